This design comes from an exercise in tuning for small area on the open sky130 flow, not from production work. At most, simulation tests tie the RTL to the original design; equivalence was not proved. The runs stand in the order in which they began. Some may have run side by side, so a run need not build on the results above it, and the first need not be the original design. Some runs may be left out. An edit can pass the tests and still lose a function that they never use. The RTL of runs 2 to 4 was laid out without a check of its function. Power figures rest on the tool's default switching activity, not on a simulated workload. The clock port is modelled as an ideal driver; clocking choices that lean on that would not hold on a real chip.

$ cat flow/config.mk
export PLATFORM = sky130hd
export DESIGN_NAME = mon_unit
export DESIGN_NICKNAME = mon_unit
export VERILOG_FILES = /design/flow/design.v
export SDC_FILE = /design/flow/constraint.sdc
export NUM_CORES = 4
export LEC_CHECK = 0
export CAP_MARGIN = 20
export CORE_MARGIN = 2
export CORE_UTILIZATION = 40
export SLEW_MARGIN = 20
$ cat flow/constraint.sdc
create_clock -name core_clock -period 22.0 [get_ports {clk}]
set_input_delay 4.4000 -clock core_clock [delete_from_list [all_inputs] [get_ports {clk}]]
set_output_delay 4.4000 -clock core_clock [all_outputs]
set_load 0.01 [all_outputs]
$ cat flow/design.v
module mon_unit (
    input             clk,
    input             rst,
    input             cfg_we,
    input             cfg_enable,
    input             cfg_tel_en,
    input             cfg_lim_en,
    input      [63:0] cfg_origin,
    input      [31:0] cfg_width,
    input      [63:0] cfg_limit_lo,
    input      [63:0] cfg_limit_hi,
    input             s_valid,
    input      [63:0] s_value,
    input      [2:0]  s_flags,
    input             close,
    input             restart,
    input             step,
    input             tel_ack,
    input             evt_ack,
    input      [6:0]  rd_addr,
    output reg [31:0] rd_data,
    output            evt
);
    localparam NBINS = 32;
    localparam [31:0] CNT_MAX = 32'hFFFF_FFFF;
    localparam [15:0] BIN_MAX = 16'hFFFF;
    localparam [63:0] SUM_MAX = 64'h7FFF_FFFF_FFFF_FFFF;
    localparam [63:0] SUM_MIN = 64'h8000_0000_0000_0000;
    integer k;
    reg        p_cfg_we, p_cfg_enable, p_cfg_tel_en, p_cfg_lim_en;
    reg [63:0] p_cfg_origin, p_cfg_limit_lo, p_cfg_limit_hi;
    reg [31:0] p_cfg_width;
    reg        p_valid;
    reg [63:0] p_value;
    reg [2:0]  p_flags;
    reg        p_close, p_restart, p_step, p_tel_ack, p_evt_ack;
    always @(posedge clk) begin
        if (rst) begin
            p_cfg_we       <= 1'b0;
            p_cfg_enable   <= 1'b0;
            p_cfg_tel_en   <= 1'b0;
            p_cfg_lim_en   <= 1'b0;
            p_cfg_origin   <= 64'd0;
            p_cfg_width    <= 32'd0;
            p_cfg_limit_lo <= 64'd0;
            p_cfg_limit_hi <= 64'd0;
            p_valid        <= 1'b0;
            p_value        <= 64'd0;
            p_flags        <= 3'd0;
            p_close        <= 1'b0;
            p_restart      <= 1'b0;
            p_step         <= 1'b0;
            p_tel_ack      <= 1'b0;
            p_evt_ack      <= 1'b0;
        end else begin
            p_cfg_we       <= cfg_we;
            p_cfg_enable   <= cfg_enable;
            p_cfg_tel_en   <= cfg_tel_en;
            p_cfg_lim_en   <= cfg_lim_en;
            p_cfg_origin   <= cfg_origin;
            p_cfg_width    <= cfg_width;
            p_cfg_limit_lo <= cfg_limit_lo;
            p_cfg_limit_hi <= cfg_limit_hi;
            p_valid        <= s_valid;
            p_value        <= s_value;
            p_flags        <= s_flags;
            p_close        <= close;
            p_restart      <= restart;
            p_step         <= step;
            p_tel_ack      <= tel_ack;
            p_evt_ack      <= evt_ack;
        end
    end
    reg        enable, tel_en, lim_en;
    reg [63:0] origin, limit_lo, limit_hi;
    reg [31:0] width;
    wire cfg_accept = p_cfg_we && (p_cfg_width != 32'd0) &&
                      !(p_cfg_lim_en && ($signed(p_cfg_limit_lo) > $signed(p_cfg_limit_hi)));
    always @(posedge clk) begin
        if (rst) begin
            enable   <= 1'b0;
            tel_en   <= 1'b0;
            lim_en   <= 1'b0;
            origin   <= 64'd0;
            width    <= 32'd1;
            limit_lo <= 64'd0;
            limit_hi <= 64'd0;
        end else if (cfg_accept) begin
            enable   <= p_cfg_enable;
            tel_en   <= p_cfg_tel_en;
            lim_en   <= p_cfg_lim_en;
            origin   <= p_cfg_origin;
            width    <= p_cfg_width;
            limit_lo <= p_cfg_limit_lo;
            limit_hi <= p_cfg_limit_hi;
        end
    end
    wire act      = enable && !p_cfg_we;
    wire do_close = act && p_close;
    wire do_clear = act && (p_close || p_restart);    
    wire smp      = act && p_valid;
    wire tel_ack_ev = p_tel_ack && !p_cfg_we;
    wire evt_ack_ev = p_evt_ack && !p_cfg_we;
    wire [64:0] diff     = {p_value[63], p_value} - {origin[63], origin};
    wire        is_under = diff[64];
    wire        is_over  = !is_under && (diff[63:0] >= {27'd0, width, 5'd0});
    reg [36:0] rem;
    reg [4:0]  bin_idx;
    always @* begin
        rem = diff[36:0];
        for (k = 4; k >= 0; k = k - 1) begin
            if (rem >= ({5'd0, width} << k)) begin
                rem        = rem - ({5'd0, width} << k);
                bin_idx[k] = 1'b1;
            end else begin
                bin_idx[k] = 1'b0;
            end
        end
    end
    reg [63:0] acc_min, acc_max, acc_sum;
    reg [31:0] acc_count;
    reg [15:0] acc_under, acc_over;
    reg [2:0]  acc_sflags;         
    reg        acc_partial, acc_stepped, acc_count_sat, acc_sum_sat;
    reg [15:0] hist [0:NBINS-1];
    wire [63:0] b_min   = do_clear ? 64'd0 : acc_min;
    wire [63:0] b_max   = do_clear ? 64'd0 : acc_max;
    wire [63:0] b_sum   = do_clear ? 64'd0 : acc_sum;
    wire [31:0] b_count = do_clear ? 32'd0 : acc_count;
    wire [15:0] b_under = do_clear ? 16'd0 : acc_under;
    wire [15:0] b_over  = do_clear ? 16'd0 : acc_over;
    wire first     = (b_count == 32'd0);
    wire cnt_full  = (b_count == CNT_MAX);
    wire [64:0] sum_wide = {b_sum[63], b_sum} + {p_value[63], p_value};
    wire        sum_ovf  = (sum_wide[64] != sum_wide[63]);
    wire [63:0] sum_next = sum_ovf ? (sum_wide[64] ? SUM_MIN : SUM_MAX) : sum_wide[63:0];
    always @(posedge clk) begin
        if (rst || cfg_accept) begin
            acc_min       <= 64'd0;
            acc_max       <= 64'd0;
            acc_sum       <= 64'd0;
            acc_count     <= 32'd0;
            acc_under     <= 16'd0;
            acc_over      <= 16'd0;
            acc_sflags    <= 3'd0;
            acc_partial   <= !rst;
            acc_stepped   <= 1'b0;
            acc_count_sat <= 1'b0;
            acc_sum_sat   <= 1'b0;
        end else if (act) begin
            if (do_clear) begin
                acc_sflags    <= 3'd0;
                acc_partial   <= p_restart;
                acc_stepped   <= 1'b0;
                acc_count_sat <= 1'b0;
                acc_sum_sat   <= 1'b0;
            end
            if (p_step)
                acc_stepped <= 1'b1;
            acc_min   <= b_min;
            acc_max   <= b_max;
            acc_sum   <= b_sum;
            acc_count <= b_count;
            acc_under <= b_under;
            acc_over  <= b_over;
            if (p_valid) begin
                acc_sflags <= (do_clear ? 3'd0 : acc_sflags) | p_flags;
                if (first || $signed(p_value) < $signed(b_min))
                    acc_min <= p_value;
                if (first || $signed(p_value) > $signed(b_max))
                    acc_max <= p_value;
                if (cnt_full) begin
                    acc_count_sat <= 1'b1;
                end else begin
                    acc_count <= b_count + 32'd1;
                    acc_sum   <= sum_next;
                    if (sum_ovf)
                        acc_sum_sat <= 1'b1;
                end
                if (is_under && b_under != BIN_MAX)
                    acc_under <= b_under + 16'd1;
                if (is_over && b_over != BIN_MAX)
                    acc_over <= b_over + 16'd1;
            end
        end
    end
    always @(posedge clk) begin
        if (rst || cfg_accept) begin
            for (k = 0; k < NBINS; k = k + 1)
                hist[k] <= 16'd0;
        end else if (do_clear) begin
            for (k = 0; k < NBINS; k = k + 1)
                hist[k] <= 16'd0;
            if (smp && !is_under && !is_over)
                hist[bin_idx] <= 16'd1;
        end else if (smp && !is_under && !is_over && hist[bin_idx] != BIN_MAX) begin
            hist[bin_idx] <= hist[bin_idx] + 16'd1;
        end
    end
    reg [63:0] res_min, res_max, res_sum;
    reg [31:0] res_count;
    reg [15:0] res_under, res_over;
    reg [7:0]  res_flags;
    reg [15:0] seq;
    reg [15:0] res_hist [0:NBINS-1];
    reg        pending;            
    reg [7:0]  skipped;
    wire skip_now = do_close && tel_en && pending;
    always @(posedge clk) begin
        if (rst || cfg_accept) begin
            res_min   <= 64'd0;
            res_max   <= 64'd0;
            res_sum   <= 64'd0;
            res_count <= 32'd0;
            res_under <= 16'd0;
            res_over  <= 16'd0;
            res_flags <= 8'd0;
            seq       <= 16'd0;
            pending   <= 1'b0;
            skipped   <= 8'd0;
            for (k = 0; k < NBINS; k = k + 1)
                res_hist[k] <= 16'd0;
        end else begin
            if (do_close) begin
                res_min   <= acc_min;
                res_max   <= acc_max;
                res_sum   <= acc_sum;
                res_count <= acc_count;
                res_under <= acc_under;
                res_over  <= acc_over;
                res_flags <= {skip_now, acc_sum_sat, acc_count_sat, acc_stepped,
                              acc_partial, acc_sflags};
                seq       <= seq + 16'd1;
                for (k = 0; k < NBINS; k = k + 1)
                    res_hist[k] <= hist[k];
            end
            if (do_close)
                pending <= tel_en;
            else if (tel_ack_ev)
                pending <= 1'b0;
            if (skip_now && skipped != 8'hFF)
                skipped <= skipped + 8'd1;
        end
    end
    reg evt_r;
    wire out_of_limits = lim_en && ($signed(p_value) < $signed(limit_lo) ||
                                    $signed(p_value) > $signed(limit_hi));
    always @(posedge clk) begin
        if (rst)
            evt_r <= 1'b0;
        else if (smp && out_of_limits)
            evt_r <= 1'b1;
        else if (evt_ack_ev)
            evt_r <= 1'b0;
    end
    assign evt = evt_r;
    wire [7:0] live_flags = {1'b0, acc_sum_sat, acc_count_sat, acc_stepped,
                             acc_partial, acc_sflags};
    wire [31:0] stat_word = {enable, 1'b0, skipped, 6'd0, seq};
    always @(posedge clk) begin
        if (rst) begin
            rd_data <= 32'd0;
        end else if (rd_addr[5]) begin
            rd_data <= {16'd0, rd_addr[6] ? res_hist[rd_addr[4:0]] : hist[rd_addr[4:0]]};
        end else begin
            case ({rd_addr[6], rd_addr[4:0]})
                6'h00: rd_data <= acc_min[31:0];
                6'h01: rd_data <= acc_min[63:32];
                6'h02: rd_data <= acc_max[31:0];
                6'h03: rd_data <= acc_max[63:32];
                6'h04: rd_data <= acc_sum[31:0];
                6'h05: rd_data <= acc_sum[63:32];
                6'h06: rd_data <= acc_count;
                6'h07: rd_data <= {16'd0, acc_under};
                6'h08: rd_data <= {16'd0, acc_over};
                6'h09: rd_data <= {8'd0, live_flags, seq};
                6'h0A: rd_data <= stat_word;
                6'h20: rd_data <= res_min[31:0];
                6'h21: rd_data <= res_min[63:32];
                6'h22: rd_data <= res_max[31:0];
                6'h23: rd_data <= res_max[63:32];
                6'h24: rd_data <= res_sum[31:0];
                6'h25: rd_data <= res_sum[63:32];
                6'h26: rd_data <= res_count;
                6'h27: rd_data <= {16'd0, res_under};
                6'h28: rd_data <= {16'd0, res_over};
                6'h29: rd_data <= {8'd0, res_flags, seq};
                6'h2A: rd_data <= stat_word;
                default: rd_data <= 32'd0;
            endcase
        end
    end
endmodule
$ cat flow/run.sh
#!/bin/bash
# synth_recipe.tcl (not shown) runs the flow's synth.tcl, then flattens the netlist and writes it again
# the make line also repeats each setting of config.mk as NAME=value (left out here)
make -C /OpenROAD-flow-scripts/flow DESIGN_CONFIG=/design/flow/config.mk WORK_HOME=/design/flow/orfs CLKGATE_MAP_FILE= SYNTH_SCRIPT=/design/flow/synth_recipe.tcl finish
==> results of run 1 <==
-- worst register-to-register path: cells and delay by family (launching register included) --
kind	cells	cell delay (ps)
muxes	3	590
xor gates and xnor gates	1	120
buffers and inverters	8	1690
AOI/OAI and AO/OA	47	10090
DFF	1	370
adders and majority gates	6	2080
and+or+nand+nor	28	5740
-- power groups by stage --
stage	registers, uW	clock network (uW)	logic (uW)
2_1_floorplan	4260	0	8810
6_report	4270	4160	13300
3_3_place_gp	4350	0	12600
5_1_grt	4270	4330	14200
3_5_place_dp	4350	0	12500
4_1_cts	4260	4180	12600
-- sequential cells by signal, indices dropped and copies added (netlist names), 64 cells and up --
register,cells
p_cfg_limit_lo,64
origin,64
limit_lo,64
acc_min,64
res_hist,512
p_cfg_origin,64
limit_hi,64
res_max,64
hist,512
res_sum,64
res_min,64
p_value,64
acc_max,64
acc_sum,64
p_cfg_limit_hi,64
-- area by class of cell --
class                   count  area [um^2]  area share, %
multi-input cells        9547        61650          46.89
flip-flops and latches   2137        47920          36.44
inverters                 386         1449          1.102
clock buffers             324         6661          5.067
repair buffers            805         7721          5.873
clock inverters           112         1356          1.032
well taps                3743         4683          3.562
diodes                     14        35.03        0.02665
-- worst max path at each step --
stage | cells past startpoint | end | start
2_1_floorplan | 113 | hist[0][0]$_SDFFCE_PN0P_ | p_value[1]$_SDFF_PP0_
3_3_place_gp | 98 | hist[30][14]$_SDFFCE_PN0P_ | origin[1]$_SDFFE_PP0P_
3_5_place_dp | 95 | hist[7][13]$_SDFFCE_PN0P_ | origin[1]$_SDFFE_PP0P_
4_1_cts | 94 | hist[18][3]$_SDFFCE_PN0P_ | origin[1]$_SDFFE_PP0P_
5_1_grt | 98 | hist[13][3]$_SDFFCE_PN0P_ | origin[1]$_SDFFE_PP0P_
6_report | 93 | hist[18][10]$_SDFFCE_PN0P_ | origin[1]$_SDFFE_PP0P_
-- placed cells by master, fill, tap and decap left out, types with 65 or more instances in the layout --
master	n
clkbuf_16	243
a211oi_1	78
edfxtp_1	513
a22o_1	156
xor2_1	129
xnor2_1	152
nor3_1	298
clkdlybuf4s50_1	336
nor2_1	890
nand2_1	2156
o21ai_0	337
and3_1	194
ha_1	645
nand2b_1	124
a221oi_1	136
a21oi_1	1522
and2_1	98
a2111oi_2	66
a22oi_1	304
inv_1	384
a21o_1	224
mux2i_1	137
nor2b_1	413
a2111oi_0	85
nand3_1	150
mux4_2	160
dfxtp_1	1624
nand4_1	194
buf_4	389
and4_1	65
nor4_1	72
o21a_1	65
-- through the flow --
stage | instance area (um^2) | std cells
3_3_place_gp | 122000 | 16540
5_1_grt | 131500 | 17060
2_1_floorplan | 113900 | 13010
4_1_cts | 130100 | 16980
3_5_place_dp | 122100 | 16540
6_report | 131500 | 17070
-- kinds of logic after synthesis --
logic type                 Yosys count
AOI/OAI and AO/OA                 3448
xor gates and xnor gates           282
adders and majority gates          652
buffers and inverters             1330
DFF                               2137
muxes                              331
and+or+nand+nor                   4833
-- what timing repair did --
action | CTS | global route
pin swaps | 0 | 28
hold buffers | 0 | 0
endpoints found under the setup margin | 656 | 1024
cloned | 0 | 10
resized for setup | 3 | 72
setup buffers | 0 | 62
hold endpoints to repair | 0 | 0
-- routing by layer --
metal | vias up | track usage [%] | part of all wire, %
li1 | 46920 | - | -
met1 | 50470 | 40.75 | 38
met2 | 6439 | 50.02 | 44
met3 | 1576 | 7.346 | 11
met4 | 20 | 21.39 | 7.7
met5 | - | 0 | 0.028
==> summary.txt, run 1 <==
Post-route antenna net violation count -> 0
Reg-to-reg startpoint -> origin[1]$_SDFFE_PP0P_
DRC Markers -> 0
Crit share post-route -> 95.53%
Hold EP -> origin[62]$_SDFFE_PP0P_
Setup CP Type -> reg -> reg
Worst slack, placed -> -101.3 ps
RePlAce Congestion -> 0.9808
Pin count of the biggest net entering global routing -> 226
Clock sink count -> 2137
Die Y-Extent -> 537.2 um
Switching fraction of total power -> 48.30%
XOR/XNOR Fraction of Synth Area -> 2.172%
Reg-to-Reg End -> hist[18][10]$_SDFFCE_PN0P_
Number of synthesized flops with an enable pin -> 513
DR WL/cell -> 28.74 um
DP HPWL -> 343.3 mm
DRT Pass-1 Iters -> 9
Vias/cell -> 6.176
Worst setup EP type -> flip-flop
Total die area -> 288600 um^2
Synth area leader -> dfxtp_1
Yosys warns -> 2
Inserted Clock Buffers -> 234
Total net switching power -> 10510 uW
Largest stage delay, worst path -> 880 ps
CTS max path bufs -> 4
Critical Path AT -> 21660 ps
Final nets -> 14070
Outcome -> no timing/DRC/antenna violations
H-tree level count -> 4
Hold path depth -> 2
Wirelength, routed -> 490.6 mm
Ports -> 343
Mux contribution to synthesized area -> 4.710%
Synthesized flop and latch total -> 2137
Relative slew slack -> 16.35%
Vias in the first global route -> 96430
Adder-Cell Fraction of Synth Area -> 7.210%
Syn_area_per_cell -> 8.740 um^2
Min-Delay Path Class -> reg -> reg
Post-synth top area share -> 28.59%
Total grt overflow -> 0
CP Buf/Inv Count -> 8
Count leader, synth -> nand2_1
Syn_nets -> 13970
CP delay by family, top -> compound AO/OA/AOI/OAI gates
CTS tree -> done
Internal power -> 11260 uW
Pins over their slew limit -> 0
Clk Latency, worst-skew pair -> 960 ps
First-pass GRT wire length -> 691.0 mm
Minimum clock period -> 21020 ps
Synthesized area -> 113700 um^2
Total chip power -> 21770 uW
Sequential fraction of the synthesis area -> 42.13%
Crit path max fanout -> 21
Hold Startpoint -> p_cfg_origin[62]$_SDFF_PP0_
Setup crit start kind -> flip-flop
Clock Power Share -> 19.1%
Worst R2R Setup Slack -> 980 ps
P&R area growth vs syn -> 15.60%
PortBufs -> 342
Synth top area cells -> dfxtp_1, edfxtp_1, nand2_1, ha_1, a21oi_1
Worst-Margin Slew -> 1253 ps
Setup TNS -> 0 ps
DIE WIDTH -> 537.2 um
Total Routing Usage GR -> 32.46%
Share of cells above drive strength 1 -> 9.992%
Initial DRC Count -> 15140
Reg power frac -> 19.6%
Hold_ws -> 425.6 ps
Gate power share -> 61.3%
Clk_skew -> 80.58 ps
Max IR drop VDD -> 0.0004954 V
Largest family of logic cells by synthesized area -> compound AO/OA/AOI/OAI gates
Post-Synthesis Cells -> 13010
Clock Pin Slew Worst Setup and Hold Paths -> 60 ps
Reg2reg path depth -> 93
CP max-delay cell -> a2111oi_0
Ys async rst share -> 0%
Compound-Gate Fraction of Synth Area -> 19.70%
Vias post-DR -> 105400
Root buffer cell -> clkbuf_16
# rows -> 195
Yosys cell types -> 101
Fmax -> 47.58 MHz
Simple-gate share of the synthesized area -> 19.52%
Final core occ -> 46.53%
Final setup viols -> 0
Area of the core -> 282500 um^2
CP dominant cell by count -> o21a_1
Initial antenna violation count -> 31
Final worst setup slack -> 984.3 ps
Ys flop type -> dfxtp_1
Critical Path RT -> 22650 ps
Final Hold Viols -> 0
RSZ-0062 raised after global routing -> yes
Effective utilization at floorplan -> 40.25%
Power Dens Cells -> 165.6 nW/um^2
Synth top cells by count -> nand2_1, dfxtp_1, a21oi_1, nor2_1, clkbuf_1
Fill cell count -> 27230
Leak -> 0.04784 uW
Number of max-cap violations -> 0
==> inputs of run 2 (changes only) <==
==> flow/design.v (replaced) <==
module mon_unit (
    input             clk,
    input             rst,
    input             cfg_we,
    input             cfg_enable,
    input             cfg_tel_en,
    input             cfg_lim_en,
    input      [63:0] cfg_origin,
    input      [31:0] cfg_width,
    input      [63:0] cfg_limit_lo,
    input      [63:0] cfg_limit_hi,
    input             s_valid,
    input      [63:0] s_value,
    input      [2:0]  s_flags,
    input             close,
    input             restart,
    input             step,
    input             tel_ack,
    input             evt_ack,
    input      [6:0]  rd_addr,
    output reg [31:0] rd_data,
    output            evt
);
    localparam NH = 34;            
    integer k;
    function lt_s64(input [63:0] a, input [63:0] b);
        reg c;
        integer i;
        begin
            c = 1'b1;
            for (i = 0; i < 63; i = i + 1)
                c = (a[i] & ~b[i]) | (c & (a[i] | ~b[i]));
            c = (~a[63] & b[63]) | (c & (~a[63] | b[63]));
            lt_s64 = ~c;
        end
    endfunction
    function ge_u32(input [31:0] x, input [31:0] w);
        reg c;
        integer i;
        begin
            c = 1'b1;
            for (i = 0; i < 32; i = i + 1)
                c = (x[i] & ~w[i]) | (c & (x[i] | ~w[i]));
            ge_u32 = c;
        end
    endfunction
    function [66:0] fadd(input [65:0] a, input [65:0] b, input cin);
        reg [65:0] g, p, G, P;
        reg [66:0] c;
        integer i, d, l;
        begin
            for (i = 0; i < 66; i = i + 1) begin
                g[i] = a[i] & b[i];
                p[i] = a[i] ^ b[i];
            end
            G = g;
            P = p;
            G[0] = g[0] | (p[0] & cin);
            for (d = 1; d < 66; d = d * 2)
                for (i = 0; i < 66; i = i + 1)
                    if ((i / d) % 2 == 1) begin
                        l = (i / d) * d - 1;
                        G[i] = G[i] | (P[i] & G[l]);
                        P[i] = P[i] & P[l];
                    end
            c[0] = cin;
            for (i = 0; i < 66; i = i + 1)
                c[i+1] = G[i];
            fadd = {c[66], p ^ c[65:0]};
        end
    endfunction
    function [32:0] div_step(input [32:0] x, input [31:0] wn);
        reg [66:0] r;
        reg q;
        begin
            r = fadd({33'd0, x}, {33'd0, 1'b1, wn}, 1'b1);
            q = r[33];
            div_step = {q, q ? r[31:0] : x[31:0]};
        end
    endfunction
    reg        enable, tel_en, lim_en;
    reg [63:0] origin, limit_lo, limit_hi;
    reg [31:0] width_n;            
    wire cfg_accept = cfg_we && (cfg_width != 32'd0) &&
                      !(cfg_lim_en && lt_s64(cfg_limit_hi, cfg_limit_lo));
    always @(posedge clk) begin
        if (rst)
            enable <= 1'b0;
        else if (cfg_accept)
            enable <= cfg_enable;
    end
    always @(posedge clk) begin
        if (!rst && cfg_accept) begin
            tel_en   <= cfg_tel_en;
            lim_en   <= cfg_lim_en;
            origin   <= cfg_origin;
            limit_lo <= cfg_limit_lo;
            limit_hi <= cfg_limit_hi;
            width_n  <= ~cfg_width;
        end
    end
    wire act      = enable && !cfg_we && !rst;
    wire smp      = act && s_valid;
    wire do_close = act && close;
    wire do_clear = act && (close || restart);
    wire do_step  = act && step;
    wire do_cfg   = !rst && cfg_accept;
    wire tel_ack_ev = !cfg_we && tel_ack;
    wire evt_ack_ev = !cfg_we && evt_ack;
    reg [63:0] acc_min, acc_max, acc_sum;
    reg [31:0] acc_count;
    reg        acc_nz;             
    reg [2:0]  acc_sflags;
    reg        acc_partial, acc_stepped, acc_count_sat, acc_sum_sat;
    wire first    = do_clear || !acc_nz;
    wire cnt_full = !first && (&acc_count);
    wire [63:0] b_sum = first ? 64'd0 : acc_sum;
    wire [66:0] sum_r = fadd({2'd0, b_sum}, {2'd0, s_value}, 1'b0);
    wire [63:0] sum_s = sum_r[63:0];
    wire        sum_ovf = (b_sum[63] == s_value[63]) && (sum_s[63] != b_sum[63]);
    wire [63:0] sum_next = sum_ovf ? {b_sum[63], {63{~b_sum[63]}}} : sum_s;
    reg [31:0] cnt_inc;
    reg        cc;
    always @* begin
        cc = 1'b1;
        for (k = 0; k < 32; k = k + 1) begin
            cnt_inc[k] = acc_count[k] ^ cc;
            cc         = acc_count[k] & cc;
        end
    end
    always @(posedge clk) begin
        if (smp) begin
            if (first || lt_s64(s_value, acc_min))
                acc_min <= s_value;
            if (first || lt_s64(acc_max, s_value))
                acc_max <= s_value;
            if (!cnt_full) begin
                acc_count <= first ? 32'd1 : cnt_inc;
                acc_sum   <= sum_next;
            end
        end
    end
    always @(posedge clk) begin
        if (rst || do_cfg) begin
            acc_nz        <= 1'b0;
            acc_sflags    <= 3'd0;
            acc_partial   <= !rst;
            acc_stepped   <= 1'b0;
            acc_count_sat <= 1'b0;
            acc_sum_sat   <= 1'b0;
        end else begin
            if (do_clear) begin
                acc_nz        <= 1'b0;
                acc_sflags    <= 3'd0;
                acc_partial   <= restart;
                acc_stepped   <= 1'b0;
                acc_count_sat <= 1'b0;
                acc_sum_sat   <= 1'b0;
            end
            if (do_step)
                acc_stepped <= 1'b1;
            if (smp) begin
                acc_nz     <= 1'b1;
                acc_sflags <= (do_clear ? 3'd0 : acc_sflags) | s_flags;
                if (cnt_full)
                    acc_count_sat <= 1'b1;
                else if (sum_ovf)
                    acc_sum_sat <= 1'b1;
            end
        end
    end
    reg [63:0] res_min, res_max, res_sum;
    reg [31:0] res_count;
    reg        res_nz;
    reg [7:0]  res_flags;
    reg [15:0] seq;
    reg        pending;
    reg [7:0]  skipped;
    wire skip_now = do_close && tel_en && pending;
    always @(posedge clk) begin
        if (do_close) begin
            res_min   <= acc_min;
            res_max   <= acc_max;
            res_sum   <= acc_sum;
            res_count <= acc_count;
        end
    end
    reg [15:0] seq_inc;
    reg        qc;
    always @* begin
        qc = 1'b1;
        for (k = 0; k < 16; k = k + 1) begin
            seq_inc[k] = seq[k] ^ qc;
            qc         = seq[k] & qc;
        end
    end
    reg [7:0] skp_inc;
    reg       kc;
    always @* begin
        kc = 1'b1;
        for (k = 0; k < 8; k = k + 1) begin
            skp_inc[k] = skipped[k] ^ kc;
            kc         = skipped[k] & kc;
        end
    end
    always @(posedge clk) begin
        if (rst || do_cfg) begin
            res_nz    <= 1'b0;
            res_flags <= 8'd0;
            seq       <= 16'd0;
            pending   <= 1'b0;
            skipped   <= 8'd0;
        end else begin
            if (do_close) begin
                res_nz    <= acc_nz;
                res_flags <= {skip_now, acc_sum_sat, acc_count_sat, acc_stepped,
                              acc_partial, acc_sflags};
                seq       <= seq_inc;
                pending   <= tel_en;
            end else if (tel_ack_ev)
                pending <= 1'b0;
            if (skip_now && !(&skipped))
                skipped <= skp_inc;
        end
    end
    reg evt_r;
    wire out_of_limits = lim_en && (lt_s64(s_value, limit_lo) || lt_s64(limit_hi, s_value));
    always @(posedge clk) begin
        if (rst)
            evt_r <= 1'b0;
        else if (smp && out_of_limits)
            evt_r <= 1'b1;
        else if (evt_ack_ev)
            evt_r <= 1'b0;
    end
    assign evt = evt_r;
    wire [66:0] diff_r = fadd({s_value[63], s_value[63], s_value},
                              ~{origin[63], origin[63], origin}, 1'b1);
    wire [64:0] diff   = diff_r[64:0];
    reg [36:0] h1_d;
    reg        h1_under, h1_high;
    reg        h1_smp, h1_clear, h1_close, h1_cfg;
    always @(posedge clk) begin
        h1_d     <= diff[36:0];
        h1_under <= diff[64];
        h1_high  <= (diff[63:37] != 27'd0);
    end
    always @(posedge clk) begin
        if (rst) begin
            h1_smp   <= 1'b0;
            h1_clear <= 1'b0;
            h1_close <= 1'b0;
            h1_cfg   <= 1'b0;
        end else begin
            h1_smp   <= smp;
            h1_clear <= do_clear;
            h1_close <= do_close;
            h1_cfg   <= do_cfg;
        end
    end
    wire        is_over = !h1_under && (h1_high || ge_u32(h1_d[36:5], ~width_n));
    wire [32:0] st4 = div_step(h1_d[36:4], width_n);
    wire [32:0] st3 = div_step({st4[31:0], h1_d[3]}, width_n);
    wire [32:0] st2 = div_step({st3[31:0], h1_d[2]}, width_n);
    wire [32:0] st1 = div_step({st2[31:0], h1_d[1]}, width_n);
    wire        q0  = st1[31] | ge_u32({st1[30:0], h1_d[0]}, ~width_n);
    reg [5:0]  h2_idx;
    reg        h2_smp, h2_clear, h2_close, h2_cfg;
    always @(posedge clk)
        h2_idx <= h1_under ? 6'd32 : is_over ? 6'd33 :
                  {1'b0, st4[32], st3[32], st2[32], st1[32], q0};
    always @(posedge clk) begin
        if (rst) begin
            h2_smp   <= 1'b0;
            h2_clear <= 1'b0;
            h2_close <= 1'b0;
            h2_cfg   <= 1'b0;
        end else begin
            h2_smp   <= h1_smp;
            h2_clear <= h1_clear;
            h2_close <= h1_close;
            h2_cfg   <= h1_cfg;
        end
    end
    wire [5:0]  h_idx = h2_idx;
    reg [15:0]   h_val [0:NH-1];
    reg [NH-1:0] h_ok;
    wire [5:0]  rd_h  = rd_addr[5] ? {1'b0, rd_addr[4:0]} : {5'b10000, rd_addr[3]};
    wire [5:0]  h_sel = h2_smp ? h_idx : rd_h;
    wire [15:0] h_cur = h_val[h_sel];
    wire        h_cok = h_ok[h_sel] && !h2_clear;
    reg [15:0] h_add;
    reg        hc;
    always @* begin
        hc = 1'b1;
        for (k = 0; k < 16; k = k + 1) begin
            h_add[k] = h_cur[k] ^ hc;
            hc       = h_cur[k] & hc;
        end
    end
    wire [15:0] h_inc = h_cok ? (h_add | {16{hc}}) : 16'd1;
    always @(posedge clk) begin
        for (k = 0; k < NH; k = k + 1)
            if (h2_smp && h_idx == k)
                h_val[k] <= h_inc;
    end
    reg [15:0]   res_h [0:NH-1];
    reg [NH-1:0] res_ok;
    always @(posedge clk) begin
        if (h2_close)
            for (k = 0; k < NH; k = k + 1)
                res_h[k] <= h_val[k];
    end
    always @(posedge clk) begin
        if (rst || h2_cfg) begin
            h_ok   <= {NH{1'b0}};
            res_ok <= {NH{1'b0}};
        end else begin
            if (h2_close)
                res_ok <= h_ok;
            if (h2_clear)
                h_ok <= {NH{1'b0}};
            for (k = 0; k < NH; k = k + 1)
                if (h2_smp && h_idx == k)
                    h_ok[k] <= 1'b1;
        end
    end
    wire [15:0] res_cur = res_h[rd_h];
    wire        bank    = rd_addr[6];
    wire [15:0] h_word  = bank ? (res_ok[rd_h] ? res_cur : 16'd0)
                               : (h_ok[rd_h]   ? h_cur   : 16'd0);
    wire        nz      = bank ? res_nz : acc_nz;
    wire [7:0]  live_flags = {1'b0, acc_sum_sat, acc_count_sat, acc_stepped,
                              acc_partial, acc_sflags};
    wire [31:0] stat_word  = {enable, 1'b0, skipped, 6'd0, seq};
    reg [31:0] val_word;
    always @* begin
        case ({bank, rd_addr[2:0]})
            4'h0: val_word = acc_min[31:0];
            4'h1: val_word = acc_min[63:32];
            4'h2: val_word = acc_max[31:0];
            4'h3: val_word = acc_max[63:32];
            4'h4: val_word = acc_sum[31:0];
            4'h5: val_word = acc_sum[63:32];
            4'h6: val_word = acc_count;
            4'h8: val_word = res_min[31:0];
            4'h9: val_word = res_min[63:32];
            4'hA: val_word = res_max[31:0];
            4'hB: val_word = res_max[63:32];
            4'hC: val_word = res_sum[31:0];
            4'hD: val_word = res_sum[63:32];
            4'hE: val_word = res_count;
            default: val_word = 32'd0;
        endcase
    end
    always @* begin
        if (rd_addr[5])
            rd_data = {16'd0, h_word};
        else if (rd_addr[4:3] == 2'b00 && rd_addr[2:0] != 3'd7)
            rd_data = nz ? val_word : 32'd0;
        else if (rd_addr[4:0] == 5'h07 || rd_addr[4:0] == 5'h08)
            rd_data = {16'd0, h_word};
        else if (rd_addr[4:0] == 5'h09)
            rd_data = {8'd0, bank ? res_flags : live_flags, seq};
        else if (rd_addr[4:0] == 5'h0A)
            rd_data = stat_word;
        else
            rd_data = 32'd0;
    end
endmodule
==> run 2 against run 1 <==
  * Still clean on timing, DRC and antenna
  * Flip-flop and latch count shrank 210
  * Hold slack lost 38 ps
  * Wire length shrank 32%
  * Register-to-register slack gained 3100 ps
  * Maximum frequency grew 17%
  * Critical path type unchanged
  * Critical endpoint is now h2_idx[0]$_SDFF_PP0_
  * Largest cell class is now sequential cells
==> summary.txt, run 2 <==
Outcome -> no timing/DRC/antenna violations (unchanged)
Syn_nets -> 7503 (was 13970)
Vias/cell -> 6.263 (was 6.176)
Total Routing Usage GR -> 28.79% (was 32.46%)
Setup TNS -> 0 ps (unchanged)
Final Hold Viols -> 0 (unchanged)
Area of the core -> 221700 um^2 (was 282500 um^2)
Initial DRC Count -> 9706 (was 15140)
Crit path max fanout -> 46 (was 21)
Setup crit start kind -> flip-flop (unchanged)
Root buffer cell -> clkbuf_16 (unchanged)
DRT Pass-1 Iters -> 10 (was 9)
Synthesized area -> 89010 um^2 (was 113700 um^2)
Number of max-cap violations -> 0 (unchanged)
Clk Latency, worst-skew pair -> 900 ps (was 960 ps)
Initial antenna violation count -> 15 (was 31)
H-tree level count -> 4 (unchanged)
Vias post-DR -> 65590 (was 105400)
Fmax -> 55.79 MHz (was 47.58 MHz)
Pin count of the biggest net entering global routing -> 148 (was 226)
Synthesized flop and latch total -> 1927 (was 2137)
First-pass GRT wire length -> 461.4 mm (was 691.0 mm)
Worst setup EP type -> flip-flop (unchanged)
CTS max path bufs -> 3 (was 4)
Wirelength, routed -> 333.4 mm (was 490.6 mm)
CTS tree -> done (unchanged)
Total chip power -> 14210 uW (was 21770 uW)
Max IR drop VDD -> 0.0002936 V (was 0.0004954 V)
Clk_skew -> 73.35 ps (was 80.58 ps)
Hold Buf Count CTS -> 0 (unchanged)
Critical Path AT -> 18660 ps (was 21660 ps)
# rows -> 173 (was 195)
CP dominant cell by count -> o21a_1 (unchanged)
Biggest regs -> h_val x544, res_h x544 (was hist x512, res_hist x512)
Post-route antenna net violation count -> 0 (unchanged)
DP HPWL -> 220.4 mm (was 343.3 mm)
Relative slew slack -> 16.10% (was 16.35%)
DIE WIDTH -> 475.7 um (was 537.2 um)
Critical Path RT -> 22740 ps (was 22650 ps)
Power Dens Cells -> 136.8 nW/um^2 (was 165.6 nW/um^2)
Post-Synthesis Cells -> 6848 (was 13010)
Synth top cells by count -> edfxtp_1, nand2_1, nor2_1, inv_1, a21oi_1 (was nand2_1, dfxtp_1, a21oi_1, nor2_1, clkbuf_1)
Setup CP Type -> reg -> reg (unchanged)
Clock sink count -> 1927 (was 2137)
Post-synth top area share -> 59.47% (was 28.59%)
DR WL/cell -> 31.84 um (was 28.74 um)
Syn_area_per_cell -> 13.00 um^2 (was 8.740 um^2)
Vias in the first global route -> 62630 (was 96430)
RePlAce Congestion -> 0.9413 (was 0.9808)
Synth area leader -> edfxtp_1 (was dfxtp_1)
Yosys warns -> 3 (was 2)
Post-CTS Resized -> 0 (was 3)
Most frequent cells in the layout -> edfxtp_1, nand2_1, inv_1 (was nand2_1, dfxtp_1, a21oi_1)
Ports -> 343 (unchanged)
PortBufs -> 342 (unchanged)
Min-Delay Path Class -> reg -> reg (unchanged)
Worst-Margin Slew -> 1255 ps (was 1253 ps)
Ys flop type -> edfxtp_1 (was dfxtp_1)
CP max-delay cell -> o31ai_1 (was a2111oi_0)
Pins over their slew limit -> 0 (unchanged)
Sequential fraction of the synthesis area -> 63.16% (was 42.13%)
Die Y-Extent -> 475.7 um (was 537.2 um)
Effective utilization at floorplan -> 40.16% (was 40.25%)
Largest stage delay, worst path -> 810 ps (was 880 ps)
Post-CTS Setup Bufs -> 0 (unchanged)
Minimum clock period -> 17920 ps (was 21020 ps)
RSZ-0062 raised after global routing -> no (was yes)
Synth top area cells -> edfxtp_1, ha_1, dfxtp_1, a221oi_1, a22oi_1 (was dfxtp_1, edfxtp_1, nand2_1, ha_1, a21oi_1)
Number of synthesized flops with an enable pin -> 1763 (was 513)
Share of cells above drive strength 1 -> 10.03% (was 9.992%)
P&R area growth vs syn -> 16.68% (was 15.60%)
Final setup viols -> 0 (unchanged)
Count leader, synth -> edfxtp_1 (was nand2_1)
Total die area -> 226300 um^2 (was 288600 um^2)
Fill cell count -> 19680 (was 27230)
Inserted Clock Buffers -> 197 (was 234)
Ys async rst share -> 0% (unchanged)
Leak -> 0.03633 uW (was 0.04784 uW)
Crit share post-route -> 81.47% (was 95.53%)
DRC Markers -> 0 (unchanged)
Yosys cell types -> 108 (was 101)
Most common cell after layout, fill and taps aside -> edfxtp_1 (was nand2_1)
Clock Pin Slew Worst Setup and Hold Paths -> 70 ps (was 60 ps)
Total grt overflow -> 0 (unchanged)
Final nets -> 7972 (was 14070)
run 2: cell count changes in the layout (fill, tap and decap cells not counted), sizes merged, moves of 156 or more:
cell / change
edfxtp: +1250
nor2: -501
nor2b: -316
a21o: -156
a21oi: -1188
o21ai: -169
mux4: -160
nand2: -1718
buf: -285
ha: -332
nor3: -223
dfxtp: -1460
run 2: layout make-up:
type / count / area (um^2) / area share (%)
Inverter: 385 / 1453 / 1.399
Sequential cell: 1927 / 56230 / 54.14
Clock inverter: 111 / 1324 / 1.275
Tap cell: 2975 / 3722 / 3.584
Antenna cell: 10 / 25.02 / 0.02409
Timing Repair Buffer: 513 / 4723 / 4.548
Multi-Input combinational cell: 4293 / 31020 / 29.87
Clock buffer: 259 / 5369 / 5.169
run 2: critical path, delay by kind of cell (launching register included):
family                   cells  cell delay (ps)
adder cells (fa/ha/maj)      9             3220
buffers and inverters        4             1290
flip-flops                   1              470
AO/OA/AOI/OAI               47             9840
multiplexers                 3             1210
AND/OR/NAND/NOR             11             1630
run 2: worst paths after layout:
check / start / endpoint / slack (ps) / depth (start not counted)
setup / recovery: width_n[0]$_DFFE_PP_ / h2_idx[0]$_SDFF_PP0_ / 4080 / 74
hold / removal: h_val[24][7]$_DFFE_PP_ / res_h[24][7]$_DFFE_PP_ / 390 / 0
hold reg to reg: h_val[24][7]$_DFFE_PP_ / res_h[24][7]$_DFFE_PP_ / 390 / 0
setup reg to reg: width_n[0]$_DFFE_PP_ / h2_idx[0]$_SDFF_PP0_ / 4080 / 74
run 2: logic make-up after synthesis:
family                     after synthesis  synth area share [%]
adders and majority gates              453                 6.351
and+or+nand+nor                       1612                 8.716
buffers and inverters                  628                 2.671
xor gates and xnor gates               157                 1.545
AOI/OAI and AO/OA                     1900                 15.50
muxes                                  171                 2.051
DFF                                   1927                 63.16
run 2: routing by layer:
layer	global-route usage, %	vias up	routed length, um
met5	0	-	41
met4	16.29	6	21730
met3	7.017	886	38490
met2	44.98	4331	150200
met1	36.59	32520	123000
li1	-	27850	-
run 2: report_power, final:
group          internal [uW]  switching [uW]
clock                   1960            1520
combinational           2750            3830
sequential              4080            79.4
total                   8790            5430
run 2: metrics by stage:
| stage | cells | hold slack, ps | utilization [%] | setup slack [ps] | cell area, um^2 |
|---|---|---|---|---|---|
| 2_1_floorplan | 6848 | 413.8 | - | 3645 | 89010 |
| 5_1_grt | 10470 | 415.5 | 46.85 | 2685 | 103900 |
| 4_1_cts | 10460 | 391.4 | 46.82 | 4116 | 103800 |
| 3_3_place_gp | 10090 | 419.0 | 43.79 | 4357 | 97070 |
| 6_report | 10470 | 387.2 | 46.86 | 4076 | 103900 |
| 3_5_place_dp | 10090 | 427.3 | 43.80 | 4177 | 97090 |
==> inputs of run 3 (changes only) <==
--- a/flow/config.mk
+++ b/flow/config.mk
@@ -9,3 +9,5 @@
 export CORE_MARGIN = 2
-export CORE_UTILIZATION = 40
+export CORE_UTILIZATION = 55
+export CTS_BUF_LIST = sky130_fd_sc_hd__clkbuf_4 sky130_fd_sc_hd__clkbuf_8
+export PLACE_DENSITY = 0.7
 export SLEW_MARGIN = 20
==> run 3 against run 2 <==
  * Die area shrank 27%
  * Combinational power decreased by 1%
  * Flip-flop and latch count is the same
  * Via count grew 2.6%
  * Clock power down 8.6%
  * First-iteration DRC count increased by 8.3%
  * Cell count is 5.5% lower
  * Utilization is 17 points higher
  * Hold slack better by 5.4 ps
  * Critical path depth is 1 lower
  * Final area down 1.3%
  * Worst setup slack got worse by 500 ps
  * Critical endpoint unchanged
  * Largest cell class unchanged
==> summary.txt, run 3 <==
Total Routing Usage GR -> 38.82% (was 28.79%)
Synth top cells by count -> edfxtp_1, nand2_1, nor2_1, inv_1, a21oi_1 (unchanged)
Final Hold Viols -> 0 (unchanged)
Reg power frac -> 30.1% (was 29.2%)
CTS max path bufs -> 4 (was 3)
Vias in the first global route -> 64620 (was 62630)
Root buffer cell -> clkbuf_8 (was clkbuf_16)
Area after DPL -> 96080 um^2 (was 97090 um^2)
Ys flop type -> edfxtp_1 (unchanged)
Clock sink count -> 1927 (unchanged)
Leak -> 0.03665 uW (was 0.03633 uW)
Relative slew slack -> 9.151% (was 16.10%)
Final nets -> 8138 (was 7972)
Hold Startpoint -> h_val[29][13]$_DFFE_PP_ (was h_val[24][7]$_DFFE_PP_)
DR WL/cell -> 32.74 um (was 31.84 um)
Share of cells above drive strength 1 -> 12.14% (was 10.03%)
Wirelength, routed -> 324.0 mm (was 333.4 mm)
Outcome -> no timing/DRC/antenna violations (unchanged)
Syn_nets -> 7503 (unchanged)
Initial antenna violation count -> 14 (was 15)
Min-Delay Path Class -> reg -> reg (unchanged)
Worst-Margin Slew -> 1358 ps (was 1255 ps)
Hold EP -> res_h[29][13]$_DFFE_PP_ (was res_h[24][7]$_DFFE_PP_)
Reg-to-Reg End -> h2_idx[0]$_SDFF_PP0_ (unchanged)
Pin count of the biggest net entering global routing -> 90 (was 148)
Die Y-Extent -> 406.3 um (was 475.7 um)
Syn_area_per_cell -> 13.00 um^2 (unchanged)
Reg area -> 56230 um^2 (unchanged)
Critical Path RT -> 22890 ps (was 22740 ps)
CP Buf/Inv Count -> 3 (was 4)
Ports -> 343 (unchanged)
CP max-delay cell -> a21o_1 (was o31ai_1)
Switching fraction of total power -> 38.16% (was 38.17%)
Largest stage delay, worst path -> 840 ps (was 810 ps)
Synthesized flop and latch total -> 1927 (unchanged)
Worst R2R Setup Slack -> 3570 ps (was 4080 ps)
Gate power share -> 47.0% (was 46.3%)
Post-CTS Setup Bufs -> 0 (unchanged)
Biggest regs -> h_val x544, res_h x544 (unchanged)
Fmax -> 54.27 MHz (was 55.79 MHz)
Final setup viols -> 0 (unchanged)
PortBufs -> 342 (unchanged)
DRC Markers -> 0 (unchanged)
Critical Path AT -> 19310 ps (was 18660 ps)
Most common cell after layout, fill and taps aside -> edfxtp_1 (unchanged)
Crit share post-route -> 83.75% (was 81.47%)
Clock Power Share -> 23.0% (was 24.5%)
CTS tree -> done (unchanged)
DRT Pass-1 Iters -> 9 (was 10)
Number of max-cap violations -> 0 (unchanged)
# rows -> 147 (was 173)
Post-Synthesis Cells -> 6848 (unchanged)
Sequential fraction of the synthesis area -> 63.16% (unchanged)
Fill cell count -> 12140 (was 19680)
Vias/cell -> 6.800 (was 6.263)
Clock Pin Slew Worst Setup and Hold Paths -> 60 ps (was 70 ps)
Power Dens Cells -> 134.8 nW/um^2 (was 136.8 nW/um^2)
Reg-to-reg startpoint -> width_n[0]$_DFFE_PP_ (unchanged)
Inserted Clock Buffers -> 329 (was 197)
Total die area -> 165100 um^2 (was 226300 um^2)
Crit path max fanout -> 27 (was 46)
Setup TNS -> 0 ps (unchanged)
Synth top area cells -> edfxtp_1, ha_1, dfxtp_1, a221oi_1, a22oi_1 (unchanged)
Initial DRC Count -> 10510 (was 9706)
Clk_skew -> 94.38 ps (was 73.35 ps)
Total net switching power -> 5273 uW (was 5426 uW)
Fin area -> 102500 um^2 (was 103900 um^2)
Hold path depth -> 0 (unchanged)
Synthesized area -> 89010 um^2 (unchanged)
DP HPWL -> 213.4 mm (was 220.4 mm)
DIE WIDTH -> 406.3 um (was 475.7 um)
Area of the core -> 160600 um^2 (was 221700 um^2)
Effective utilization at floorplan -> 55.44% (was 40.16%)
Post-route antenna net violation count -> 0 (unchanged)
Post-synth top area share -> 59.47% (unchanged)
Max IR drop VDD -> 0.0002498 V (was 0.0002936 V)
CP dominant cell by count -> o21a_1 (unchanged)
Post-CTS Resized -> 0 (unchanged)
Setup CP Type -> reg -> reg (unchanged)
RePlAce Congestion -> 0.9858 (was 0.9413)
P&R area growth vs syn -> 15.13% (was 16.68%)
Area of the multi-input gates -> 30750 um^2 (was 31020 um^2)
Hold Buf Count CTS -> 0 (unchanged)
Yosys warns -> 3 (unchanged)
Reg2reg path depth -> 73 (was 74)
Vias post-DR -> 67280 (was 65590)
First-pass GRT wire length -> 453.0 mm (was 461.4 mm)
Total grt overflow -> 0 (unchanged)
Most frequent cells in the layout -> edfxtp_1, nand2_1, nor2_1 (was edfxtp_1, nand2_1, inv_1)
Number of synthesized flops with an enable pin -> 1763 (unchanged)
Setup crit start kind -> flip-flop (unchanged)
Minimum clock period -> 18430 ps (was 17920 ps)
RSZ-0062 raised after global routing -> no (unchanged)
Ys async rst share -> 0% (unchanged)
CP delay by family, top -> compound AO/OA/AOI/OAI gates (unchanged)
Internal power -> 8544 uW (was 8788 uW)
H-tree level count -> 5 (was 4)
Yosys cell types -> 108 (unchanged)
Synth area leader -> edfxtp_1 (unchanged)
Clk Latency, worst-skew pair -> 1070 ps (was 900 ps)
Pins over their slew limit -> 0 (unchanged)
Count leader, synth -> edfxtp_1 (unchanged)
Worst setup EP type -> flip-flop (unchanged)
run 3: cell count changes in the layout (fill, tap and decap cells not counted), moves of 7 or more:
| cell | previous run | this run |
|---|---|---|
| clkbuf_8 | 12 | 350 |
| clkbuf_16 | 201 | 0 |
| clkbuf_4 | 0 | 94 |
| clkbuf_1 | 45 | 0 |
| nor2_1 | 349 | 394 |
| clkinv_1 | 40 | 80 |
| nor2_4 | 48 | 16 |
| buf_4 | 168 | 195 |
| nor2_2 | 31 | 18 |
| bufinv_16 | 19 | 8 |
| clkinv_16 | 10 | 0 |
| clkinv_2 | 28 | 35 |
run 3: final cells by class:
type,count,area share [%]
clock buffer,442,5.374
inverter,385,1.417
tap,2160,2.637
antenna,14,0.03418
sequential,1927,54.86
multi-input combinational,4293,30.01
timing repair buffer,547,4.900
clock inverter,127,0.7643
run 3: logic make-up (layout without fill, tap and decap cells):
group | after synthesis | after routing | share of synthesized area [%]
AO/OA/AOI/OAI | 1900 | 1900 | 15.50
XOR/XNOR | 157 | 157 | 1.545
adder cells (fa/ha/maj) | 453 | 453 | 6.351
buffers and inverters | 628 | 1501 | 2.671
flip-flops | 1927 | 1927 | 63.16
multiplexers | 171 | 171 | 2.051
other | 0 | 14 | 0
AND/OR/NAND/NOR | 1612 | 1612 | 8.716
run 3: per-stage QoR:
stage                     std cells  power (uW)  hold slack, ps  setup WS, ps  util [%]
after floorplan                6848        9205           413.8          3645         -
after global placement         9302       10540           422.3          3913     59.78
after detailed placement       9307       10610           427.7          3776     59.84
after CTS                      9876       13770           398.4          3678     63.76
after global routing           9884       14720           399.1          2109     63.81
final                          9895       13820           392.5          3574     63.83
run 3: metal layers:
| metal | global-route usage [%] | up-vias | routed length [um] |
|---|---|---|---|
| met1 | 47.66 | 32570 | 110700 |
| met3 | 12.12 | 1343 | 44250 |
| met4 | 27.09 | 10 | 27870 |
| met5 | 0 | - | 168 |
| li1 | - | 28210 | - |
| met2 | 58.55 | 5148 | 141100 |
run 3: how the worst max path moves through the flow:
stage               slack [ps]  cells past startpoint                 start                    to
finish                    3570                     73  width_n[0]$_DFFE_PP_  h2_idx[0]$_SDFF_PP0_
floorplan                 3650                     25       cfg_limit_lo[0]      lim_en$_DFFE_PP_
global placement          3910                     73  width_n[0]$_DFFE_PP_  h2_idx[0]$_SDFF_PP0_
global route              2110                     73  width_n[0]$_DFFE_PP_  h2_idx[0]$_SDFF_PP0_
CTS                       3680                     73  width_n[0]$_DFFE_PP_  h2_idx[0]$_SDFF_PP0_
detailed placement        3780                     73  width_n[0]$_DFFE_PP_  h2_idx[0]$_SDFF_PP0_
run 3: power by group through the flow:
stage	clock [uW]	combinational, uW	sequential (uW)
finish	3180	6490	4150
detailed placement	0	6380	4230
global route	3330	7230	4160
floorplan	0	4990	4210
global placement	0	6320	4230
CTS	3180	6440	4150
==> inputs of run 4 (changes only) <==
==> flow/flow/run.sh (new file) <==
#!/bin/bash
# The standard layout (standard.sh, unchanged synthesis) with two changes:
# the port buffers are the smallest buffer cell, and the clock tree uses
# larger sink clusters and no dummy loads. make's output goes to make.log;
# each ORFS step keeps its own log under orfs/logs/.
set -euo pipefail
bash standard.sh \
  BUFFER_PORTS_ARGS="-buffer_cell sky130_fd_sc_hd__buf_1" \
  CTS_ARGS="-sink_clustering_enable -repair_clock_nets -dont_use_dummy_load -sink_clustering_size 30 -sink_clustering_max_diameter 150" \
  finish > make.log 2>&1
==> flow/standard.sh (new file) <==
#!/bin/bash
# synth_recipe.tcl (not shown) runs the flow's synth.tcl, then flattens the netlist and writes it again
# the make line also repeats each setting of config.mk as NAME=value (left out here)
make -C /OpenROAD-flow-scripts/flow DESIGN_CONFIG=/design/flow/config.mk WORK_HOME=/design/flow/orfs CLKGATE_MAP_FILE= SYNTH_SCRIPT=/design/flow/synth_recipe.tcl "${@:-finish}"
--- a/flow/config.mk
+++ b/flow/config.mk
@@ -10,3 +10,2 @@
 export CORE_UTILIZATION = 55
-export CTS_BUF_LIST = sky130_fd_sc_hd__clkbuf_4 sky130_fd_sc_hd__clkbuf_8
 export PLACE_DENSITY = 0.7
removed: flow/run.sh
==> run 4 against run 3 <==
  * Wire length shrank 3.7%
  * Count of clock-buffer cells in the layout shrank 368
  * Still clean
  * Die area is the same
  * Worst setup slack gained 71 ps
  * Clock power shrank 47%
  * Combinational power shrank 0.9%
==> summary.txt, run 4 <==
Clock Pin Slew Worst Setup and Hold Paths -> 120 ps (was 60 ps)
Internal power -> 7393 uW (was 8544 uW)
Mux contribution to synthesized area -> 2.051% (unchanged)
Wirelength, routed -> 312.2 mm (was 324.0 mm)
Relative slew slack -> 7.622% (was 9.151%)
Ys async rst share -> 0% (unchanged)
Area of the multi-input gates -> 30820 um^2 (was 30750 um^2)
CP max-delay cell -> a21boi_4 (was a21o_1)
Area of the core -> 160600 um^2 (unchanged)
Initial DRC Count -> 10730 (was 10510)
# rows -> 147 (unchanged)
DP HPWL -> 205.9 mm (was 213.4 mm)
DRT Pass-1 Iters -> 7 (was 9)
Pin count of the biggest net entering global routing -> 181 (was 90)
Power Dens Cells -> 128.0 nW/um^2 (was 134.8 nW/um^2)
Post-Synthesis Cells -> 6848 (unchanged)
Post-CTS Setup Bufs -> 0 (unchanged)
Compound-Gate Fraction of Synth Area -> 15.50% (unchanged)
Fin area -> 95820 um^2 (was 102500 um^2)
CP dominant cell by count -> o21a_1 (unchanged)
Hold_ws -> 412.6 ps (was 392.5 ps)
Total Routing Usage GR -> 37.11% (was 38.82%)
Fill cell count -> 12620 (was 12140)
Yosys warns -> 3 (unchanged)
CTS tree -> done (unchanged)
Min-Delay Path Class -> reg -> reg (unchanged)
PortBufs -> 342 (unchanged)
Final core occ -> 59.67% (was 63.83%)
XOR/XNOR Fraction of Synth Area -> 1.545% (unchanged)
Ports -> 343 (unchanged)
Synth top area cells -> edfxtp_1, ha_1, dfxtp_1, a221oi_1, a22oi_1 (unchanged)
Setup CP Type -> reg -> reg (unchanged)
CTS max path bufs -> 3 (was 4)
Max IR drop VDD -> 0.0003011 V (was 0.0002498 V)
DIE WIDTH -> 406.3 um (unchanged)
Effective utilization at floorplan -> 55.44% (unchanged)
Initial antenna violation count -> 10 (was 14)
Syn_area_per_cell -> 13.00 um^2 (unchanged)
Worst setup EP type -> flip-flop (unchanged)
Total chip power -> 12270 uW (was 13820 uW)
Reg power frac -> 33.8% (was 30.1%)
Leak -> 0.03319 uW (was 0.03665 uW)
Inserted Clock Buffers -> 74 (was 329)
Setup TNS -> 0 ps (unchanged)
Critical Path RT -> 22640 ps (was 22890 ps)
Vias/cell -> 7.016 (was 6.800)
Total die area -> 165100 um^2 (unchanged)
H-tree level count -> 3 (was 5)
Post-synth top area share -> 59.47% (unchanged)
Largest family of logic cells by synthesized area -> compound AO/OA/AOI/OAI gates (unchanged)
Most common cell after layout, fill and taps aside -> edfxtp_1 (unchanged)
Biggest regs -> h_val x544, res_h x544 (unchanged)
Adder-Cell Fraction of Synth Area -> 6.351% (unchanged)
Crit path max fanout -> 46 (was 27)
Clk_skew -> 98.07 ps (was 94.38 ps)
Fmax -> 54.48 MHz (was 54.27 MHz)
CP delay by family, top -> compound AO/OA/AOI/OAI gates (unchanged)
Final nets -> 7859 (was 8138)
Worst-Margin Slew -> 1386 ps (was 1358 ps)
Reg area -> 56230 um^2 (unchanged)
Number of max-cap violations -> 0 (unchanged)
Syn_nets -> 7503 (unchanged)
Minimum clock period -> 18350 ps (was 18430 ps)
CP Buf/Inv Count -> 6 (was 3)
Die Y-Extent -> 406.3 um (unchanged)
Largest stage delay, worst path -> 580 ps (was 840 ps)
Post-CTS Resized -> 0 (unchanged)
DR WL/cell -> 33.31 um (was 32.74 um)
Clk Latency, worst-skew pair -> 790 ps (was 1070 ps)
Count leader, synth -> edfxtp_1 (unchanged)
Total net switching power -> 4876 uW (was 5273 uW)
Switching fraction of total power -> 39.74% (was 38.16%)
Vias post-DR -> 65740 (was 67280)
P&R area growth vs syn -> 7.641% (was 15.13%)
Total grt overflow -> 0 (unchanged)
RSZ-0062 raised after global routing -> no (unchanged)
Root buffer cell -> clkbuf_16 (was clkbuf_8)
Clock Power Share -> 13.8% (was 23.0%)
Simple-gate share of the synthesized area -> 8.716% (unchanged)
Setup crit start kind -> flip-flop (unchanged)
Final setup viols -> 0 (unchanged)
Sequential fraction of the synthesis area -> 63.16% (unchanged)
Number of synthesized flops with an enable pin -> 1763 (unchanged)
Synthesized area -> 89010 um^2 (unchanged)
First-pass GRT wire length -> 434.3 mm (was 453.0 mm)
Final Hold Viols -> 0 (unchanged)
Synthesized flop and latch total -> 1927 (unchanged)
Most frequent cells in the layout -> edfxtp_1, nand2_1, nor2_1 (unchanged)
RePlAce Congestion -> 0.9415 (was 0.9858)
Gate power share -> 52.4% (was 47.0%)
Crit share post-route -> 83.43% (was 83.75%)
DRC Markers -> 0 (unchanged)
Hold Buf Count CTS -> 0 (unchanged)
Pins over their slew limit -> 0 (unchanged)
Critical Path AT -> 19000 ps (was 19310 ps)
Area after DPL -> 93850 um^2 (was 96080 um^2)
Outcome -> no timing/DRC/antenna violations (unchanged)
Vias in the first global route -> 61620 (was 64620)
Yosys cell types -> 108 (unchanged)
Post-route antenna net violation count -> 0 (unchanged)
Ys flop type -> edfxtp_1 (unchanged)
Synth area leader -> edfxtp_1 (unchanged)
Clock sink count -> 1927 (unchanged)
Share of cells above drive strength 1 -> 7.012% (was 12.14%)
Synth top cells by count -> edfxtp_1, nand2_1, nor2_1, inv_1, a21oi_1 (unchanged)
## run 4: changes by cell type in the layout (fill, tap and decap cells not counted), moves of 14 or more
cell and delta:
clkbuf_8 -350, clkdlybuf4s50_1 -338, buf_1 +337, clkbuf_4 -92, clkbuf_16 +74, clkinv_1 -70, clkinv_2 -35, buf_4 -23
nor2_1 -14
## run 4: stage by stage
| step | std cells | setup WS (ps) |
|---|---|---|
| floorplan | 6848 | 3645 |
| global placement | 9283 | 4317 |
| detailed placement | 9283 | 4015 |
| CTS | 9357 | 3910 |
| global route | 9362 | 2258 |
| finish | 9371 | 3645 |
## run 4: final timing paths
kind,startpoint,endpoint,slack (ps),depth (start not counted)
worst max-delay path,width_n[0]$_DFFE_PP_,h2_idx[0]$_SDFF_PP0_,3650,75
worst min-delay path,h_val[25][3]$_DFFE_PP_,res_h[25][3]$_DFFE_PP_,410,0
worst max register to register,width_n[0]$_DFFE_PP_,h2_idx[0]$_SDFF_PP0_,3650,75
worst min register to register,h_val[25][3]$_DFFE_PP_,res_h[25][3]$_DFFE_PP_,410,0
## run 4: layout make-up
type                            count  share of cell area [%]
Multi-Input combinational cell   4293                   32.16
Tap cell                         2160                   2.821
Sequential cell                  1927                   58.68
Inverter                          385                   1.516
Antenna cell                        9                 0.02351
Timing Repair Buffer              523                   2.858
Clock buffer                       74                   1.933
## run 4: layer usage
layer / vias up / global-route usage (%) / wire length (um)
met5: - / 0.2379 / 50
met4: 2 / 24.41 / 26360
met3: 1186 / 9.703 / 41310
met2: 5107 / 57.06 / 137100
met1: 32030 / 46.47 / 107400
li1: 27420 / - / -
## run 4: kinds of logic (layout without fill, tap and decap cells)
| logic type | count (synthesis) | count (layout) |
|---|---|---|
| flops | 1927 | 1927 |
| compound gates | 1900 | 1900 |
| simple gates | 1612 | 1612 |
| buf+inv | 628 | 982 |
| fa+ha+maj | 453 | 453 |
| mux | 171 | 171 |
| xor+xnor | 157 | 157 |
| other cells | 0 | 9 |
## run 4: worst register-to-register path, delay by kind of cell, from the launching register on
kind,cells,cell delay (ps)
AND/OR/NAND/NOR,10,1490
buffers and inverters,6,2070
adder cells (fa/ha/maj),6,1850
flip-flops,1,490
AO/OA/AOI/OAI,50,11300
multiplexers,3,1100
## run 4: power by group through the flow
stage | Clock (uW) | Combinational [uW] | Sequential [uW]
6_report | 1700 | 6430 | 4140
5_1_grt | 1780 | 7130 | 4150
4_1_cts | 1680 | 6340 | 4140
3_5_place_dp | 0 | 6290 | 4230
3_3_place_gp | 0 | 6190 | 4220
2_1_floorplan | 0 | 4990 | 4210
==> inputs of run 5 (changes only) <==
--- a/flow/design.v
+++ b/flow/design.v
@@ -71,2 +71,15 @@
     endfunction
+    function [66:0] radd(input [65:0] a, input [65:0] b, input cin);
+        reg c;
+        reg [65:0] sm;
+        integer i;
+        begin
+            c = cin;
+            for (i = 0; i < 66; i = i + 1) begin
+                sm[i] = a[i] ^ b[i] ^ c;
+                c     = (a[i] & b[i]) | (c & (a[i] ^ b[i]));
+            end
+            radd = {c, sm};
+        end
+    endfunction
     function [32:0] div_step(input [32:0] x, input [31:0] wn);
@@ -117,4 +130,5 @@
     wire [63:0] b_sum = first ? 64'd0 : acc_sum;
-    wire [66:0] sum_r = fadd({2'd0, b_sum}, {2'd0, s_value}, 1'b0);
-    wire [63:0] sum_s = sum_r[63:0];
+    wire [66:0] sum_l = radd({56'd0, b_sum[9:0]}, {56'd0, s_value[9:0]}, 1'b0);
+    wire [66:0] sum_h = fadd({12'd0, b_sum[63:10]}, {12'd0, s_value[63:10]}, sum_l[10]);
+    wire [63:0] sum_s = {sum_h[53:0], sum_l[9:0]};
     wire        sum_ovf = (b_sum[63] == s_value[63]) && (sum_s[63] != b_sum[63]);
@@ -236,5 +250,6 @@
     assign evt = evt_r;
-    wire [66:0] diff_r = fadd({s_value[63], s_value[63], s_value},
-                              ~{origin[63], origin[63], origin}, 1'b1);
-    wire [64:0] diff   = diff_r[64:0];
+    wire [66:0] diff_l = radd({50'd0, s_value[15:0]}, {50'd0, ~origin[15:0]}, 1'b1);
+    wire [66:0] diff_h = fadd({{18{s_value[63]}}, s_value[63:16]},
+                              ~{{18{origin[63]}}, origin[63:16]}, diff_l[16]);
+    wire [64:0] diff   = {diff_h[48:0], diff_l[15:0]};
     reg [36:0] h1_d;
--- a/flow/config.mk
+++ b/flow/config.mk
@@ -9,4 +9,3 @@
 export CORE_MARGIN = 2
-export CORE_UTILIZATION = 55
-export PLACE_DENSITY = 0.7
+export CORE_UTILIZATION = 40
 export SLEW_MARGIN = 20
==> run 5 against run 4 <==
  * Sequential share of layout area fell by 0.089 points
  * Cell count rose by 6.0%
  * Combinational power fell by 21%
  * Sequential power barely moved
  * Worst setup slack improved by 260 ps
  * Still clean on timing, DRC and antenna
  * Clock power barely moved
==> summary.txt, run 5 <==
Count leader, synth -> edfxtp_1 (unchanged)
Power Dens Cells -> 114.0 nW/um^2 (was 128.0 nW/um^2)
RSZ-0062 raised after global routing -> no (unchanged)
Hold Buf Count CTS -> 0 (unchanged)
Number of max-cap violations -> 0 (unchanged)
Max IR drop VDD -> 0.0003398 V (was 0.0003011 V)
Syn_area_per_cell -> 13.15 um^2 (was 13.00 um^2)
# rows -> 172 (was 147)
Yosys cell types -> 85 (was 108)
Root buffer cell -> clkbuf_16 (unchanged)
Effective utilization at floorplan -> 40.20% (was 55.44%)
Clk Latency, worst-skew pair -> 820 ps (was 790 ps)
Share of cells above drive strength 1 -> 7.118% (was 7.012%)
Simple-gate share of the synthesized area -> 8.711% (was 8.716%)
Fmax -> 55.26 MHz (was 54.48 MHz)
CP Buf/Inv Count -> 5 (was 6)
CP delay by family, top -> compound AO/OA/AOI/OAI gates (unchanged)
Total die area -> 224200 um^2 (was 165100 um^2)
Synth top area cells -> edfxtp_1, ha_1, dfxtp_1, a22oi_1, a221oi_1 (was edfxtp_1, ha_1, dfxtp_1, a221oi_1, a22oi_1)
Total Routing Usage GR -> 27.75% (was 37.11%)
Area of the multi-input gates -> 30140 um^2 (was 30820 um^2)
Most frequent cells in the layout -> edfxtp_1, nand2_1, a22oi_1 (was edfxtp_1, nand2_1, nor2_1)
Most common cell after layout, fill and taps aside -> edfxtp_1 (unchanged)
P&R area growth vs syn -> 8.858% (was 7.641%)
Post-Synthesis Cells -> 6704 (was 6848)
H-tree level count -> 3 (unchanged)
Syn_nets -> 7359 (was 7503)
CP dominant cell by count -> fa_1 (was o21a_1)
DRC Markers -> 0 (unchanged)
Ports -> 343 (unchanged)
Worst slack, placed -> 3236 ps (was 4015 ps)
Reg area -> 56230 um^2 (unchanged)
RePlAce Congestion -> 0.9510 (was 0.9415)
Initial antenna violation count -> 20 (was 10)
Pins over their slew limit -> 0 (unchanged)
Setup crit start kind -> primary input (was flip-flop)
Clock Pin Slew Worst Setup and Hold Paths -> 110 ps (was 120 ps)
Final worst setup slack -> 3904 ps (was 3645 ps)
Ys flop type -> edfxtp_1 (unchanged)
CTS tree -> done (unchanged)
Outcome -> no timing/DRC/antenna violations (unchanged)
Post-synth top area share -> 60.06% (was 59.47%)
DIE WIDTH -> 473.4 um (was 406.3 um)
Ys async rst share -> 0% (unchanged)
Inserted Clock Buffers -> 74 (unchanged)
Wirelength, routed -> 320.0 mm (was 312.2 mm)
Initial DRC Count -> 9614 (was 10730)
Vias/cell -> 6.368 (was 7.016)
Largest stage delay, worst path -> 1030 ps (was 580 ps)
Total grt overflow -> 0 (unchanged)
Leak -> 0.03284 uW (was 0.03319 uW)
Sequential fraction of the synthesis area -> 63.78% (was 63.16%)
Placed cells -> 9845 (was 9283)
Number of synthesized flops with an enable pin -> 1763 (unchanged)
Synth top cells by count -> edfxtp_1, nand2_1, inv_1, nor2_1, a22oi_1 (was edfxtp_1, nand2_1, nor2_1, inv_1, a21oi_1)
Mux contribution to synthesized area -> 2.033% (was 2.051%)
Relative slew slack -> 12.39% (was 7.622%)
Post-CTS Resized -> 0 (unchanged)
Synthesized flop and latch total -> 1927 (unchanged)
Vias post-DR -> 63260 (was 65740)
Pin count of the biggest net entering global routing -> 168 (was 181)
Final setup viols -> 0 (unchanged)
Total chip power -> 10940 uW (was 12270 uW)
Fin cells -> 9933 (was 9371)
Crit path max fanout -> 56 (was 46)
PortBufs -> 342 (unchanged)
Post-route antenna net violation count -> 0 (unchanged)
Adder-Cell Fraction of Synth Area -> 6.793% (was 6.351%)
Min-Delay Path Class -> reg -> reg (unchanged)
Clk_skew -> 105.3 ps (was 98.07 ps)
DP HPWL -> 211.9 mm (was 205.9 mm)
Worst-Margin Slew -> 1311 ps (was 1386 ps)
CTS max path bufs -> 3 (unchanged)
Area of the core -> 219300 um^2 (was 160600 um^2)
Clock sink count -> 1927 (unchanged)
Final nets -> 7710 (was 7859)
Die Y-Extent -> 473.4 um (was 406.3 um)
First-pass GRT wire length -> 444.4 mm (was 434.3 mm)
Critical Path AT -> 18510 ps (was 19000 ps)
CP max-delay cell -> and3_2 (was a21boi_4)
Biggest regs -> h_val x544, res_h x544 (unchanged)
DR WL/cell -> 32.21 um (was 33.31 um)
Synthesized area -> 88150 um^2 (was 89010 um^2)
XOR/XNOR Fraction of Synth Area -> 1.431% (was 1.545%)
Post-CTS Setup Bufs -> 0 (unchanged)
Vias in the first global route -> 59890 (was 61620)
Critical Path RT -> 22410 ps (was 22640 ps)
DRT Pass-1 Iters -> 9 (was 7)
Setup CP Type -> in -> reg (was reg -> reg)
Fill cell count -> 19760 (was 12620)
Setup TNS -> 0 ps (unchanged)
Crit share post-route -> 82.25% (was 83.43%)
Compound-Gate Fraction of Synth Area -> 14.57% (was 15.50%)
Largest family of logic cells by synthesized area -> compound AO/OA/AOI/OAI gates (unchanged)
Synth area leader -> edfxtp_1 (unchanged)
Minimum clock period -> 18100 ps (was 18350 ps)
Yosys warns -> 3 (unchanged)
Final Hold Viols -> 0 (unchanged)
Worst setup EP type -> flip-flop (unchanged)
run 5: cell count changes in the layout (fill, tap and decap cells not counted), sizes merged, moves of 28 or more:
cell and change:
a31oi -39, nand4 +29, nor2 -55, a22oi +94
mux2 -28, a21oi -45, a221oi -63, o21ai +49
run 5: routing by layer:
| layer | wire length, um | share of wire (%) | up-vias | track usage (%) |
|---|---|---|---|---|
| met5 | 334 | 0.10 | - | 0 |
| met1 | 119700 | 37 | 31530 | 35.63 |
| li1 | - | - | 26760 | - |
| met3 | 35510 | 11 | 865 | 6.511 |
| met4 | 20830 | 6.5 | 12 | 15.09 |
| met2 | 143600 | 45 | 4099 | 43.41 |
run 5: logic make-up (layout without fill, tap and decap cells):
logic type,after synthesis,in the layout
AO/OA/AOI/OAI,1796,1796
buffers and inverters,628,977
flip-flops,1927,1927
XOR/XNOR,144,144
AND/OR/NAND/NOR,1573,1573
other,0,9
multiplexers,169,169
adder cells (fa/ha/maj),467,467
run 5: metrics by stage:
step                      cell area, um^2  utilization [%]  hold slack, ps
after floorplan                     88150                -           413.8
after CTS                           95830            43.70           384.2
after global placement              93980            42.86           428.2
after detailed placement            93980            42.86           432.5
final                               95960            43.76           408.5
after global routing                95940            43.75           393.5
run 5: layout make-up:
class,count,area share [%]
clock buffer,74,1.930
inverter,389,1.529
tap,2871,3.743
antenna,9,0.02347
sequential,1927,58.60
multi-input combinational,4149,31.41
timing repair buffer,514,2.766
run 5: worst paths after layout:
kind,start,endpoint,slack (ps),cells past startpoint
max,rst,acc_sum[15]$_DFFE_PP_,3900,48
min,h_val[24][3]$_DFFE_PP_,res_h[24][3]$_DFFE_PP_,410,0
max reg2reg,width_n[2]$_DFFE_PP_,h2_idx[0]$_SDFF_PP0_,4100,67
min reg2reg,h_val[24][3]$_DFFE_PP_,res_h[24][3]$_DFFE_PP_,410,0
run 5: power by group:
part / switching (uW) / internal (uW)
Clock: 1110 / 611
Combinational: 2910 / 2190
Sequential: 67.4 / 4050
run 5: worst register-to-register path, delay by kind of cell, from the launching register on:
family	cells	cell delay [ps]
AND/OR/NAND/NOR	14	2930
multiplexers	4	1780
adder cells (fa/ha/maj)	5	1520
flip-flops	1	700
AO/OA/AOI/OAI	40	9600
buffers and inverters	4	1260
==> inputs of run 6 (changes only) <==
==> flow/flow/run.sh (replaced) <==
#!/bin/bash
# The standard layout (standard.sh, unchanged synthesis) with these changes:
# the port buffers are the smallest buffer cell; the clock tree uses larger
# sink clusters and no dummy loads; after global routing, cells
# off the critical paths are downsized (power recovery, any footprint).
# make's output goes to make.log; each ORFS step keeps its own log under
# orfs/logs/.
set -euo pipefail
bash standard.sh \
  BUFFER_PORTS_ARGS="-buffer_cell sky130_fd_sc_hd__buf_1" \
  CTS_ARGS="-sink_clustering_enable -repair_clock_nets -dont_use_dummy_load -sink_clustering_size 20 -sink_clustering_max_diameter 100" \
  RECOVER_POWER=100 MATCH_CELL_FOOTPRINT=0 \
  finish > make.log 2>&1
==> run 6 against run 5 <==
  * Now fails the layout checks on capacitance limit, slew limit
  * Final area increased by 0.42%
  * Utilization is 0.18 points higher
  * Hold slack worse by 26 ps
  * Flip-flop and latch count unchanged
  * First-iteration DRC count up 2.7%
  * Critical path depth unchanged
  * Cell count up 0.36%
  * Combinational power about the same
  * Count of clock-buffer cells in the layout is 34 higher
  * Register-to-register slack got worse by 670 ps
  * Largest power group unchanged
==> summary.txt, run 6 <==
Outcome -> finished with violations (was no timing/DRC/antenna violations)
SO Viols -> capacitance limit, slew limit
Vias/cell -> 6.388 (was 6.368)
Setup crit start kind -> primary input (unchanged)
Hold path depth -> 0 (unchanged)
Clk Latency, worst-skew pair -> 850 ps (was 820 ps)
Crit share post-route -> 90.32% (was 82.25%)
Root buffer cell -> clkbuf_16 (unchanged)
Clock Pin Slew Worst Setup and Hold Paths -> 90 ps (was 110 ps)
Synthesized area -> 88150 um^2 (unchanged)
Fmax -> 50.32 MHz (was 55.26 MHz)
Sequential fraction of the synthesis area -> 63.78% (unchanged)
Reg area -> 56230 um^2 (about the same)
Critical Path AT -> 20270 ps (was 18510 ps)
Syn_area_per_cell -> 13.15 um^2 (unchanged)
Fill cell count -> 19770 (was 19760)
Count leader, synth -> edfxtp_1 (unchanged)
Global routing usage on met2 -> 43.77% (was 43.41%)
Wirelength, routed -> 321.1 mm (was 320.0 mm)
Vias post-DR -> 63680 (was 63260)
CP max-delay cell -> or3_1 (was and3_2)
Largest stage delay, worst path -> 1500 ps (was 1030 ps)
Worst setup EP type -> flip-flop (unchanged)
Synth area leader -> edfxtp_1 (unchanged)
Ys async rst share -> 0% (unchanged)
Total grt overflow -> 0 (unchanged)
Setup CP Type -> in -> reg (unchanged)
Share of cells above drive strength 1 -> 5.758% (was 7.118%)
Worst R2R Setup Slack -> 3430 ps (was 4100 ps)
CP delay by family, top -> compound AO/OA/AOI/OAI gates (unchanged)
RSZ-0062 raised after global routing -> no (unchanged)
CTS max path bufs -> 3 (unchanged)
Number of max-cap violations -> 64 (was 0)
Syn_nets -> 7359 (unchanged)
# rows -> 172 (unchanged)
Total chip power -> 11250 uW (was 10940 uW)
Critical Path RT -> 22400 ps (was 22410 ps)
Most frequent cells in the layout -> edfxtp_1, nand2_1, inv_1 (was edfxtp_1, nand2_1, a22oi_1)
Area after DPL -> 93980 um^2 (unchanged)
Effective utilization at floorplan -> 40.20% (unchanged)
Final setup viols -> 0 (unchanged)
P&R area growth vs syn -> 9.317% (was 8.858%)
Initial DRC Count -> 9870 (was 9614)
Hold_ws -> 382.6 ps (was 408.5 ps)
Die Y-Extent -> 473.4 um (unchanged)
Area of the core -> 219300 um^2 (unchanged)
Post-Synthesis Cells -> 6704 (unchanged)
Total Routing Usage GR -> 27.85% (was 27.75%)
Post-route antenna net violation count -> 0 (unchanged)
Power Dens Cells -> 116.7 nW/um^2 (was 114.0 nW/um^2)
M3 GR Usage -> 6.499% (was 6.511%)
Crit path max fanout -> 55 (was 56)
Pins over their slew limit -> 2175 (was 0)
Synth top cells by count -> edfxtp_1, nand2_1, inv_1, nor2_1, a22oi_1 (unchanged)
PortBufs -> 342 (unchanged)
Clk_skew -> 134.3 ps (was 105.3 ps)
Initial antenna violation count -> 19 (was 20)
Inserted Clock Buffers -> 108 (was 74)
Fin area -> 96360 um^2 (was 95960 um^2)
CP dominant cell by count -> fa_1 (unchanged)
Busiest grt layer -> met2 (unchanged)
Synth top area cells -> edfxtp_1, ha_1, dfxtp_1, a22oi_1, a221oi_1 (unchanged)
Final nets -> 7743 (was 7710)
Yosys warns -> 3 (unchanged)
Post-CTS Resized -> 0 (unchanged)
Hold Buf Count CTS -> 0 (unchanged)
Worst-Margin Slew -> 9328 ps (was 1311 ps)
Number of synthesized flops with an enable pin -> 1763 (unchanged)
Ports -> 343 (unchanged)
H-tree level count -> 3 (unchanged)
DRC Markers -> 0 (unchanged)
Final Hold Viols -> 0 (unchanged)
Yosys cell types -> 85 (unchanged)
Minimum clock period -> 19870 ps (was 18100 ps)
Leak -> 0.03295 uW (was 0.03284 uW)
DR WL/cell -> 32.21 um (about the same)
CP Depth -> 48 (unchanged)
Ys flop type -> edfxtp_1 (unchanged)
Area of the multi-input gates -> 30060 um^2 (was 30140 um^2)
Total die area -> 224200 um^2 (unchanged)
DIE WIDTH -> 473.4 um (unchanged)
Post-synth top area share -> 60.06% (unchanged)
First-pass GRT wire length -> 446.1 mm (was 444.4 mm)
GR Util met1 -> 35.85% (was 35.63%)
DP HPWL -> 211.9 mm (unchanged)
CTS tree -> done (unchanged)
Clock sink count -> 1927 (unchanged)
Relative slew slack -> -521.9% (was 12.39%)
Synthesized flop and latch total -> 1927 (unchanged)
Biggest regs -> h_val x544, res_h x544 (unchanged)
Most common cell after layout, fill and taps aside -> edfxtp_1 (unchanged)
RePlAce Congestion -> 0.9510 (unchanged)
CP Buf/Inv Count -> 5 (unchanged)
Reg2reg path depth -> 65 (was 67)
Vias in the first global route -> 60220 (was 59890)
Setup TNS -> 0 ps (unchanged)
Pin count of the biggest net entering global routing -> 168 (unchanged)
DRT Pass-1 Iters -> 8 (was 9)
Max IR drop VDD -> 0.0003382 V (was 0.0003398 V)
Min-Delay Path Class -> reg -> reg (unchanged)
Post-CTS Setup Bufs -> 0 (unchanged)
Final core occ -> 43.94% (was 43.76%)
==> run 6: cell counts after synthesis <==
No cell type changed its count.
==> run 6: metal layers <==
layer  up-vias  routed length [um]
met5         -                  62
met4        10               19800
met3       860               36170
met2      4208              144300
met1     31760              120800
li1      26840                   -
==> run 6: final timing paths <==
path | startpoint | end
min reg2reg | h_val[32][11]$_DFFE_PP_ | res_h[32][11]$_DFFE_PP_
min | h_val[32][11]$_DFFE_PP_ | res_h[32][11]$_DFFE_PP_
max reg2reg | width_n[2]$_DFFE_PP_ | h2_idx[0]$_SDFF_PP0_
max | rst | acc_sum[24]$_DFFE_PP_
==> run 6: cells by family after synthesis <==
family	after synthesis	synth area share (%)
flip-flops	1927	63.78
AO/OA/AOI/OAI	1796	14.57
AND/OR/NAND/NOR	1573	8.711
buffers and inverters	628	2.680
adder cells (fa/ha/maj)	467	6.793
multiplexers	169	2.033
XOR/XNOR	144	1.431
==> run 6: final cells by class <==
type / instances / area share (%)
flip-flops and latches: 1927 / 58.35
multi-input cells: 4149 / 31.19
well taps: 2871 / 3.728
clock buffers: 108 / 2.805
repair buffers: 513 / 2.384
inverters: 389 / 1.517
diodes: 12 / 0.03116
==> run 6: where the power goes <==
part	leakage (uW)	total, uW	internal, uW	switching [uW]
sequential	0.0174	4120	4060	67.2
combinational	0.0142	5090	2190	2900
clock	0.00133	2030	868	1170
total	0.0330	11200	7110	4130
==> run 6: stage by stage <==
step,std cells,setup slack [ps]
5_1_grt,9958,1295
3_3_place_gp,9845,3696
6_report,9969,2129
3_5_place_dp,9845,3236
4_1_cts,9953,4125
2_1_floorplan,6704,2305
==> inputs of run 7 (changes only) <==
--- a/flow/design.v
+++ b/flow/design.v
@@ -130,5 +130,5 @@
     wire [63:0] b_sum = first ? 64'd0 : acc_sum;
-    wire [66:0] sum_l = radd({56'd0, b_sum[9:0]}, {56'd0, s_value[9:0]}, 1'b0);
-    wire [66:0] sum_h = fadd({12'd0, b_sum[63:10]}, {12'd0, s_value[63:10]}, sum_l[10]);
-    wire [63:0] sum_s = {sum_h[53:0], sum_l[9:0]};
+    wire [66:0] sum_l = radd({52'd0, b_sum[13:0]}, {52'd0, s_value[13:0]}, 1'b0);
+    wire [66:0] sum_h = fadd({16'd0, b_sum[63:14]}, {16'd0, s_value[63:14]}, sum_l[14]);
+    wire [63:0] sum_s = {sum_h[49:0], sum_l[13:0]};
     wire        sum_ovf = (b_sum[63] == s_value[63]) && (sum_s[63] != b_sum[63]);
@@ -250,6 +250,6 @@
     assign evt = evt_r;
-    wire [66:0] diff_l = radd({50'd0, s_value[15:0]}, {50'd0, ~origin[15:0]}, 1'b1);
-    wire [66:0] diff_h = fadd({{18{s_value[63]}}, s_value[63:16]},
-                              ~{{18{origin[63]}}, origin[63:16]}, diff_l[16]);
-    wire [64:0] diff   = {diff_h[48:0], diff_l[15:0]};
+    wire [66:0] diff_l = radd({44'd0, s_value[21:0]}, {44'd0, ~origin[21:0]}, 1'b1);
+    wire [66:0] diff_h = fadd({{24{s_value[63]}}, s_value[63:22]},
+                              ~{{24{origin[63]}}, origin[63:22]}, diff_l[22]);
+    wire [64:0] diff   = {diff_h[42:0], diff_l[21:0]};
     reg [36:0] h1_d;
@@ -263,13 +263,6 @@
     always @(posedge clk) begin
-        if (rst) begin
-            h1_smp   <= 1'b0;
-            h1_clear <= 1'b0;
-            h1_close <= 1'b0;
-            h1_cfg   <= 1'b0;
-        end else begin
-            h1_smp   <= smp;
-            h1_clear <= do_clear;
-            h1_close <= do_close;
-            h1_cfg   <= do_cfg;
-        end
+        h1_smp   <= smp;
+        h1_clear <= do_clear;
+        h1_close <= do_close;
+        h1_cfg   <= do_cfg;
     end
==> flow/flow/run.sh (replaced) <==
#!/bin/bash
# The standard layout (standard.sh, unchanged synthesis) with two changes:
# the port buffers are the smallest buffer cell, and the clock tree uses
# larger sink clusters and no dummy loads. make's output goes to make.log;
# each ORFS step keeps its own log under orfs/logs/.
set -euo pipefail
bash standard.sh \
  BUFFER_PORTS_ARGS="-buffer_cell sky130_fd_sc_hd__buf_1" \
  CTS_ARGS="-sink_clustering_enable -repair_clock_nets -dont_use_dummy_load -sink_clustering_size 30 -sink_clustering_max_diameter 150" \
  finish > make.log 2>&1
==> run 7 against run 6 <==
  * Register-to-register slack worse by 90 ps
  * Critical endpoint is now h1_high$_DFF_P_
  * Worst setup slack worse by 160 ps
  * Critical path type unchanged
  * The run now finishes clean
  * Highest routed layer unchanged
  * Maximum frequency shrank 0.81%
  * Final area down 0.70%
  * Flip-flop and latch count did not move
==> summary.txt, run 7 <==
DRC Markers -> 0 (unchanged)
Setup TNS -> 0 ps (unchanged)
Share of cells above drive strength 1 -> 7.293% (was 5.758%)
Area of the multi-input gates -> 29980 um^2 (was 30060 um^2)
Critical Path AT -> 20640 ps (was 20270 ps)
Crit path max fanout -> 8 (was 55)
Pin count of the biggest net entering global routing -> 184 (was 168)
Max IR drop VDD -> 0.0003069 V (was 0.0003382 V)
Total die area -> 223400 um^2 (was 224200 um^2)
Final Hold Viols -> 0 (unchanged)
P&R area growth vs syn -> 8.925% (was 9.317%)
Total chip power -> 12000 uW (was 11250 uW)
Area of the core -> 219100 um^2 (was 219300 um^2)
Synthesized flop and latch total -> 1927 (unchanged)
Yosys warns -> 3 (unchanged)
Clock Pin Slew Worst Setup and Hold Paths -> 120 ps (was 90 ps)
Ys flop type -> edfxtp_1 (unchanged)
Leak -> 0.03266 uW (was 0.03295 uW)
H-tree level count -> 3 (unchanged)
Clk Latency, worst-skew pair -> 820 ps (was 850 ps)
Sequential fraction of the synthesis area -> 64.00% (was 63.78%)
Synth area leader -> edfxtp_1 (unchanged)
Hold_ws -> 411.4 ps (was 382.6 ps)
Relative slew slack -> 11.44% (was -521.9%)
DRT Pass-1 Iters -> 11 (was 8)
Clock sink count -> 1927 (unchanged)
Pins over their slew limit -> 0 (was 2175)
Final nets -> 7664 (was 7743)
First-pass GRT wire length -> 456.1 mm (was 446.1 mm)
CP delay by family, top -> adder cells (was compound AO/OA/AOI/OAI gates)
Number of max-cap violations -> 0 (was 64)
CP max-delay cell -> a21boi_0 (was or3_1)
Fill cell count -> 19960 (was 19770)
DIE WIDTH -> 472.6 um (was 473.4 um)
Yosys cell types -> 97 (was 85)
Synthesized area -> 87850 um^2 (was 88150 um^2)
Initial antenna violation count -> 22 (was 19)
CTS tree -> done (unchanged)
Ys async rst share -> 0% (unchanged)
Most frequent cells in the layout -> edfxtp_1, nand2_1, a22oi_1 (was edfxtp_1, nand2_1, inv_1)
Root buffer cell -> clkbuf_16 (unchanged)
Setup CP Type -> in -> reg (unchanged)
Crit share post-route -> 91.06% (was 90.32%)
Most common cell after layout, fill and taps aside -> edfxtp_1 (unchanged)
Critical Path RT -> 22610 ps (was 22400 ps)
Largest stage delay, worst path -> 620 ps (was 1500 ps)
Synth top area cells -> edfxtp_1, ha_1, dfxtp_1, a22oi_1, a21oi_1 (was edfxtp_1, ha_1, dfxtp_1, a22oi_1, a221oi_1)
DR WL/cell -> 33.28 um (was 32.21 um)
Wirelength, routed -> 329.1 mm (was 321.1 mm)
Setup crit start kind -> primary input (unchanged)
Synth top cells by count -> edfxtp_1, nand2_1, nor2_1, a22oi_1, inv_1 (was edfxtp_1, nand2_1, inv_1, nor2_1, a22oi_1)
CP dominant cell by count -> fa_1 (unchanged)
Post-Synthesis Cells -> 6666 (was 6704)
Inserted Clock Buffers -> 75 (was 108)
Syn_area_per_cell -> 13.18 um^2 (was 13.15 um^2)
Total grt overflow -> 0 (unchanged)
Worst-Margin Slew -> 1328 ps (was 9328 ps)
Hold Buf Count CTS -> 0 (unchanged)
Effective utilization at floorplan -> 40.10% (was 40.20%)
RSZ-0062 raised after global routing -> no (unchanged)
PortBufs -> 342 (unchanged)
Vias post-DR -> 63450 (was 63680)
Biggest regs -> h_val x544, res_h x544 (unchanged)
Post-CTS Setup Bufs -> 0 (unchanged)
Outcome -> no timing/DRC/antenna violations (was finished with violations)
CTS max path bufs -> 3 (unchanged)
Reg area -> 56230 um^2 (about the same)
Fmax -> 49.92 MHz (was 50.32 MHz)
Vias/cell -> 6.415 (was 6.388)
Post-CTS Resized -> 0 (unchanged)
RePlAce Congestion -> 0.9250 (was 0.9510)
Worst setup EP type -> flip-flop (unchanged)
DP HPWL -> 215.7 mm (was 211.9 mm)
Post-route antenna net violation count -> 0 (unchanged)
Syn_nets -> 7321 (was 7359)
Vias in the first global route -> 60460 (was 60220)
Post-synth top area share -> 60.26% (was 60.06%)
Power Dens Cells -> 125.4 nW/um^2 (was 116.7 nW/um^2)
Ports -> 343 (unchanged)
CP Buf/Inv Count -> 3 (was 5)
Die Y-Extent -> 472.6 um (was 473.4 um)
Total Routing Usage GR -> 28.66% (was 27.85%)
Minimum clock period -> 20030 ps (was 19870 ps)
Final setup viols -> 0 (unchanged)
Initial DRC Count -> 9590 (was 9870)
# rows -> 172 (unchanged)
Count leader, synth -> edfxtp_1 (unchanged)
Number of synthesized flops with an enable pin -> 1763 (unchanged)
Min-Delay Path Class -> reg -> reg (unchanged)
Clk_skew -> 120.7 ps (was 134.3 ps)
run 7: worst paths after layout:
check	from	endpoint	slack [ps]	cells past startpoint
worst max-delay path	s_value[0]	h1_high$_DFF_P_	1970	58
worst min-delay path	h_val[10][8]$_DFFE_PP_	res_h[10][8]$_DFFE_PP_	410	0
worst max register to register	width_n[2]$_DFFE_PP_	h2_idx[0]$_SDFF_PP0_	3340	63
worst min register to register	h_val[10][8]$_DFFE_PP_	res_h[10][8]$_DFFE_PP_	410	0
run 7: final cells by class:
cell class	count	area share, %
sequential	1927	58.76
multi-input combinational	4130	31.33
tap	2871	3.754
clock buffer	75	1.961
timing repair buffer	502	2.687
inverter	373	1.471
antenna	13	0.03400
run 7: where the power goes:
group | switching [uW] | internal, uW
Sequential | 85.9 | 4070
Clock | 1120 | 620
Combinational | 3630 | 2480
run 7: kinds of logic (layout without fill, tap and decap cells):
| logic type | Yosys count | count (layout) | share of synthesized area, % |
|---|---|---|---|
| flops | 1927 | 1927 | 64.00 |
| compound gates | 1780 | 1780 | 14.47 |
| simple gates | 1610 | 1610 | 8.909 |
| buf+inv | 609 | 950 | 2.616 |
| fa+ha+maj | 452 | 452 | 6.733 |
| mux | 147 | 147 | 1.869 |
| xor+xnor | 141 | 141 | 1.406 |
| other cells | 0 | 13 | 0 |
run 7: layer usage:
metal | up-vias | global-route usage (%) | part of all wire (%)
li1 | 26590 | - | -
met1 | 31800 | 35.66 | 36
met2 | 4148 | 46.45 | 46
met3 | 894 | 5.870 | 11
met4 | 18 | 16.46 | 6.8
met5 | - | 0 | 0.032
run 7: worst register-to-register path, delay by kind of cell (launching register included):
kind	cells	cell delay (ps)
muxes	1	500
adders and majority gates	5	1580
AOI/OAI and AO/OA	38	10590
and+or+nand+nor	14	3400
buffers and inverters	5	1680
DFF	1	740
run 7: per-stage QoR:
step | instance area, um^2 | setup WS (ps) | cells | utilization (%)
after floorplan | 87850 | 2286 | 6666 | -
after global placement | 93640 | 1397 | 9798 | 42.74
after global routing | 95660 | 1252 | 9880 | 43.66
after detailed placement | 93690 | 1336 | 9800 | 42.77
after CTS | 95570 | 2093 | 9875 | 43.62
final | 95690 | 1966 | 9891 | 43.68
==> inputs of run 8 (changes only) <==
--- a/flow/design.v
+++ b/flow/design.v
@@ -297,4 +297,8 @@
     wire [5:0]  h_sel = h2_smp ? h_idx : rd_h;
-    wire [15:0] h_cur = h_val[h_sel];
-    wire        h_cok = h_ok[h_sel] && !h2_clear;
+    reg  [15:0] h_cur;
+    always @* begin
+        h_cur = 16'd0;
+        for (k = 0; k < NH; k = k + 1)
+            h_cur = h_cur | ({16{h_sel == k && h_ok[k] && !h2_clear}} & h_val[k]);
+    end
     reg [15:0] h_add;
@@ -308,3 +312,3 @@
     end
-    wire [15:0] h_inc = h_cok ? (h_add | {16{hc}}) : 16'd1;
+    wire [15:0] h_inc = h_add | {16{hc}};
     always @(posedge clk) begin
@@ -335,6 +339,10 @@
     end
-    wire [15:0] res_cur = res_h[rd_h];
+    reg  [15:0] res_cur;
+    always @* begin
+        res_cur = 16'd0;
+        for (k = 0; k < NH; k = k + 1)
+            res_cur = res_cur | ({16{rd_h == k && res_ok[k]}} & res_h[k]);
+    end
     wire        bank    = rd_addr[6];
-    wire [15:0] h_word  = bank ? (res_ok[rd_h] ? res_cur : 16'd0)
-                               : (h_ok[rd_h]   ? h_cur   : 16'd0);
+    wire [15:0] h_word  = bank ? res_cur : h_cur;
     wire        nz      = bank ? res_nz : acc_nz;
--- a/flow/flow/run.sh
+++ b/flow/flow/run.sh
@@ -8,3 +8,3 @@
   BUFFER_PORTS_ARGS="-buffer_cell sky130_fd_sc_hd__buf_1" \
-  CTS_ARGS="-sink_clustering_enable -repair_clock_nets -dont_use_dummy_load -sink_clustering_size 30 -sink_clustering_max_diameter 150" \
+  CTS_ARGS="-sink_clustering_enable -repair_clock_nets -dont_use_dummy_load -sink_clustering_size 30 -sink_clustering_max_diameter 130" \
   finish > make.log 2>&1
==> run 8 against run 7 <==
  * Count of clock-buffer cells in the layout did not move
  * First-iteration DRC count shrank 1.6%
  * Critical path depth down 4
  * Sequential share of layout area grew 0.67 points
  * Hold slack got worse by 15 ps
  * Die area decreased by 0.20%
  * Non-clock buffer count fell by 37
  * Total power is 7.1% lower
  * Global-route usage shrank 0.52 points
  * Flip-flop and latch count unchanged
  * Maximum frequency grew 5.5%
  * Critical path type unchanged
  * Critical endpoint unchanged
  * Highest routed layer unchanged
==> summary.txt, run 8 <==
PortBufs -> 342 (unchanged)
P&R area growth vs syn -> 7.916% (was 8.925%)
Inserted Clock Buffers -> 75 (unchanged)
Vias/cell -> 6.424 (was 6.415)
Clock sink count -> 1927 (unchanged)
Total net switching power -> 4255 uW (was 4834 uW)
Total die area -> 222900 um^2 (was 223400 um^2)
Crit share post-route -> 86.31% (was 91.06%)
Number of max-cap violations -> 0 (unchanged)
Count leader, synth -> edfxtp_1 (unchanged)
Post-CTS Resized -> 0 (unchanged)
Total Routing Usage GR -> 28.13% (was 28.66%)
Worst setup EP type -> flip-flop (unchanged)
Yosys cell types -> 102 (was 97)
Synth top cells by count -> edfxtp_1, inv_1, a22oi_1, nor2_1, nand2_1 (was edfxtp_1, nand2_1, nor2_1, a22oi_1, inv_1)
CP dominant cell by count -> fa_1 (unchanged)
Wirelength, routed -> 323.3 mm (was 329.1 mm)
Synthesized area -> 87670 um^2 (was 87850 um^2)
Root buffer cell -> clkbuf_16 (unchanged)
Setup TNS -> 0 ps (unchanged)
Synthesized flop and latch total -> 1927 (unchanged)
Vias post-DR -> 62180 (was 63450)
Clock Power Share -> 15.4% (was 14.5%)
Final setup viols -> 0 (unchanged)
Critical Path RT -> 22610 ps (about the same)
Worst-Margin Slew -> 1217 ps (was 1328 ps)
Hold Startpoint -> h_val[4][9]$_DFFE_PP_ (was h_val[10][8]$_DFFE_PP_)
Relative slew slack -> 18.16% (was 11.44%)
Ys flop type -> edfxtp_1 (unchanged)
Synth top area cells -> edfxtp_1, ha_1, dfxtp_1, a221oi_1, a22oi_1 (was edfxtp_1, ha_1, dfxtp_1, a22oi_1, a21oi_1)
Critical Path AT -> 19600 ps (was 20640 ps)
Post-route antenna net violation count -> 0 (unchanged)
Most common cell after layout, fill and taps aside -> edfxtp_1 (unchanged)
Gate power share -> 47.7% (was 50.9%)
Initial antenna violation count -> 13 (was 22)
Met3 wire length -> 38.56 mm (was 34.97 mm)
Clk_skew -> 97.48 ps (was 120.7 ps)
Min-Delay Path Class -> reg -> reg (unchanged)
Hold path depth -> 0 (unchanged)
DRC Markers -> 0 (unchanged)
Post-synth top area share -> 60.38% (was 60.26%)
CTS tree -> done (unchanged)
Ys async rst share -> 0% (unchanged)
Initial DRC Count -> 9437 (was 9590)
# rows -> 171 (was 172)
RePlAce Congestion -> 0.9285 (was 0.9250)
Number of synthesized flops with an enable pin -> 1763 (unchanged)
Biggest regs -> h_val x544, res_h x544 (unchanged)
Clk Latency, worst-skew pair -> 790 ps (was 820 ps)
CTS max path bufs -> 3 (unchanged)
Area of the core -> 217600 um^2 (was 219100 um^2)
DIE WIDTH -> 472.2 um (was 472.6 um)
Switching fraction of total power -> 38.15% (was 40.28%)
Internal power -> 6898 uW (was 7168 uW)
Vias in the first global route -> 59140 (was 60460)
Setup crit start kind -> primary input (unchanged)
Share of cells above drive strength 1 -> 6.208% (was 7.293%)
Pin count of the biggest net entering global routing -> 182 (was 184)
Syn_area_per_cell -> 13.36 um^2 (was 13.18 um^2)
Final nets -> 7471 (was 7664)
Crit path max fanout -> 8 (unchanged)
Largest stage delay, worst path -> 520 ps (was 620 ps)
Leak -> 0.03283 uW (was 0.03266 uW)
DP HPWL -> 206.4 mm (was 215.7 mm)
Effective utilization at floorplan -> 40.29% (was 40.10%)
Die Y-Extent -> 472.2 um (was 472.6 um)
H-tree level count -> 3 (unchanged)
Reg-to-reg startpoint -> width_n[0]$_DFFE_PP_ (was width_n[2]$_DFFE_PP_)
Post-Synthesis Cells -> 6562 (was 6666)
Fmax -> 52.66 MHz (was 49.92 MHz)
Power Dens Cells -> 117.9 nW/um^2 (was 125.4 nW/um^2)
Highest Signal Layer -> met5 (unchanged)
RSZ-0062 raised after global routing -> no (unchanged)
Routed met1 length -> 118.1 mm (was 119.2 mm)
Syn_nets -> 7217 (was 7321)
Ports -> 343 (unchanged)
Clock Pin Slew Worst Setup and Hold Paths -> 120 ps (about the same)
Most frequent cells in the layout -> edfxtp_1, inv_1, buf_1 (was edfxtp_1, nand2_1, a22oi_1)
Reg2reg path depth -> 62 (was 63)
Synth area leader -> edfxtp_1 (unchanged)
Minimum clock period -> 18990 ps (was 20030 ps)
Setup CP Type -> in -> reg (unchanged)
DR WL/cell -> 33.40 um (was 33.28 um)
Final Hold Viols -> 0 (unchanged)
CP startpoint -> s_value[0] (unchanged)
Final core occ -> 43.48% (was 43.68%)
DRT Pass-1 Iters -> 9 (was 11)
Hold Buf Count CTS -> 0 (unchanged)
Max IR drop VDD -> 0.0002541 V (was 0.0003069 V)
Total grt overflow -> 0 (unchanged)
Post-CTS Setup Bufs -> 0 (unchanged)
First-pass GRT wire length -> 445.1 mm (was 456.1 mm)
Pins over their slew limit -> 0 (unchanged)
Detail Route met2 WL -> 145.0 mm (was 152.5 mm)
Reg power frac -> 36.9% (was 34.6%)
Yosys warns -> 3 (unchanged)
CP max-delay cell -> or4_1 (was a21boi_0)
Outcome -> no timing/DRC/antenna violations (unchanged)
Sequential fraction of the synthesis area -> 64.13% (was 64.00%)
==> run 8: stage by stage <==
stage / cells / setup slack (ps) / area, um^2 / power, uW / hold slack, ps
after detailed placement: 9591 / 2184 / 92640 / 9469 / 422.7
after floorplan: 6562 / 3420 / 87670 / 8356 / 413.8
final: 9679 / 3012 / 94610 / 11150 / 396.2
after global placement: 9591 / 2294 / 92630 / 9335 / 420.1
after global routing: 9672 / 2219 / 94600 / 11890 / 401.5
after CTS: 9666 / 2964 / 94510 / 11140 / 398.0
==> run 8: cell type report <==
| cell class | instances | area (um^2) |
|---|---|---|
| Inverter | 397 | 1498 |
| Antenna cell | 11 | 27.53 |
| Clock buffer | 75 | 1877 |
| Sequential cell | 1927 | 56230 |
| Fill cell | 19580 | 123000 |
| Tap cell | 2854 | 3571 |
| Timing Repair Buffer | 465 | 2255 |
| Multi-Input combinational cell | 3950 | 29160 |
==> run 8: cells by family after synthesis <==
group | count (synthesis) | synth area share [%]
muxes | 98 | 1.179
xor gates and xnor gates | 115 | 1.149
DFF | 1927 | 64.13
buffers and inverters | 685 | 2.951
adders and majority gates | 448 | 6.689
AOI/OAI and AO/OA | 1857 | 15.53
and+or+nand+nor | 1432 | 8.377
==> run 8: metal layers <==
metal  global-route usage, %  vias to the layer above
met5                       0                        -
met4                   16.16                        4
met3                   7.275                      817
met2                   44.12                     4071
met1                   35.29                    31130
li1                        -                    26160
==> run 8: path summary, 6_finish.rpt <==
kind | endpoint | slack, ps
worst min-delay path | res_h[4][9]$_DFFE_PP_ | 400
worst max-delay path | h1_high$_DFF_P_ | 3010
worst min register to register | res_h[4][9]$_DFFE_PP_ | 400
worst max register to register | h2_idx[0]$_SDFF_PP0_ | 4900
==> run 8: power groups by stage <==
stage | registers, uW | clock network, uW | logic (uW)
after detailed placement | 4190 | 0 | 5280
after global placement | 4190 | 0 | 5140
after global routing | 4120 | 1830 | 5940
after floorplan | 4170 | 0 | 4190
after CTS | 4110 | 1720 | 5310
final | 4110 | 1720 | 5320
==> run 8: worst max-delay path: cells and delay by family <==
kind / cells / cell delay, ps
xor gates and xnor gates: 1 / 120
buffers and inverters: 2 / 430
AOI/OAI and AO/OA: 21 / 3960
and+or+nand+nor: 5 / 1250
adders and majority gates: 25 / 9450
==> inputs of run 9 (changes only) <==
--- a/flow/flow/run.sh
+++ b/flow/flow/run.sh
@@ -8,3 +8,3 @@
   BUFFER_PORTS_ARGS="-buffer_cell sky130_fd_sc_hd__buf_1" \
-  CTS_ARGS="-sink_clustering_enable -repair_clock_nets -dont_use_dummy_load -sink_clustering_size 30 -sink_clustering_max_diameter 130" \
+  CTS_ARGS="-sink_clustering_enable -repair_clock_nets -dont_use_dummy_load -sink_clustering_size 24 -sink_clustering_max_diameter 110" \
   finish > make.log 2>&1
==> run 9 against run 8 <==
  * Final area grew 0.43%
  * Global-route usage increased by 0.052 points
  * Synthesized area unchanged
  * Count of clock-buffer cells in the layout is 16 higher
  * Non-clock buffer count grew 1
  * Wire length grew 0.18%
  * Flip-flop and latch count stayed put
  * Cell count up 0.19%
  * Utilization grew 0.19 points
  * Clock power rose by 9%
  * Critical endpoint unchanged
  * Highest routed layer unchanged
==> summary.txt, run 9 <==
Outcome -> no timing/DRC/antenna violations (unchanged)
Effective utilization at floorplan -> 40.29% (unchanged)
Post-Synthesis Cells -> 6562 (unchanged)
RSZ-0062 raised after global routing -> no (unchanged)
Reg-to-reg startpoint -> width_n[0]$_DFFE_PP_ (unchanged)
Wirelength, routed -> 323.9 mm (was 323.3 mm)
Vias in the first global route -> 59330 (was 59140)
DR WL/cell -> 33.40 um (about the same)
Total grt overflow -> 0 (unchanged)
CTS tree -> done (unchanged)
Number of max-cap violations -> 0 (unchanged)
Area of the core -> 217600 um^2 (unchanged)
Initial antenna violation count -> 16 (was 13)
CP Depth -> 54 (unchanged)
Vias post-DR -> 62420 (was 62180)
Clock Pin Slew Worst Setup and Hold Paths -> 100 ps (was 120 ps)
Fill cell count -> 19530 (was 19580)
Min-Delay Path Class -> reg -> reg (unchanged)
Largest stage delay, worst path -> 520 ps (about the same)
Yosys cell types -> 102 (unchanged)
Fmax -> 52.62 MHz (was 52.66 MHz)
RePlAce Congestion -> 0.9285 (unchanged)
Number of synthesized flops with an enable pin -> 1763 (unchanged)
Relative slew slack -> 15.75% (was 18.16%)
Initial DRC Count -> 9961 (was 9437)
Worst setup EP type -> flip-flop (unchanged)
CP max-delay cell -> or4_1 (unchanged)
Power Dens Cells -> 119.0 nW/um^2 (was 117.9 nW/um^2)
Minimum clock period -> 19000 ps (was 18990 ps)
Final core occ -> 43.67% (was 43.48%)
Final nets -> 7488 (was 7471)
Ports -> 343 (unchanged)
Vias/cell -> 6.437 (was 6.424)
DRT Pass-1 Iters -> 6 (was 9)
Total die area -> 222900 um^2 (unchanged)
DIE WIDTH -> 472.2 um (unchanged)
Syn_area_per_cell -> 13.36 um^2 (unchanged)
Pin count of the biggest net entering global routing -> 182 (unchanged)
P&R area growth vs syn -> 8.381% (was 7.916%)
CP dominant cell by count -> fa_1 (unchanged)
Final Hold Viols -> 0 (unchanged)
Hold Buf Count CTS -> 0 (unchanged)
Setup CP Type -> in -> reg (unchanged)
Share of cells above drive strength 1 -> 6.441% (was 6.208%)
CTS max path bufs -> 3 (unchanged)
DRC Markers -> 0 (unchanged)
Leak -> 0.03303 uW (was 0.03283 uW)
PortBufs -> 342 (unchanged)
Synth area leader -> edfxtp_1 (unchanged)
Setup crit start kind -> primary input (unchanged)
Synthesized area -> 87670 um^2 (unchanged)
Post-CTS Setup Bufs -> 0 (unchanged)
Hold EP -> res_h[1][10]$_DFFE_PP_ (was res_h[4][9]$_DFFE_PP_)
Most frequent cells in the layout -> edfxtp_1, inv_1, buf_1 (unchanged)
CP Buf/Inv Count -> 2 (unchanged)
Inserted Clock Buffers -> 91 (was 75)
Crit share post-route -> 86.38% (was 86.31%)
Setup TNS -> 0 ps (unchanged)
Yosys warns -> 3 (unchanged)
Critical Path AT -> 19610 ps (was 19600 ps)
Most common cell after layout, fill and taps aside -> edfxtp_1 (unchanged)
DP HPWL -> 206.4 mm (unchanged)
Pins over their slew limit -> 0 (unchanged)
Max IR drop VDD -> 0.0002514 V (was 0.0002541 V)
Total Routing Usage GR -> 28.18% (was 28.13%)
CP delay by family, top -> adder cells (unchanged)
Post-route antenna net violation count -> 0 (unchanged)
H-tree level count -> 3 (unchanged)
Worst R2R Setup Slack -> 4890 ps (was 4900 ps)
Count leader, synth -> edfxtp_1 (unchanged)
Synthesized flop and latch total -> 1927 (unchanged)
Ys async rst share -> 0% (unchanged)
Post-synth top area share -> 60.38% (unchanged)
Post-CTS Resized -> 0 (unchanged)
Hold path depth -> 0 (unchanged)
Die Y-Extent -> 472.2 um (unchanged)
Final setup viols -> 0 (unchanged)
Hold Startpoint -> h_val[1][10]$_DFFE_PP_ (was h_val[4][9]$_DFFE_PP_)
Ys flop type -> edfxtp_1 (unchanged)
First-pass GRT wire length -> 446.1 mm (was 445.1 mm)
Syn_nets -> 7217 (unchanged)
Synth top area cells -> edfxtp_1, ha_1, dfxtp_1, a221oi_1, a22oi_1 (unchanged)
Biggest regs -> h_val x544, res_h x544 (unchanged)
Clock sink count -> 1927 (unchanged)
Synth top cells by count -> edfxtp_1, inv_1, a22oi_1, nor2_1, nand2_1 (unchanged)
Hold_ws -> 363.2 ps (was 396.2 ps)
# rows -> 171 (unchanged)
Critical Path RT -> 22600 ps (was 22610 ps)
Worst-Margin Slew -> 1253 ps (was 1217 ps)
Reg-to-Reg End -> h2_idx[0]$_SDFF_PP0_ (unchanged)
Clk_skew -> 115.3 ps (was 97.48 ps)
Crit path max fanout -> 8 (unchanged)
Reg2reg path depth -> 58 (was 62)
Sequential fraction of the synthesis area -> 64.13% (unchanged)
Clk Latency, worst-skew pair -> 810 ps (was 790 ps)
Root buffer cell -> clkbuf_16 (unchanged)
[run 9: cell count changes in the layout (fill, tap and decap cells not counted)]
cell / previous run / this run
buf_2: 0 / 1
diode_2: 11 / 12
clkbuf_16: 75 / 91
[run 9: layer usage]
layer  wire, um  up-vias  GRT usage, %
met3      38500      828         7.094
met2     145400     4205         44.36
met5         37        -             0
met1     118200    31190         35.50
li1           -    26190             -
met4      21740        6         15.78
[run 9: final cells by class]
cell class | instances | area (um^2) | area share (%)
diodes | 12 | 30.03 | 0.03160
multi-input cells | 3950 | 29160 | 30.68
well taps | 2854 | 3571 | 3.758
inverters | 397 | 1498 | 1.576
flip-flops and latches | 1927 | 56230 | 59.18
clock buffers | 91 | 2277 | 2.396
repair buffers | 466 | 2260 | 2.378
[run 9: worst register-to-register path: cells and delay by family (launching register included)]
kind / cells / cell delay [ps]
simple gates: 13 / 3180
compound gates: 35 / 10120
buf+inv: 2 / 500
mux: 2 / 920
flops: 1 / 380
fa+ha+maj: 6 / 1870
[run 9: where the power goes]
group	leakage (uW)	internal, uW	switching, uW	total, uW
registers	0.0178	4030	82.7	4110
clock network	0.00112	740	1140	1880
logic	0.0141	2250	3070	5320
total	0.0330	7020	4290	11300
[run 9: worst max path at each step]
stage	to	slack, ps	startpoint
after floorplan	h1_cfg$_DFF_P_	3420	cfg_limit_lo[7]
final	h1_high$_DFF_P_	3000	s_value[0]
after CTS	h1_high$_DFF_P_	2950	s_value[0]
after global placement	h1_high$_DFF_P_	2290	s_value[0]
after detailed placement	h1_high$_DFF_P_	2180	s_value[0]
after global routing	h1_high$_DFF_P_	2200	s_value[0]
[run 9: through the flow]
| step | instances | total power [uW] | worst slack (ps) | cell area [um^2] |
|---|---|---|---|---|
| after floorplan | 6562 | 8356 | 3420 | 87670 |
| after global placement | 9591 | 9335 | 2294 | 92630 |
| after detailed placement | 9591 | 9469 | 2184 | 92640 |
| after CTS | 9682 | 11300 | 2950 | 94910 |
| after global routing | 9688 | 12050 | 2203 | 95000 |
| final | 9697 | 11310 | 2996 | 95020 |
[run 9: cells by family after synthesis]
logic type | after synthesis | share of synthesized area (%)
flip-flops | 1927 | 64.13
AO/OA/AOI/OAI | 1857 | 15.53
AND/OR/NAND/NOR | 1432 | 8.377
buffers and inverters | 685 | 2.951
adder cells (fa/ha/maj) | 448 | 6.689
XOR/XNOR | 115 | 1.149
multiplexers | 98 | 1.179

[separate check: timing with driven ports]
No port has a modelled driver above. Below, the same layouts with a new extraction and two added sets of constraints.
Step 1 (the two cells are an assumption about what drives the block):
set clk [get_ports {clk}]
set_driving_cell -lib_cell sky130_fd_sc_hd__clkbuf_16 $clk
set_driving_cell -lib_cell sky130_fd_sc_hd__buf_2 [delete_from_list [all_inputs] $clk]
Step 2 also shifts input and output timing later by t, the mid clock arrival at the registers, as if the neighbouring blocks saw the same clock.
Slacks: ideal / step 1 / step 2; pairs: ideal / step 1.
| run | shift t [ns] | setup WS [ns] | cell pins on the clock port's net |
|---|---|---|---|
| run 1 | 1.020 | 0.984 / 0.984 / 0.984 | 1 |
| run 2 | 0.960 | 4.076 / 4.076 / 4.076 | 1 |
| run 3 | 1.108 | 3.574 / 3.574 / 3.574 | 1 |
| run 4 | 0.822 | 3.645 / 3.645 / 3.645 | 1 |
| run 5 | 0.857 | 3.904 / 3.967 / 3.110 | 1 |
| run 6 | 0.856 | 2.129 / 2.183 / 1.328 | 1 |
| run 7 | 0.853 | 1.966 / 1.980 / 1.127 | 1 |
| run 8 | 0.834 | 3.012 / 3.084 / 2.250 | 1 |
| run 9 | 0.852 | 2.996 / 3.071 / 2.219 | 1 |
For run 7, which loses most, drivers alone change the setup slack by +0.014 ns; drivers and shift together by -0.839 ns.
